Context: an optimization exercise on an open-source flow, tuned for small area, a short achievable clock period and few clock cycles per item. The choices shown serve that exercise and are no tape-out recipe.
In this exercise RTL edits were held to simulation tests only and were not proved equivalent to the original.
Order is by start time. A run may have started before the one above it ended, and the first run may already hold edits.
Not every run is shown, and edits may drop behaviour that the tests do not exercise.

$ cat design/flow/design.v
module fpu_lzc #(
    parameter W  = 32,
    parameter CW = 6
) (
    input  wire [W-1:0]  x,
    output reg  [CW-1:0] count
);
    integer i;
    always @* begin
        count = W[CW-1:0];
        for (i = 0; i < W; i = i + 1)
            if (x[i]) count = W[CW-1:0] - 1'b1 - i[CW-1:0];
    end
endmodule
module fpu_round (
    input  wire              sign,
    input  wire signed [9:0] exp,
    input  wire [26:0]       sig,
    input  wire [1:0]        rm,
    output reg  [31:0]       res,
    output wire              of,
    output wire              uf,
    output wire              nx
);
    wire              subn      = (exp < 10'sd1);
    wire signed [9:0] shamt_raw = 10'sd1 - exp;
    wire [4:0]        shamt     = !subn ? 5'd0 :
                                  (shamt_raw > 10'sd27) ? 5'd27 : shamt_raw[4:0];
    wire [53:0]       wide      = {sig, 27'b0} >> shamt;
    wire [26:0]       sh        = {wide[53:28], |wide[27:0]};
    wire lsb  = sh[3];
    wire g    = sh[2];
    wire rest = |sh[1:0];
    wire nx_raw = g | rest;
    reg up;
    always @* begin
        case (rm)
            2'd0:    up = g & (rest | lsb);
            2'd1:    up = 1'b0;
            2'd2:    up = sign & nx_raw;
            default: up = ~sign & nx_raw;
        endcase
    end
    wire [24:0] m = {1'b0, sh[26:3]} + {24'b0, up};
    wire g0    = sig[2];
    wire rest0 = |sig[1:0];
    wire nx0   = g0 | rest0;
    reg  up0;
    always @* begin
        case (rm)
            2'd0:    up0 = g0 & (rest0 | sig[3]);
            2'd1:    up0 = 1'b0;
            2'd2:    up0 = sign & nx0;
            default: up0 = ~sign & nx0;
        endcase
    end
    wire carry0 = (&sig[26:3]) & up0;
    wire tiny   = subn & !((exp == 10'sd0) & carry0);
    wire signed [10:0] e_fin = subn ? {10'b0, m[23]} : ({exp[9], exp} + {10'b0, m[24]});
    wire [22:0]        frac  = (!subn & m[24]) ? m[23:1] : m[22:0];
    wire               ovf   = !subn & (e_fin >= 11'sd255);
    wire to_inf = (rm == 2'd0) | ((rm == 2'd2) & sign) | ((rm == 2'd3) & ~sign);
    always @* begin
        if (ovf)
            res = to_inf ? {sign, 8'hff, 23'h0} : {sign, 8'hfe, 23'h7fffff};
        else
            res = {sign, e_fin[7:0], frac};
    end
    assign of = ovf;
    assign uf = tiny & nx_raw;
    assign nx = nx_raw | ovf;
endmodule
module fpu_addsub (
    input  wire [31:0] a,
    input  wire [31:0] b,
    input  wire        sub,
    input  wire [1:0]  rm,
    output reg  [31:0] res,
    output reg  [4:0]  flags     
);
    wire       sa = a[31];
    wire       sb = b[31] ^ sub;
    wire [7:0] ea = a[30:23];
    wire [7:0] eb = b[30:23];
    wire [22:0] fa = a[22:0];
    wire [22:0] fb = b[22:0];
    wire nan_a  = (ea == 8'hff) & (fa != 0);
    wire nan_b  = (eb == 8'hff) & (fb != 0);
    wire snan   = (nan_a & ~fa[22]) | (nan_b & ~fb[22]);
    wire inf_a  = (ea == 8'hff) & (fa == 0);
    wire inf_b  = (eb == 8'hff) & (fb == 0);
    wire effsub = sa ^ sb;
    wire        swap    = b[30:0] > a[30:0];
    wire [7:0]  e_big   = swap ? eb : ea;
    wire [7:0]  e_sml   = swap ? ea : eb;
    wire [22:0] f_big   = swap ? fb : fa;
    wire [22:0] f_sml   = swap ? fa : fb;
    wire        s_big   = swap ? sb : sa;
    wire [7:0]  ee_big  = (e_big == 0) ? 8'd1 : e_big;
    wire [7:0]  ee_sml  = (e_sml == 0) ? 8'd1 : e_sml;
    wire [23:0] m_big   = {e_big != 0, f_big};
    wire [23:0] m_sml   = {e_sml != 0, f_sml};
    wire [7:0]  d       = ee_big - ee_sml;
    wire [5:0]  dd      = (d > 8'd50) ? 6'd50 : d[5:0];
    wire [99:0] b_wide  = {m_sml, 26'b0, 50'b0} >> dd;
    wire        lost    = |b_wide[49:0];
    wire [50:0] op_a    = {1'b0, m_big, 26'b0};
    wire [50:0] op_b    = {1'b0, b_wide[99:51], b_wide[50] | lost};
    wire [50:0] sum     = effsub ? (op_a - op_b) : (op_a + op_b);
    wire [5:0]  lz;
    fpu_lzc #(.W(51), .CW(6)) u_lzc (.x(sum), .count(lz));
    wire [50:0] norm    = sum << lz;
    wire signed [9:0] exp = $signed({2'b0, ee_big}) + 10'sd1 - $signed({4'b0, lz});
    wire [26:0] sig     = {norm[50:25], |norm[24:0]};
    wire [31:0] r_res;
    wire        r_of, r_uf, r_nx;
    fpu_round u_round (
        .sign(s_big), .exp(exp), .sig(sig), .rm(rm),
        .res(r_res), .of(r_of), .uf(r_uf), .nx(r_nx)
    );
    always @* begin
        if (nan_a | nan_b) begin
            res   = 32'h7fc00000;
            flags = {snan, 4'b0};
        end else if (inf_a & inf_b & effsub) begin
            res   = 32'h7fc00000;
            flags = 5'b10000;
        end else if (inf_a) begin
            res   = {sa, 8'hff, 23'h0};
            flags = 5'b0;
        end else if (inf_b) begin
            res   = {sb, 8'hff, 23'h0};
            flags = 5'b0;
        end else if (sum == 0) begin
            res   = {effsub ? (rm == 2'd2) : sa, 31'b0};
            flags = 5'b0;
        end else begin
            res   = r_res;
            flags = {2'b0, r_of, r_uf, r_nx};
        end
    end
endmodule
module fpu_mul (
    input  wire [31:0] a,
    input  wire [31:0] b,
    input  wire [1:0]  rm,
    output reg  [31:0] res,
    output reg  [4:0]  flags     
);
    wire        sr = a[31] ^ b[31];
    wire [7:0]  ea = a[30:23];
    wire [7:0]  eb = b[30:23];
    wire [22:0] fa = a[22:0];
    wire [22:0] fb = b[22:0];
    wire nan_a  = (ea == 8'hff) & (fa != 0);
    wire nan_b  = (eb == 8'hff) & (fb != 0);
    wire snan   = (nan_a & ~fa[22]) | (nan_b & ~fb[22]);
    wire inf_a  = (ea == 8'hff) & (fa == 0);
    wire inf_b  = (eb == 8'hff) & (fb == 0);
    wire zero_a = (ea == 0) & (fa == 0);
    wire zero_b = (eb == 0) & (fb == 0);
    wire [23:0] ma = {ea != 0, fa};
    wire [23:0] mb = {eb != 0, fb};
    wire [4:0]  lza, lzb;
    fpu_lzc #(.W(24), .CW(5)) u_lza (.x(ma), .count(lza));
    fpu_lzc #(.W(24), .CW(5)) u_lzb (.x(mb), .count(lzb));
    wire [23:0] man = ma << lza;
    wire [23:0] mbn = mb << lzb;
    wire signed [9:0] xa = $signed({2'b0, (ea == 0) ? 8'd1 : ea}) - $signed({5'b0, lza});
    wire signed [9:0] xb = $signed({2'b0, (eb == 0) ? 8'd1 : eb}) - $signed({5'b0, lzb});
    wire [47:0] p   = man * mbn;
    wire signed [9:0] exp = xa + xb - 10'sd127 + $signed({9'b0, p[47]});
    wire [26:0] sig = p[47] ? {p[47:22], |p[21:0]} : {p[46:21], |p[20:0]};
    wire [31:0] r_res;
    wire        r_of, r_uf, r_nx;
    fpu_round u_round (
        .sign(sr), .exp(exp), .sig(sig), .rm(rm),
        .res(r_res), .of(r_of), .uf(r_uf), .nx(r_nx)
    );
    always @* begin
        if (nan_a | nan_b) begin
            res   = 32'h7fc00000;
            flags = {snan, 4'b0};
        end else if ((inf_a & zero_b) | (zero_a & inf_b)) begin
            res   = 32'h7fc00000;
            flags = 5'b10000;
        end else if (inf_a | inf_b) begin
            res   = {sr, 8'hff, 23'h0};
            flags = 5'b0;
        end else if (zero_a | zero_b) begin
            res   = {sr, 31'b0};
            flags = 5'b0;
        end else begin
            res   = r_res;
            flags = {2'b0, r_of, r_uf, r_nx};
        end
    end
endmodule
module fpu_divsqrt (
    input  wire        clk,
    input  wire        rst,
    input  wire        start,
    input  wire        is_sqrt,
    input  wire [31:0] a,
    input  wire [31:0] b,
    input  wire [1:0]  rm,
    output wire        done,
    output reg  [31:0] res,
    output reg  [4:0]  flags     
);
    localparam S_IDLE = 2'd0, S_ITER = 2'd1, S_DONE = 2'd2;
    wire [7:0]  ea = a[30:23];
    wire [7:0]  eb = b[30:23];
    wire [22:0] fa = a[22:0];
    wire [22:0] fb = b[22:0];
    wire nan_a  = (ea == 8'hff) & (fa != 0);
    wire nan_b  = (eb == 8'hff) & (fb != 0);
    wire inf_a  = (ea == 8'hff) & (fa == 0);
    wire inf_b  = (eb == 8'hff) & (fb == 0);
    wire zero_a = (ea == 0) & (fa == 0);
    wire zero_b = (eb == 0) & (fb == 0);
    wire snan_a = nan_a & ~fa[22];
    wire snan_b = nan_b & ~fb[22];
    wire [23:0] ma = {ea != 0, fa};
    wire [23:0] mb = {eb != 0, fb};
    wire [4:0]  lza, lzb;
    fpu_lzc #(.W(24), .CW(5)) u_lza (.x(ma), .count(lza));
    fpu_lzc #(.W(24), .CW(5)) u_lzb (.x(mb), .count(lzb));
    wire [23:0] man = ma << lza;
    wire [23:0] mbn = mb << lzb;
    wire signed [9:0] xa = $signed({2'b0, (ea == 0) ? 8'd1 : ea}) - $signed({5'b0, lza});
    wire signed [9:0] xb = $signed({2'b0, (eb == 0) ? 8'd1 : eb}) - $signed({5'b0, lzb});
    reg        sp_hit;
    reg [31:0] sp_res;
    reg [4:0]  sp_flags;
    always @* begin
        sp_hit   = 1'b1;
        sp_res   = 32'h7fc00000;
        sp_flags = 5'b0;
        if (is_sqrt) begin
            if (nan_a)
                sp_flags = {snan_a, 4'b0};
            else if (zero_a)
                sp_res = a;
            else if (a[31])
                sp_flags = 5'b10000;
            else if (inf_a)
                sp_res = a;
            else
                sp_hit = 1'b0;
        end else begin
            if (nan_a | nan_b)
                sp_flags = {snan_a | snan_b, 4'b0};
            else if ((inf_a & inf_b) | (zero_a & zero_b))
                sp_flags = 5'b10000;
            else if (inf_a)
                sp_res = {a[31] ^ b[31], 8'hff, 23'h0};
            else if (zero_b) begin
                sp_res   = {a[31] ^ b[31], 8'hff, 23'h0};
                sp_flags = 5'b01000;
            end else if (zero_a | inf_b)
                sp_res = {a[31] ^ b[31], 31'b0};
            else
                sp_hit = 1'b0;
        end
    end
    wire              a_lt_b   = man < mbn;
    wire signed [9:0] div_exp  = xa - xb + 10'sd127 - (a_lt_b ? 10'sd1 : 10'sd0);
    wire [25:0]       div_rem0 = a_lt_b ? {1'b0, man, 1'b0} : {2'b0, man};
    wire signed [9:0] sq_e     = xa - 10'sd127;
    wire [24:0]       sq_rad   = sq_e[0] ? {man, 1'b0} : {1'b0, man};
    wire signed [9:0] sq_eh    = sq_e - (sq_e[0] ? 10'sd1 : 10'sd0);
    wire signed [9:0] sq_exp   = (sq_eh >>> 1) + 10'sd127;
    reg [1:0]         state;
    reg [4:0]         count;
    reg               op_sqrt;
    reg               special;
    reg [31:0]        s_res;
    reg [4:0]         s_flags;
    reg               r_sign;
    reg signed [9:0]  r_exp;
    reg [1:0]         r_rm;
    reg [29:0]        rem;       
    reg [23:0]        divisor;
    reg [51:0]        rad;       
    reg [25:0]        q;         
    wire [29:0] div_rem_shift = {rem[28:0], 1'b0};
    wire [29:0] sq_bring      = {rem[27:0], rad[51:50]};
    wire [29:0] sq_trial      = {2'b0, q[25:0], 2'b01};
    wire [29:0] div_diff      = rem - {6'b0, divisor};
    wire [29:0] sq_diff       = sq_bring - sq_trial;
    always @(posedge clk) begin
        if (rst) begin
            state <= S_IDLE;
        end else begin
            case (state)
                S_IDLE: if (start) begin
                    op_sqrt <= is_sqrt;
                    special <= sp_hit;
                    s_res   <= sp_res;
                    s_flags <= sp_flags;
                    r_rm    <= rm;
                    q       <= 26'b0;
                    count   <= 5'd25;
                    divisor <= mbn;
                    if (is_sqrt) begin
                        r_sign <= 1'b0;
                        r_exp  <= sq_exp;
                        rem    <= 30'b0;
                        rad    <= {sq_rad, 27'b0};
                    end else begin
                        r_sign <= a[31] ^ b[31];
                        r_exp  <= div_exp;
                        rem    <= {4'b0, div_rem0};
                        rad    <= 52'b0;
                    end
                    state <= sp_hit ? S_DONE : S_ITER;
                end
                S_ITER: begin
                    if (op_sqrt) begin
                        if (sq_bring >= sq_trial) begin
                            rem <= sq_diff;
                            q   <= {q[24:0], 1'b1};
                        end else begin
                            rem <= sq_bring;
                            q   <= {q[24:0], 1'b0};
                        end
                        rad <= {rad[49:0], 2'b0};
                    end else begin
                        if (rem >= {6'b0, divisor}) begin
                            rem <= {div_diff[28:0], 1'b0};
                            q   <= {q[24:0], 1'b1};
                        end else begin
                            rem <= div_rem_shift;
                            q   <= {q[24:0], 1'b0};
                        end
                    end
                    count <= count - 5'd1;
                    if (count == 5'd0)
                        state <= S_DONE;
                end
                default: state <= S_IDLE;
            endcase
        end
    end
    wire [31:0] r_res;
    wire        r_of, r_uf, r_nx;
    fpu_round u_round (
        .sign(r_sign), .exp(r_exp), .sig({q, rem != 30'b0}), .rm(r_rm),
        .res(r_res), .of(r_of), .uf(r_uf), .nx(r_nx)
    );
    assign done = (state == S_DONE);
    always @* begin
        if (special) begin
            res   = s_res;
            flags = s_flags;
        end else begin
            res   = r_res;
            flags = {2'b0, r_of, r_uf, r_nx};
        end
    end
endmodule
module fpu_cvt (
    input  wire [31:0] a,
    input  wire        to_int,     
    input  wire        is_unsigned,
    input  wire [1:0]  rm,
    output reg  [31:0] res,
    output reg  [4:0]  flags       
);
    wire        i_neg  = ~is_unsigned & a[31];
    wire [31:0] i_mag  = i_neg ? (~a + 32'd1) : a;
    wire [5:0]  i_lz;
    fpu_lzc #(.W(32), .CW(6)) u_lzc (.x(i_mag), .count(i_lz));
    wire [31:0] i_norm = i_mag << i_lz;
    wire signed [9:0] i_exp = 10'sd158 - $signed({4'b0, i_lz});
    wire [26:0] i_sig  = {i_norm[31:6], |i_norm[5:0]};
    wire [31:0] r_res;
    wire        r_of, r_uf, r_nx;
    fpu_round u_round (
        .sign(i_neg), .exp(i_exp), .sig(i_sig), .rm(rm),
        .res(r_res), .of(r_of), .uf(r_uf), .nx(r_nx)
    );
    wire        f_sign = a[31];
    wire [7:0]  f_e    = a[30:23];
    wire [22:0] f_f    = a[22:0];
    wire        f_nan  = (f_e == 8'hff) & (f_f != 0);
    wire [7:0]  f_ee   = (f_e == 0) ? 8'd1 : f_e;
    wire [23:0] f_m    = {f_e != 0, f_f};
    wire        f_big  = f_ee >= 8'd150;
    wire [7:0]  f_lsh  = f_ee - 8'd150;
    wire [7:0]  f_rsh  = 8'd150 - f_ee;
    wire [5:0]  f_rs   = (f_rsh > 8'd32) ? 6'd32 : f_rsh[5:0];
    wire [55:0] f_wide = {f_m, 32'b0} >> f_rs;
    wire [23:0] f_int  = f_wide[55:32];
    wire        f_g    = f_big ? 1'b0 : f_wide[31];
    wire        f_st   = f_big ? 1'b0 : |f_wide[30:0];
    wire        f_nx   = f_g | f_st;
    reg up;
    always @* begin
        case (rm)
            2'd0:    up = f_g & (f_st | f_int[0]);
            2'd1:    up = 1'b0;
            2'd2:    up = f_sign & f_nx;
            default: up = ~f_sign & f_nx;
        endcase
    end
    wire [31:0] f_mag = f_big ? ({8'b0, f_m} << f_lsh[3:0]) : ({8'b0, f_int} + {31'b0, up});
    always @* begin
        res   = 32'b0;
        flags = 5'b0;
        if (!to_int) begin
            if (a == 32'b0) begin
                res   = 32'b0;
                flags = 5'b0;
            end else begin
                res   = r_res;
                flags = {2'b0, r_of, r_uf, r_nx};
            end
        end else if (!is_unsigned) begin
            if (f_nan) begin
                res   = 32'b0;
                flags = 5'b10000;
            end else if (f_ee >= 8'd158) begin
                if (f_sign && f_e == 8'd158 && f_f == 0) begin
                    res   = 32'h80000000;
                end else begin
                    res   = f_sign ? 32'h80000000 : 32'h7fffffff;
                    flags = 5'b10000;
                end
            end else begin
                res   = f_sign ? (~f_mag + 32'd1) : f_mag;
                flags = {4'b0, f_nx};
            end
        end else begin
            if (f_nan) begin
                res   = 32'b0;
                flags = 5'b10000;
            end else if (f_ee >= 8'd159) begin
                res   = f_sign ? 32'h0 : 32'hffffffff;
                flags = 5'b10000;
            end else if (f_sign) begin
                res   = 32'b0;
                flags = (f_mag != 0) ? 5'b10000 : {4'b0, f_nx};
            end else begin
                res   = f_mag;
                flags = {4'b0, f_nx};
            end
        end
    end
endmodule
module fpu_cmp (
    input  wire [31:0] a,
    input  wire [31:0] b,
    input  wire [4:0]  func,
    output reg  [31:0] res,
    output reg  [4:0]  flags       
);
    wire [7:0]  ea = a[30:23];
    wire [7:0]  eb = b[30:23];
    wire [22:0] fa = a[22:0];
    wire [22:0] fb = b[22:0];
    wire nan_a  = (ea == 8'hff) & (fa != 0);
    wire nan_b  = (eb == 8'hff) & (fb != 0);
    wire snan_a = nan_a & ~fa[22];
    wire snan_b = nan_b & ~fb[22];
    wire any_nan  = nan_a | nan_b;
    wire any_snan = snan_a | snan_b;
    wire both_zero = (a[30:0] == 0) & (b[30:0] == 0);
    wire lt_total = (a[31] & ~b[31]) |
                    (~a[31] & ~b[31] & (a[30:0] < b[30:0])) |
                    (a[31] & b[31] & (a[30:0] > b[30:0]));
    wire eq  = (a == b) | both_zero;
    wire lt  = lt_total & ~both_zero;
    wire [31:0] vmin = nan_a ? (nan_b ? 32'h7fc00000 : b) : nan_b ? a : (lt_total ? a : b);
    wire [31:0] vmax = nan_a ? (nan_b ? 32'h7fc00000 : b) : nan_b ? a : (lt_total ? b : a);
    wire sub_a  = (ea == 0) & (fa != 0);
    wire zero_a = (ea == 0) & (fa == 0);
    wire inf_a  = (ea == 8'hff) & (fa == 0);
    wire norm_a = (ea != 0) & (ea != 8'hff);
    wire [9:0] cls = {nan_a & fa[22], snan_a,
                      ~a[31] & inf_a, ~a[31] & norm_a, ~a[31] & sub_a, ~a[31] & zero_a,
                       a[31] & zero_a, a[31] & sub_a, a[31] & norm_a, a[31] & inf_a};
    always @* begin
        res   = 32'b0;
        flags = 5'b0;
        case (func)
            5'h05: begin res = vmin; flags = {any_snan, 4'b0}; end
            5'h06: begin res = vmax; flags = {any_snan, 4'b0}; end
            5'h08: res = {1'b0, a[30:0]};
            5'h09: res = {~a[31], a[30:0]};
            5'h18: begin res = {31'b0, ~any_nan & eq};        flags = {any_snan, 4'b0}; end
            5'h19: begin res = {31'b0, ~any_nan & lt};        flags = {any_nan, 4'b0};  end
            5'h1a: begin res = {31'b0, ~any_nan & (lt | eq)}; flags = {any_nan, 4'b0};  end
            5'h1b: begin res = {31'b0, any_nan};              flags = {any_snan, 4'b0}; end
            5'h1c: res = {22'b0, cls};
            default: ;
        endcase
    end
endmodule
module cop1_fpu (
    input  wire        clk,
    input  wire        rst,
    input  wire        in_valid,
    output wire        in_ready,
    input  wire [4:0]  in_func,
    input  wire [1:0]  in_rm,
    input  wire [31:0] in_a,
    input  wire [31:0] in_b,
    output reg         out_valid,
    output reg  [31:0] out_result,
    output reg  [4:0]  out_flags
);
    localparam F_FADD    = 5'h00, F_FSUB    = 5'h01, F_FMUL   = 5'h02,
               F_FDIV    = 5'h03, F_FSQRT   = 5'h04,
               F_FCVTSW  = 5'h10, F_FCVTSWU = 5'h11,
               F_FCVTWS  = 5'h12, F_FCVTWUS = 5'h13;
    localparam S_IDLE = 2'd0, S_EXEC = 2'd1, S_WAIT = 2'd2;
    reg [1:0]  state;
    reg [4:0]  func;
    reg [1:0]  rm;
    reg [31:0] a, b;
    wire [31:0] add_res, mul_res, cvt_res, cmp_res, ds_res;
    wire [4:0]  add_flags, mul_flags, cvt_flags, cmp_flags, ds_flags;
    wire        ds_done;
    wire is_divsqrt = (func == F_FDIV) | (func == F_FSQRT);
    fpu_addsub u_add (
        .a(a), .b(b), .sub(func == F_FSUB), .rm(rm),
        .res(add_res), .flags(add_flags)
    );
    fpu_mul u_mul (
        .a(a), .b(b), .rm(rm),
        .res(mul_res), .flags(mul_flags)
    );
    fpu_cvt u_cvt (
        .a(a), .to_int(func[1]), .is_unsigned(func[0]), .rm(rm),
        .res(cvt_res), .flags(cvt_flags)
    );
    fpu_cmp u_cmp (
        .a(a), .b(b), .func(func),
        .res(cmp_res), .flags(cmp_flags)
    );
    fpu_divsqrt u_divsqrt (
        .clk(clk), .rst(rst),
        .start(state == S_EXEC && is_divsqrt), .is_sqrt(func == F_FSQRT),
        .a(a), .b(b), .rm(rm),
        .done(ds_done), .res(ds_res), .flags(ds_flags)
    );
    reg [31:0] exec_res;
    reg [4:0]  exec_flags;
    always @* begin
        case (func)
            F_FADD, F_FSUB: begin exec_res = add_res; exec_flags = add_flags; end
            F_FMUL:         begin exec_res = mul_res; exec_flags = mul_flags; end
            F_FCVTSW, F_FCVTSWU, F_FCVTWS, F_FCVTWUS:
                            begin exec_res = cvt_res; exec_flags = cvt_flags; end
            default:        begin exec_res = cmp_res; exec_flags = cmp_flags; end
        endcase
    end
    assign in_ready = (state == S_IDLE);
    always @(posedge clk) begin
        if (rst) begin
            state     <= S_IDLE;
            out_valid <= 1'b0;
        end else begin
            out_valid <= 1'b0;
            case (state)
                S_IDLE: if (in_valid) begin
                    func  <= in_func;
                    rm    <= in_rm;
                    a     <= in_a;
                    b     <= in_b;
                    state <= S_EXEC;
                end
                S_EXEC: begin
                    if (is_divsqrt) begin
                        state <= S_WAIT;
                    end else begin
                        out_valid  <= 1'b1;
                        out_result <= exec_res;
                        out_flags  <= exec_flags;
                        state      <= S_IDLE;
                    end
                end
                S_WAIT: if (ds_done) begin
                    out_valid  <= 1'b1;
                    out_result <= ds_res;
                    out_flags  <= ds_flags;
                    state      <= S_IDLE;
                end
                default: state <= S_IDLE;
            endcase
        end
    end
endmodule
$ cat design/flow/run.sh
#!/bin/bash
# synth_recipe.tcl (not shown) runs the flow's synth.tcl, then flattens the netlist and writes it again
# the make line also repeats each setting of config.mk as NAME=value (left out here)
make -C /OpenROAD-flow-scripts/flow DESIGN_CONFIG=/design/flow/config.mk WORK_HOME=/design/flow/orfs CLKGATE_MAP_FILE= SYNTH_SCRIPT=/design/flow/synth_recipe.tcl finish
$ cat design/flow/config.mk
export PLATFORM = sky130hd
export DESIGN_NAME = cop1_fpu
export DESIGN_NICKNAME = cop1_fpu
export VERILOG_FILES = /design/flow/design.v
export SDC_FILE = /design/flow/constraint.sdc
export NUM_CORES = 4
export LEC_CHECK = 0
export CAP_MARGIN = 20
export CORE_MARGIN = 2
export CORE_UTILIZATION = 40
export SLEW_MARGIN = 20
$ cat design/flow/constraint.sdc
create_clock -name core_clock -period 22.0 [get_ports {clk}]
set_input_delay 4.4000 -clock core_clock [delete_from_list [all_inputs] [get_ports {clk}]]
set_output_delay 4.4000 -clock core_clock [all_outputs]
set_load 0.01 [all_outputs]
==> flow_metrics.py, run 1 <==
metrics = {
    "logic_synthesis": {
        "ys_async_sr_fraction_pct": 0,
        "synth_area_leaders": "fa_1, edfxtp_1, ha_1",
        "synthCells": 9837,
        "yosys.area_share.simple_pct": 22.2,
        "synthFlopType": "edfxtp_1",
        "yosysWarnings": 10,
        "synth_top_area_share_pct": 13.4,
        "syn_area_sq_um": 72900,
        "synth_comb_area_leader": "compound AO/OA/AOI/OAI gates",
        "synth-xor-area-share_pct": 4.14,
        "synth_compound_area_share_pct": 24.3,
        "synth_cell_types": 137,
        "avgSynthCellArea_sq_um": 7.41,
        "synth_seq_area_share_pct": 11.1,
        "synth_edf_count": 267,
        "synth_fa_ha_area_share_pct": 21.4,
        "muxShareOfSynthArea_pct": 8.73,
        "yosys.area.top_type": "fa_1",
        "synth.ff_latch_count": 272,
    },
    "setup_path": {
        "critPathArrivalTime_ns": 21.74,
        "crit_slowest_cell": "a211oi_1",
        "crit_top_cell": "buf_4",
        "critPathMaxFanout": 16,
        "slowest_delay_ns": 0.77,
        "worstPathRequired_ns": 22.47,
        "critPathLaunchType": "register",
        "critical_path_class": "reg2reg",
        "worstSetupEndpointType": "register",
    },
    "global_route": {
        "antenna_found_initial": 19,
        "grt.total_usage_pct": 40.0,
        "grt_max_degree": 62,
        "grt_pass1_wl_um": 549000,
        "grt_pass1_vias": 76200,
        "gr-total-overflow": 0,
    },
    "floorplan": {
        "die_h_um": 431,
        "start_util_pct": 40.3,
        "io_pins": 113,
        "fp-row-count": 156,
        "fp.dieArea_sq_um": 186000,
        "core_area_sq_um": 181000,
        "die_w_um": 431,
    },
    "cts": {
        "clk_latency_ns": 0.70,
        "htree_levels": 2,
        "cts_hold_buf": 0,
        "cts_tree": "built",
        "numCtsBuffers": 40,
        "root_buffer": "clkbuf_16",
        "ctsLongestPathBuffers": 3,
        "clock_sinks": 272,
        "clkTransAtPathRegs_ns": 0.06,
    },
    "outcome": {
        "outcome": "timing/DRC/antenna clean",
    },
    "layout": {
        "layout.cells.non_filler": 12500,
        "utilization_pct": 45.5,
        "drive_gt1_share_pct": 11.9,
        "final_net_count": 11100,
        "nFillCells": 18500,
        "synthToLayoutAreaGrowth_pct": 12.9,
        "register_area_sq_um": 8120,
        "multi_input_comb_area_sq_um": 59900,
    },
    "route": {
        "dr.pass1.iters": 9,
        "drc": 0,
        "vias_per_cell": 6.46,
        "route.antenna.remaining_nets": 0,
        "vias": 80800,
        "first_iter_violations": 10400,
        "routed_wl_um": 385000,
        "wire_per_inst_um": 30.8,
    },
    "timing": {
        "finalSetupTns_ns": 0,
        "tightest_slew_ns": 1.31,
        "setup_violations": 0,
        "min_period_ns": 21.27,
        "fmax_mhz": 47.0,
        "relSlewSlack_pct": 12.3,
        "hold_violations": 0,
        "fin_crit_sh_pct": 96.7,
        "fin_ws_ns": 0.732,
        "fin_skew_ns": 0.0535,
        "rsz0062_at_grt": "true",
        "finalMaxSlewViolations": 0,
    },
    "placed_design": {
        "dp_hpwl_um": 314000,
        "place_congestion": 1.06,
        "io_buffers": 112,
        "post-place-cells": 12400,
        "pre_cts_slack_ns": -0.743,
    },
    "min_path": {
        "hold_class": "reg2reg",
    },
    "run": {
        "cap_viol_max_count": 0,
    },
}
## synthesized netlist by cell type (108+ instances only)
master and number:
nor3_1 211, nand3_1 226, fa_1 489, xnor2_1 214
inv_1 830, a21o_1 136, a21oi_1 697, nand2_1 1260
clkbuf_1 497, xor2_1 125, nor2_1 1036, edfxtp_1 267
ha_1 467, o21ai_0 530, o211ai_1 117, o22ai_1 108
mux2i_1 521
## logic make-up (layout without fill, tap and decap cells)
| group | Yosys count | after routing |
|---|---|---|
| fa+ha+maj | 956 | 956 |
| compound gates | 2648 | 2648 |
| flops | 272 | 272 |
| xor+xnor | 342 | 342 |
| simple gates | 3511 | 3511 |
| buf+inv | 1497 | 1753 |
| other cells | 2 | 41 |
| mux | 609 | 609 |
## placed cells by master, fill, tap and decap left out, drive strengths merged, types with 136 or more instances in the layout
master / instances
nor2: 1044
nor3: 224
edfxtp: 267
fa: 489
ha: 467
mux2i: 523
nand2: 1263
nand3: 227
a21oi: 699
o21ai: 568
inv: 836
buf: 715
a21o: 136
xnor2: 216
## sequential cells by signal, summed over array words and instances (netlist names)
signal,count
u_divsqrt.special,1
out_valid,1
func,5
out_result,32
u_divsqrt.op_sqrt,1
u_divsqrt.state,2
u_divsqrt.divisor,24
u_divsqrt.q,26
u_divsqrt.r_exp,10
u_divsqrt.rad,25
u_divsqrt.rem,30
state,2
rm,2
b,32
u_divsqrt.s_res,32
u_divsqrt.count,5
u_divsqrt.s_flags,2
out_flags,5
u_divsqrt.r_sign,1
u_divsqrt.r_rm,2
a,32
## critical path, delay by kind of cell, from the launching register on
| family | cells | cell delay (ns) |
|---|---|---|
| compound gates | 32 | 8.60 |
| simple gates | 28 | 5.88 |
| buf+inv | 16 | 2.91 |
| fa+ha+maj | 9 | 2.51 |
| flops | 1 | 0.49 |
| mux | 2 | 0.43 |
| xor+xnor | 1 | 0.12 |
## worst paths after layout
check | from | endpoint | slack, ns | cells after the start
min | u_divsqrt.rad[46] | u_divsqrt.rad[48] | 0.53 | 2
min reg2reg | u_divsqrt.rad[46] | u_divsqrt.rad[48] | 0.53 | 2
max reg2reg | b[14] | out_result[30] | 0.73 | 88
max | b[14] | out_result[30] | 0.73 | 88
## per-layer routing
metal	vias to the layer above	part of all wire [%]	track usage, %
li1	35500	-	-
met3	908	9.8	7.73
met1	39600	41	54.1
met5	-	0.018	0
met4	10	6.5	21.6
met2	4781	42	59.8
## metrics by stage
step	hold WS, ns	area (sq um)
floorplan	0.482	73000
global placement	0.505	79900
detailed placement	0.511	80000
CTS	0.528	81500
global route	0.540	82300
finish	0.529	82300
## final cells by class
cell class                      count  share of cell area [%]
Clock inverter                     28                   0.459
Antenna cell                       19                  0.0578
Timing Repair Buffer              827                    8.11
Clock buffer                       46                    1.26
Sequential cell                   272                    9.86
Inverter                          852                    3.93
Multi-Input combinational cell   8088                    72.7
Tap cell                         2370                    3.60
## timing repair
| item | in CTS | in global routing |
|---|---|---|
| setup buffers | 3 | 41 |
| pin swaps | 1 | 12 |
| gates resized for setup | 12 | 95 |
| endpoints found under the setup margin | 33 | 33 |
| cloned | 0 | 0 |
Testbench counts, summed over its fixed seeds: cycles 44,870, ops 12,000.
Power of run 1 is not shown: the default activity estimate is doubtful for this run.
==> run 2: changes to the inputs <==
--- a/design/flow/design.v
+++ b/design/flow/design.v
@@ -71,12 +71,16 @@
     assign nx = nx_raw | ovf;
 endmodule
 module fpu_addsub (
-    input  wire [31:0] a,
-    input  wire [31:0] b,
-    input  wire        sub,
-    input  wire [1:0]  rm,
-    output reg  [31:0] res,
-    output reg  [4:0]  flags     
+    input  wire [31:0]       a,
+    input  wire [31:0]       b,
+    input  wire              sub,
+    input  wire [1:0]        rm,
+    output wire              use_rnd,
+    output wire              r_sign,
+    output wire signed [9:0] r_exp,
+    output wire [26:0]       r_sig,
+    output reg  [31:0]       res,
+    output reg  [4:0]        flags     
 );
     wire       sa = a[31];
     wire       sb = b[31] ^ sub;
@@ -110,15 +114,12 @@
     wire [5:0]  lz;
     fpu_lzc #(.W(51), .CW(6)) u_lzc (.x(sum), .count(lz));
     wire [50:0] norm    = sum << lz;
-    wire signed [9:0] exp = $signed({2'b0, ee_big}) + 10'sd1 - $signed({4'b0, lz});
-    wire [26:0] sig     = {norm[50:25], |norm[24:0]};
-    wire [31:0] r_res;
-    wire        r_of, r_uf, r_nx;
-    fpu_round u_round (
-        .sign(s_big), .exp(exp), .sig(sig), .rm(rm),
-        .res(r_res), .of(r_of), .uf(r_uf), .nx(r_nx)
-    );
+    assign r_exp  = $signed({2'b0, ee_big}) + 10'sd1 - $signed({4'b0, lz});
+    assign r_sig  = {norm[50:25], |norm[24:0]};
+    assign r_sign = s_big;
+    reg special;
     always @* begin
+        special = 1'b1;
         if (nan_a | nan_b) begin
             res   = 32'h7fc00000;
             flags = {snan, 4'b0};
@@ -135,17 +136,26 @@
             res   = {effsub ? (rm == 2'd2) : sa, 31'b0};
             flags = 5'b0;
         end else begin
-            res   = r_res;
-            flags = {2'b0, r_of, r_uf, r_nx};
+            special = 1'b0;
+            res   = 32'h0;
+            flags = 5'b0;
         end
     end
+    assign use_rnd = ~special;
 endmodule
 module fpu_mul (
-    input  wire [31:0] a,
-    input  wire [31:0] b,
-    input  wire [1:0]  rm,
-    output reg  [31:0] res,
-    output reg  [4:0]  flags     
+    input  wire [31:0]       a,
+    input  wire [31:0]       b,
+    input  wire [23:0]       man,
+    input  wire [23:0]       mbn,
+    input  wire signed [9:0] xa,
+    input  wire signed [9:0] xb,
+    output wire              use_rnd,
+    output wire              r_sign,
+    output wire signed [9:0] r_exp,
+    output wire [26:0]       r_sig,
+    output reg  [31:0]       res,
+    output reg  [4:0]        flags     
 );
     wire        sr = a[31] ^ b[31];
     wire [7:0]  ea = a[30:23];
@@ -159,25 +169,13 @@
     wire inf_b  = (eb == 8'hff) & (fb == 0);
     wire zero_a = (ea == 0) & (fa == 0);
     wire zero_b = (eb == 0) & (fb == 0);
-    wire [23:0] ma = {ea != 0, fa};
-    wire [23:0] mb = {eb != 0, fb};
-    wire [4:0]  lza, lzb;
-    fpu_lzc #(.W(24), .CW(5)) u_lza (.x(ma), .count(lza));
-    fpu_lzc #(.W(24), .CW(5)) u_lzb (.x(mb), .count(lzb));
-    wire [23:0] man = ma << lza;
-    wire [23:0] mbn = mb << lzb;
-    wire signed [9:0] xa = $signed({2'b0, (ea == 0) ? 8'd1 : ea}) - $signed({5'b0, lza});
-    wire signed [9:0] xb = $signed({2'b0, (eb == 0) ? 8'd1 : eb}) - $signed({5'b0, lzb});
     wire [47:0] p   = man * mbn;
-    wire signed [9:0] exp = xa + xb - 10'sd127 + $signed({9'b0, p[47]});
-    wire [26:0] sig = p[47] ? {p[47:22], |p[21:0]} : {p[46:21], |p[20:0]};
-    wire [31:0] r_res;
-    wire        r_of, r_uf, r_nx;
-    fpu_round u_round (
-        .sign(sr), .exp(exp), .sig(sig), .rm(rm),
-        .res(r_res), .of(r_of), .uf(r_uf), .nx(r_nx)
-    );
+    assign r_exp  = xa + xb - 10'sd127 + $signed({9'b0, p[47]});
+    assign r_sig  = p[47] ? {p[47:22], |p[21:0]} : {p[46:21], |p[20:0]};
+    assign r_sign = sr;
+    reg special;
     always @* begin
+        special = 1'b1;
         if (nan_a | nan_b) begin
             res   = 32'h7fc00000;
             flags = {snan, 4'b0};
@@ -191,24 +189,60 @@
             res   = {sr, 31'b0};
             flags = 5'b0;
         end else begin
-            res   = r_res;
-            flags = {2'b0, r_of, r_uf, r_nx};
+            special = 1'b0;
+            res   = 32'h0;
+            flags = 5'b0;
         end
     end
+    assign use_rnd = ~special;
 endmodule
-module fpu_divsqrt (
-    input  wire        clk,
-    input  wire        rst,
-    input  wire        start,
-    input  wire        is_sqrt,
-    input  wire [31:0] a,
-    input  wire [31:0] b,
-    input  wire [1:0]  rm,
-    output wire        done,
-    output reg  [31:0] res,
-    output reg  [4:0]  flags     
+module fpu_unpack (
+    input  wire [31:0]       a,
+    input  wire [31:0]       b,
+    output wire [23:0]       man,
+    output wire [23:0]       mbn,
+    output wire signed [9:0] xa,
+    output wire signed [9:0] xb
 );
-    localparam S_IDLE = 2'd0, S_ITER = 2'd1, S_DONE = 2'd2;
+    wire [7:0]  ea = a[30:23];
+    wire [7:0]  eb = b[30:23];
+    wire [23:0] ma = {ea != 0, a[22:0]};
+    wire [23:0] mb = {eb != 0, b[22:0]};
+    wire [4:0]  lza, lzb;
+    fpu_lzc #(.W(24), .CW(5)) u_lza (.x(ma), .count(lza));
+    fpu_lzc #(.W(24), .CW(5)) u_lzb (.x(mb), .count(lzb));
+    assign man = ma << lza;
+    assign mbn = mb << lzb;
+    assign xa = $signed({2'b0, (ea == 0) ? 8'd1 : ea}) - $signed({5'b0, lza});
+    assign xb = $signed({2'b0, (eb == 0) ? 8'd1 : eb}) - $signed({5'b0, lzb});
+endmodule
+module fpu_divsqrt #(
+    parameter K = 2
+) (
+    input  wire              clk,
+    input  wire              rst,
+    input  wire              start,
+    input  wire              is_sqrt,
+    input  wire [31:0]       a,
+    input  wire [31:0]       b,
+    input  wire [23:0]       man,
+    input  wire [23:0]       mbn,
+    input  wire signed [9:0] xa,
+    input  wire signed [9:0] xb,
+    input  wire [1:0]        rm,
+    output reg               sp_hit,
+    output reg  [31:0]       sp_res,
+    output reg  [4:0]        sp_flags,    
+    output wire              last,
+    output wire              fin,
+    output reg               r_sign,
+    output reg signed [9:0]  r_exp,
+    output wire [26:0]       r_sig,
+    output reg  [1:0]        r_rm
+);
+    localparam N  = (26 + K - 1) / K;    
+    localparam QB = K * N;               
+    localparam W  = QB + 4;              
     wire [7:0]  ea = a[30:23];
     wire [7:0]  eb = b[30:23];
     wire [22:0] fa = a[22:0];
@@ -221,18 +255,6 @@
     wire zero_b = (eb == 0) & (fb == 0);
     wire snan_a = nan_a & ~fa[22];
     wire snan_b = nan_b & ~fb[22];
-    wire [23:0] ma = {ea != 0, fa};
-    wire [23:0] mb = {eb != 0, fb};
-    wire [4:0]  lza, lzb;
-    fpu_lzc #(.W(24), .CW(5)) u_lza (.x(ma), .count(lza));
-    fpu_lzc #(.W(24), .CW(5)) u_lzb (.x(mb), .count(lzb));
-    wire [23:0] man = ma << lza;
-    wire [23:0] mbn = mb << lzb;
-    wire signed [9:0] xa = $signed({2'b0, (ea == 0) ? 8'd1 : ea}) - $signed({5'b0, lza});
-    wire signed [9:0] xb = $signed({2'b0, (eb == 0) ? 8'd1 : eb}) - $signed({5'b0, lzb});
-    reg        sp_hit;
-    reg [31:0] sp_res;
-    reg [4:0]  sp_flags;
     always @* begin
         sp_hit   = 1'b1;
         sp_res   = 32'h7fc00000;
@@ -271,24 +293,40 @@
     wire [24:0]       sq_rad   = sq_e[0] ? {man, 1'b0} : {1'b0, man};
     wire signed [9:0] sq_eh    = sq_e - (sq_e[0] ? 10'sd1 : 10'sd0);
     wire signed [9:0] sq_exp   = (sq_eh >>> 1) + 10'sd127;
-    reg [1:0]         state;
-    reg [4:0]         count;
-    reg               op_sqrt;
-    reg               special;
-    reg [31:0]        s_res;
-    reg [4:0]         s_flags;
-    reg               r_sign;
-    reg signed [9:0]  r_exp;
-    reg [1:0]         r_rm;
-    reg [29:0]        rem;       
-    reg [23:0]        divisor;
-    reg [51:0]        rad;       
-    reg [25:0]        q;         
-    wire [29:0] div_rem_shift = {rem[28:0], 1'b0};
-    wire [29:0] sq_bring      = {rem[27:0], rad[51:50]};
-    wire [29:0] sq_trial      = {2'b0, q[25:0], 2'b01};
-    wire [29:0] div_diff      = rem - {6'b0, divisor};
-    wire [29:0] sq_diff       = sq_bring - sq_trial;
+    localparam S_IDLE = 2'd0, S_ITER = 2'd1, S_FIN = 2'd2;
+    reg [1:0]    state;
+    reg [3:0]    count;
+    reg          op_sqrt;
+    reg [W-1:0]  rem;        
+    reg [23:0]   divisor;
+    reg [25:0]   rad;        
+    reg [QB-1:0] q;          
+    reg [W-1:0]  s, x, y, m;
+    reg [W:0]    t;
+    reg [QB-1:0] qq;
+    reg [25:0]   rr;
+    reg          sel;
+    integer j;
+    always @* begin
+        s  = rem;
+        qq = q;
+        rr = rad;
+        for (j = 0; j < K; j = j + 1) begin
+            if (op_sqrt) begin
+                x = {s[W-3:0], rr[25:24]};
+                y = {qq, 2'b01};
+            end else begin
+                x = s;
+                y = {{(W-24){1'b0}}, divisor};
+            end
+            t   = {1'b0, x} - {1'b0, y};
+            sel = ~t[W];
+            m   = sel ? t[W-1:0] : x;
+            s   = op_sqrt ? m : {m[W-2:0], 1'b0};
+            qq  = {qq[QB-2:0], sel};
+            rr  = {rr[23:0], 2'b00};
+        end
+    end
     always @(posedge clk) begin
         if (rst) begin
             state <= S_IDLE;
@@ -296,91 +334,66 @@
             case (state)
                 S_IDLE: if (start) begin
                     op_sqrt <= is_sqrt;
-                    special <= sp_hit;
-                    s_res   <= sp_res;
-                    s_flags <= sp_flags;
                     r_rm    <= rm;
-                    q       <= 26'b0;
-                    count   <= 5'd25;
+                    q       <= {QB{1'b0}};
+                    count   <= N - 1;
                     divisor <= mbn;
                     if (is_sqrt) begin
                         r_sign <= 1'b0;
                         r_exp  <= sq_exp;
-                        rem    <= 30'b0;
-                        rad    <= {sq_rad, 27'b0};
+                        rem    <= {W{1'b0}};
+                        rad    <= {sq_rad, 1'b0};
                     end else begin
                         r_sign <= a[31] ^ b[31];
                         r_exp  <= div_exp;
-                        rem    <= {4'b0, div_rem0};
-                        rad    <= 52'b0;
+                        rem    <= {{(W-26){1'b0}}, div_rem0};
+                        rad    <= 26'b0;
                     end
-                    state <= sp_hit ? S_DONE : S_ITER;
+                    state <= S_ITER;
                 end
                 S_ITER: begin
-                    if (op_sqrt) begin
-                        if (sq_bring >= sq_trial) begin
-                            rem <= sq_diff;
-                            q   <= {q[24:0], 1'b1};
-                        end else begin
-                            rem <= sq_bring;
-                            q   <= {q[24:0], 1'b0};
-                        end
-                        rad <= {rad[49:0], 2'b0};
-                    end else begin
-                        if (rem >= {6'b0, divisor}) begin
-                            rem <= {div_diff[28:0], 1'b0};
-                            q   <= {q[24:0], 1'b1};
-                        end else begin
-                            rem <= div_rem_shift;
-                            q   <= {q[24:0], 1'b0};
-                        end
-                    end
-                    count <= count - 5'd1;
-                    if (count == 5'd0)
-                        state <= S_DONE;
+                    rem   <= s;
+                    q     <= qq;
+                    rad   <= rr;
+                    count <= count - 4'd1;
+                    if (count == 4'd0)
+                        state <= S_FIN;
                 end
                 default: state <= S_IDLE;
             endcase
         end
     end
-    wire [31:0] r_res;
-    wire        r_of, r_uf, r_nx;
-    fpu_round u_round (
-        .sign(r_sign), .exp(r_exp), .sig({q, rem != 30'b0}), .rm(r_rm),
-        .res(r_res), .of(r_of), .uf(r_uf), .nx(r_nx)
-    );
-    assign done = (state == S_DONE);
-    always @* begin
-        if (special) begin
-            res   = s_res;
-            flags = s_flags;
-        end else begin
-            res   = r_res;
-            flags = {2'b0, r_of, r_uf, r_nx};
+    assign last  = (state == S_ITER) & (count == 4'd0);
+    assign fin   = (state == S_FIN);
+    generate
+        if (QB > 26) begin : g_extra
+            assign r_sig = {q[QB-1:QB-26], (|q[QB-27:0]) | (rem != 0)};
+        end else begin : g_exact
+            assign r_sig = {q, rem != 0};
         end
-    end
+    endgenerate
 endmodule
 module fpu_cvt (
-    input  wire [31:0] a,
-    input  wire        to_int,     
-    input  wire        is_unsigned,
-    input  wire [1:0]  rm,
-    output reg  [31:0] res,
-    output reg  [4:0]  flags       
+    input  wire [31:0]       a,
+    input  wire              to_int,     
+    input  wire              is_unsigned,
+    input  wire [1:0]        rm,
+    output wire              use_rnd,
+    output wire              r_sign,
+    output wire signed [9:0] r_exp,
+    output wire [26:0]       r_sig,
+    output reg  [31:0]       res,
+    output reg  [4:0]        flags       
 );
     wire        i_neg  = ~is_unsigned & a[31];
     wire [31:0] i_mag  = i_neg ? (~a + 32'd1) : a;
     wire [5:0]  i_lz;
     fpu_lzc #(.W(32), .CW(6)) u_lzc (.x(i_mag), .count(i_lz));
     wire [31:0] i_norm = i_mag << i_lz;
-    wire signed [9:0] i_exp = 10'sd158 - $signed({4'b0, i_lz});
-    wire [26:0] i_sig  = {i_norm[31:6], |i_norm[5:0]};
-    wire [31:0] r_res;
-    wire        r_of, r_uf, r_nx;
-    fpu_round u_round (
-        .sign(i_neg), .exp(i_exp), .sig(i_sig), .rm(rm),
-        .res(r_res), .of(r_of), .uf(r_uf), .nx(r_nx)
-    );
+    assign r_exp  = 10'sd158 - $signed({4'b0, i_lz});
+    assign r_sig  = {i_norm[31:6], |i_norm[5:0]};
+    assign r_sign = i_neg;
+    assign use_rnd = ~to_int & (a != 32'b0);
     wire        f_sign = a[31];
     wire [7:0]  f_e    = a[30:23];
     wire [22:0] f_f    = a[22:0];
@@ -410,13 +423,8 @@
         res   = 32'b0;
         flags = 5'b0;
         if (!to_int) begin
-            if (a == 32'b0) begin
-                res   = 32'b0;
-                flags = 5'b0;
-            end else begin
-                res   = r_res;
-                flags = {2'b0, r_of, r_uf, r_nx};
-            end
+            res   = 32'b0;
+            flags = 5'b0;
         end else if (!is_unsigned) begin
             if (f_nan) begin
                 res   = 32'b0;
@@ -515,81 +523,133 @@
                F_FDIV    = 5'h03, F_FSQRT   = 5'h04,
                F_FCVTSW  = 5'h10, F_FCVTSWU = 5'h11,
                F_FCVTWS  = 5'h12, F_FCVTWUS = 5'h13;
-    localparam S_IDLE = 2'd0, S_EXEC = 2'd1, S_WAIT = 2'd2;
-    reg [1:0]  state;
-    reg [4:0]  func;
-    reg [1:0]  rm;
-    reg [31:0] a, b;
-    wire [31:0] add_res, mul_res, cvt_res, cmp_res, ds_res;
-    wire [4:0]  add_flags, mul_flags, cvt_flags, cmp_flags, ds_flags;
-    wire        ds_done;
-    wire is_divsqrt = (func == F_FDIV) | (func == F_FSQRT);
+    reg        busy;         
+    reg        v0;
+    reg [4:0]  f0;
+    reg [1:0]  rm0;
+    reg [31:0] a0, b0;
+    assign in_ready = ~busy;
+    wire accept = in_valid & ~busy;
+    always @(posedge clk) begin
+        f0  <= in_func;
+        rm0 <= in_rm;
+        a0  <= in_a;
+        b0  <= in_b;
+        if (rst) v0 <= 1'b0;
+        else     v0 <= accept;
+    end
+    wire [23:0]       man, mbn;
+    wire signed [9:0] xa, xb;
+    fpu_unpack u_unpack (.a(a0), .b(b0), .man(man), .mbn(mbn), .xa(xa), .xb(xb));
+    wire              add_use, mul_use, cvt_use;
+    wire              add_sign, mul_sign, cvt_sign;
+    wire signed [9:0] add_exp, mul_exp, cvt_exp;
+    wire [26:0]       add_sig, mul_sig, cvt_sig;
+    wire [31:0]       add_res, mul_res, cvt_res, cmp_res, ds_res;
+    wire [4:0]        add_flags, mul_flags, cvt_flags, cmp_flags, ds_flags;
     fpu_addsub u_add (
-        .a(a), .b(b), .sub(func == F_FSUB), .rm(rm),
+        .a(a0), .b(b0), .sub(f0 == F_FSUB), .rm(rm0),
+        .use_rnd(add_use), .r_sign(add_sign), .r_exp(add_exp), .r_sig(add_sig),
         .res(add_res), .flags(add_flags)
     );
     fpu_mul u_mul (
-        .a(a), .b(b), .rm(rm),
+        .a(a0), .b(b0), .man(man), .mbn(mbn), .xa(xa), .xb(xb),
+        .use_rnd(mul_use), .r_sign(mul_sign), .r_exp(mul_exp), .r_sig(mul_sig),
         .res(mul_res), .flags(mul_flags)
     );
     fpu_cvt u_cvt (
-        .a(a), .to_int(func[1]), .is_unsigned(func[0]), .rm(rm),
+        .a(a0), .to_int(f0[1]), .is_unsigned(f0[0]), .rm(rm0),
+        .use_rnd(cvt_use), .r_sign(cvt_sign), .r_exp(cvt_exp), .r_sig(cvt_sig),
         .res(cvt_res), .flags(cvt_flags)
     );
     fpu_cmp u_cmp (
-        .a(a), .b(b), .func(func),
+        .a(a0), .b(b0), .func(f0),
         .res(cmp_res), .flags(cmp_flags)
     );
+    wire is_ds = (f0 == F_FDIV) | (f0 == F_FSQRT);
+    wire              ds_hit, ds_last, ds_fin, ds_sign;
+    wire signed [9:0] ds_exp;
+    wire [26:0]       ds_sig;
+    wire [1:0]        ds_rm;
     fpu_divsqrt u_divsqrt (
         .clk(clk), .rst(rst),
-        .start(state == S_EXEC && is_divsqrt), .is_sqrt(func == F_FSQRT),
-        .a(a), .b(b), .rm(rm),
-        .done(ds_done), .res(ds_res), .flags(ds_flags)
+        .start(v0 & is_ds & ~ds_hit), .is_sqrt(f0 == F_FSQRT),
+        .a(a0), .b(b0), .man(man), .mbn(mbn), .xa(xa), .xb(xb), .rm(rm0),
+        .sp_hit(ds_hit), .sp_res(ds_res), .sp_flags(ds_flags),
+        .last(ds_last), .fin(ds_fin),
+        .r_sign(ds_sign), .r_exp(ds_exp), .r_sig(ds_sig), .r_rm(ds_rm)
     );
-    reg [31:0] exec_res;
-    reg [4:0]  exec_flags;
+    reg              e_use, e_sign;
+    reg signed [9:0] e_exp;
+    reg [26:0]       e_sig;
+    reg [31:0]       e_res;
+    reg [4:0]        e_flags;
     always @* begin
-        case (func)
-            F_FADD, F_FSUB: begin exec_res = add_res; exec_flags = add_flags; end
-            F_FMUL:         begin exec_res = mul_res; exec_flags = mul_flags; end
-            F_FCVTSW, F_FCVTSWU, F_FCVTWS, F_FCVTWUS:
-                            begin exec_res = cvt_res; exec_flags = cvt_flags; end
-            default:        begin exec_res = cmp_res; exec_flags = cmp_flags; end
+        e_use = 1'b0; e_sign = add_sign; e_exp = add_exp; e_sig = add_sig;
+        case (f0)
+            F_FADD, F_FSUB: begin
+                e_use = add_use; e_sign = add_sign; e_exp = add_exp; e_sig = add_sig;
+                e_res = add_res; e_flags = add_flags;
+            end
+            F_FMUL: begin
+                e_use = mul_use; e_sign = mul_sign; e_exp = mul_exp; e_sig = mul_sig;
+                e_res = mul_res; e_flags = mul_flags;
+            end
+            F_FDIV, F_FSQRT: begin
+                e_res = ds_res; e_flags = ds_flags;
+            end
+            F_FCVTSW, F_FCVTSWU, F_FCVTWS, F_FCVTWUS: begin
+                e_use = cvt_use; e_sign = cvt_sign; e_exp = cvt_exp; e_sig = cvt_sig;
+                e_res = cvt_res; e_flags = cvt_flags;
+            end
+            default: begin
+                e_res = cmp_res; e_flags = cmp_flags;
+            end
         endcase
     end
-    assign in_ready = (state == S_IDLE);
     always @(posedge clk) begin
-        if (rst) begin
-            state     <= S_IDLE;
-            out_valid <= 1'b0;
+        if (rst)
+            busy <= 1'b0;
+        else if (accept)
+            busy <= (in_func == F_FDIV) | (in_func == F_FSQRT);
+        else if ((v0 & is_ds & ds_hit) | ds_last)
+            busy <= 1'b0;
+    end
+    reg              v1, m_use, m_sign;
+    reg signed [9:0] m_exp;
+    reg [26:0]       m_sig;
+    reg [1:0]        m_rm;
+    reg [31:0]       m_res;
+    reg [4:0]        m_flags;
+    always @(posedge clk) begin
+        if (ds_fin) begin
+            m_use  <= 1'b1;
+            m_sign <= ds_sign;
+            m_exp  <= ds_exp;
+            m_sig  <= ds_sig;
+            m_rm   <= ds_rm;
         end else begin
-            out_valid <= 1'b0;
-            case (state)
-                S_IDLE: if (in_valid) begin
-                    func  <= in_func;
-                    rm    <= in_rm;
-                    a     <= in_a;
-                    b     <= in_b;
-                    state <= S_EXEC;
-                end
-                S_EXEC: begin
-                    if (is_divsqrt) begin
-                        state <= S_WAIT;
-                    end else begin
-                        out_valid  <= 1'b1;
-                        out_result <= exec_res;
-                        out_flags  <= exec_flags;
-                        state      <= S_IDLE;
-                    end
-                end
-                S_WAIT: if (ds_done) begin
-                    out_valid  <= 1'b1;
-                    out_result <= ds_res;
-                    out_flags  <= ds_flags;
-                    state      <= S_IDLE;
-                end
-                default: state <= S_IDLE;
-            endcase
+            m_use  <= e_use;
+            m_sign <= e_sign;
+            m_exp  <= e_exp;
+            m_sig  <= e_sig;
+            m_rm   <= rm0;
         end
+        m_res   <= e_res;
+        m_flags <= e_flags;
+        if (rst) v1 <= 1'b0;
+        else     v1 <= ds_fin | (v0 & ~(is_ds & ~ds_hit));
+    end
+    wire [31:0] r_res;
+    wire        r_of, r_uf, r_nx;
+    fpu_round u_round (
+        .sign(m_sign), .exp(m_exp), .sig(m_sig), .rm(m_rm),
+        .res(r_res), .of(r_of), .uf(r_uf), .nx(r_nx)
+    );
+    always @(posedge clk) begin
+        out_result <= m_use ? r_res : m_res;
+        out_flags  <= m_use ? {2'b0, r_of, r_uf, r_nx} : m_flags;
+        if (rst) out_valid <= 1'b0;
+        else     out_valid <= v1;
     end
 endmodule
==> flow_metrics.py, run 2 <==
metrics = {
    "logic_synthesis": {
        "synthFlopType": "dfxtp_1",
        "synthCells": 8071,
        "ys_async_sr_fraction_pct": 0,
        "yosysWarnings": 10,
        "synthMostInstantiatedCell": "nand2_1",
        "synth_top_area_share_pct": 16.2,
        "syn_area_sq_um": 60500,
        "synth_edf_count": 123,
        "synth_area_leaders": "fa_1, ha_1, mux2i_1",
        "synth_cell_types": 118,
        "synth_seq_area_share_pct": 12.4,
        "avgSynthCellArea_sq_um": 7.50,
        "synth.ff_latch_count": 313,
        "synth_common_cells": "nand2_1, nor2_1, inv_1",
        "yosys.area.top_type": "fa_1",
    },
    "timing": {
        "rsz0062_at_grt": "false",
        "fin_crit_sh_pct": 80.8,
        "hold_violations": 0,
        "min_period_ns": 17.77,
        "finalMaxSlewViolations": 0,
        "relSlewSlack_pct": 19.0,
        "finalSetupTns_ns": 0,
        "fmax_mhz": 56.3,
        "fin_skew_ns": 0.0481,
        "tightest_slew_ns": 1.20,
        "setup_violations": 0,
    },
    "global_route": {
        "grt_max_degree": 72,
        "grt_pass1_wl_um": 388000,
        "grt_pass1_vias": 59000,
        "antenna_found_initial": 18,
        "grt.total_usage_pct": 33.2,
        "gr-total-overflow": 0,
    },
    "setup_path": {
        "critPathMaxFanout": 28,
        "reg2reg_from": "a0[25]",
        "slowest_delay_ns": 0.88,
        "r2r-end": "m_exp[8]",
        "worstPathRequired_ns": 22.52,
        "cp-startpoint": "a0[25]",
        "critPathArrivalTime_ns": 18.29,
        "critPathLaunchType": "register",
        "r2r_slack_ns": 4.23,
        "crit_top_cell": "a21oi_1",
        "worstSetupEndpoint": "m_exp[8]",
        "crit_slowest_cell": "o21a_1",
        "critical_path_class": "reg2reg",
        "worstSetupEndpointType": "register",
        "reg2reg_depth": 60,
    },
    "cts": {
        "ctsResizeCount": 0,
        "cts_post_setup_buffers_inserted": 0,
        "numCtsBuffers": 38,
        "cts_tree": "built",
        "cts_hold_buf": 0,
        "clk_latency_ns": 0.62,
        "root_buffer": "clkbuf_16",
        "clock_sinks": 313,
        "ctsLongestPathBuffers": 3,
        "htree_levels": 2,
        "clkTransAtPathRegs_ns": 0.08,
    },
    "route": {
        "routed_wl_um": 262000,
        "drc": 0,
        "route.antenna.remaining_nets": 0,
        "wire_per_inst_um": 26.4,
        "first_iter_violations": 7862,
        "vias_per_cell": 6.19,
        "dr.pass1.iters": 10,
        "vias": 61600,
    },
    "layout": {
        "final_net_count": 8901,
        "utilization_pct": 43.4,
        "final_cell_mix": "nand2_1, nor2_1, inv_1, a21oi_1, fa_1",
        "layout_commonest_cell": "nand2_1",
        "synthToLayoutAreaGrowth_pct": 7.64,
        "drive_gt1_share_pct": 6.34,
    },
    "floorplan": {
        "die_w_um": 393,
        "start_util_pct": 40.3,
        "fp.dieArea_sq_um": 155000,
        "core_area_sq_um": 150000,
        "fp-row-count": 142,
        "io_pins": 113,
        "die_h_um": 393,
    },
    "run": {
        "cap_viol_max_count": 0,
    },
    "min_path": {
        "hold_class": "reg2reg",
    },
    "placed_design": {
        "place_congestion": 1.07,
        "dp_hpwl_um": 205000,
        "io_buffers": 112,
    },
    "outcome": {
        "outcome": "timing/DRC/antenna clean",
    },
}
-- run 2: kinds of logic (layout without fill, tap and decap cells) --
| family | Yosys count | in the layout | synth area share, % |
|---|---|---|---|
| AO/OA/AOI/OAI | 1958 | 1958 | 20.7 |
| XOR/XNOR | 261 | 261 | 3.78 |
| adder cells (fa/ha/maj) | 928 | 928 | 25.3 |
| buffers and inverters | 1326 | 1183 | 8.45 |
| flip-flops | 313 | 313 | 12.4 |
| multiplexers | 494 | 494 | 8.94 |
| other | 1 | 5 | 0.00619 |
| AND/OR/NAND/NOR | 2790 | 2790 | 20.5 |
-- run 2: how the worst min path moves through the flow --
stage / from / endpoint / slack [ns] / cells after the start
3_5_place_dp: m_res[5] / out_result[5] / 0.42 / 1
4_1_cts: m_res[3] / out_result[3] / 0.43 / 1
5_1_grt: m_res[5] / out_result[5] / 0.44 / 1
6_report: m_res[5] / out_result[5] / 0.43 / 1
2_1_floorplan: m_res[0] / out_result[0] / 0.41 / 1
3_3_place_gp: m_res[5] / out_result[5] / 0.42 / 1
-- run 2: final cells by class --
cell class | count | area [sq um]
Timing Repair Buffer | 292 | 2500
Clock inverter | 20 | 223
Multi-Input combinational cell | 6432 | 48300
Clock buffer | 49 | 1080
Fill cell | 15400 | 85000
Antenna cell | 4 | 10.0
Inverter | 822 | 3090
Tap cell | 2016 | 2520
Sequential cell | 313 | 7500
-- run 2: through the flow --
step           setup slack (ns)  hold slack (ns)  area (sq um)  instances
4_1_cts                    4.23            0.434         65100       9941
5_1_grt                    3.33            0.442         65200       9944
3_3_place_gp               4.46            0.416         63800       9872
3_5_place_dp               4.31            0.421         63800       9872
6_report                   4.23            0.431         65200       9948
2_1_floorplan              6.77            0.405         60500       8071
-- run 2: critical path, delay by kind of cell (launching register included) --
kind            cells  cell delay [ns]
fa+ha+maj          11             4.48
buf+inv             9             2.48
xor+xnor            3             1.14
mux                 3             0.80
compound gates     24             6.74
simple gates       10             1.67
flops               1             0.32
-- run 2: routing by layer --
| metal | routed length, um | vias to the layer above | track usage, % | part of all wire (%) |
|---|---|---|---|---|
| li1 | - | 27600 | - | - |
| met3 | 29500 | 606 | 8.36 | 11 |
| met5 | 137 | - | 0 | 0.052 |
| met4 | 10900 | 18 | 12.0 | 4.2 |
| met1 | 111000 | 30000 | 46.2 | 42 |
| met2 | 111000 | 3379 | 49.6 | 42 |
Testbench counts for the RTL of run 2, summed over its fixed seeds: cycles 22,941, ops 12,000.
Power of run 2 is not shown: the default activity estimate is doubtful for this run.
==> run 3: changes to the inputs <==
--- a/design/flow/design.v
+++ b/design/flow/design.v
@@ -217,7 +217,8 @@
     assign xb = $signed({2'b0, (eb == 0) ? 8'd1 : eb}) - $signed({5'b0, lzb});
 endmodule
 module fpu_divsqrt #(
-    parameter K = 2
+    parameter KD = 5,    
+    parameter KS = 2     
 ) (
     input  wire              clk,
     input  wire              rst,
@@ -240,9 +241,12 @@
     output wire [26:0]       r_sig,
     output reg  [1:0]        r_rm
 );
-    localparam N  = (26 + K - 1) / K;    
-    localparam QB = K * N;               
-    localparam W  = QB + 4;              
+    localparam ND = (26 + KD - 1) / KD;  
+    localparam QD = KD * ND;             
+    localparam NS = (26 + KS - 1) / KS;  
+    localparam QS = KS * NS;             
+    localparam WS = QS + 4;              
+    localparam WD = 28;                  
     wire [7:0]  ea = a[30:23];
     wire [7:0]  eb = b[30:23];
     wire [22:0] fa = a[22:0];
@@ -297,36 +301,99 @@
     reg [1:0]    state;
     reg [3:0]    count;
     reg          op_sqrt;
-    reg [W-1:0]  rem;        
-    reg [23:0]   divisor;
+    reg [WD-1:0] ws, wc;
+    reg [24:0]   dd;         
+    reg [QD-1:0] qp, qn;     
+    reg [WD-1:0] s2, c2, md, ns, nc;
+    reg [3:0]    yh;
+    reg          qpos, qneg;
+    reg [QD-1:0] qpp, qnn;
+    integer j;
+    always @* begin
+        ns  = ws;
+        nc  = wc;
+        qpp = qp;
+        qnn = qn;
+        for (j = 0; j < KD; j = j + 1) begin
+            s2   = {ns[WD-2:0], 1'b0};
+            c2   = {nc[WD-2:0], 1'b0};
+            yh   = s2[WD-1:WD-4] + c2[WD-1:WD-4];
+            qpos = ~yh[3];
+            qneg = yh[3] & (yh != 4'b1111);
+            md   = qpos ? ~{{(WD-25){1'b0}}, dd} : qneg ? {{(WD-25){1'b0}}, dd} : {WD{1'b0}};
+            ns   = s2 ^ c2 ^ md;
+            nc   = {((s2[WD-2:0] & c2[WD-2:0]) | (s2[WD-2:0] & md[WD-2:0]) | (c2[WD-2:0] & md[WD-2:0])), qpos};
+            qpp  = {qpp[QD-2:0], qpos};
+            qnn  = {qnn[QD-2:0], qneg};
+        end
+    end
+    wire [WD-1:0] wr     = ws + wc;
+    wire          wneg   = wr[WD-1];
+    wire [WD-1:0] wrd    = wr + {{(WD-25){1'b0}}, dd};
+    wire          dstick = wneg ? (wrd != 0) : (wr != 0);
+    wire [QD-1:0] qf     = qp + ~qn + {{(QD-1){1'b0}}, ~wneg};
+    wire [26:0]   dsig;
+    generate
+        if (QD > 26) begin : g_dx
+            assign dsig = {qf[QD-1:QD-26], (|qf[QD-27:0]) | dstick};
+        end else begin : g_de
+            assign dsig = {qf, dstick};
+        end
+    endgenerate
+    reg [WS-1:0] rem;        
     reg [25:0]   rad;        
-    reg [QB-1:0] q;          
-    reg [W-1:0]  s, x, y, m;
-    reg [W:0]    t;
-    reg [QB-1:0] qq;
+    reg [QS-1:0] q;          
+    reg [WS-1:0] s, x, y;
+    reg [WS:0]   t;
+    reg [QS-1:0] qq;
     reg [25:0]   rr;
     reg          sel;
-    integer j;
+    integer i;
     always @* begin
         s  = rem;
         qq = q;
         rr = rad;
-        for (j = 0; j < K; j = j + 1) begin
-            if (op_sqrt) begin
-                x = {s[W-3:0], rr[25:24]};
-                y = {qq, 2'b01};
-            end else begin
-                x = s;
-                y = {{(W-24){1'b0}}, divisor};
-            end
+        for (i = 0; i < KS; i = i + 1) begin
+            x   = {s[WS-3:0], rr[25:24]};
+            y   = {{(WS-QS-2){1'b0}}, qq, 2'b01};
             t   = {1'b0, x} - {1'b0, y};
-            sel = ~t[W];
-            m   = sel ? t[W-1:0] : x;
-            s   = op_sqrt ? m : {m[W-2:0], 1'b0};
-            qq  = {qq[QB-2:0], sel};
+            sel = ~t[WS];
+            s   = sel ? t[WS-1:0] : x;
+            qq  = {qq[QS-2:0], sel};
             rr  = {rr[23:0], 2'b00};
         end
     end
+    wire [26:0] ssig;
+    generate
+        if (QS > 26) begin : g_sx
+            assign ssig = {q[QS-1:QS-26], (|q[QS-27:0]) | (rem != 0)};
+        end else begin : g_se
+            assign ssig = {q, rem != 0};
+        end
+    endgenerate
+    always @(posedge clk) begin
+        if (start & is_sqrt) begin
+            q   <= {QS{1'b0}};
+            rem <= {WS{1'b0}};
+            rad <= {sq_rad, 1'b0};
+        end else begin
+            rem <= s;
+            q   <= qq;
+            rad <= rr;
+        end
+        if (start & ~is_sqrt) begin
+            ws  <= {{(WD-26){1'b0}}, div_rem0};
+            wc  <= {WD{1'b0}};
+            dd  <= {mbn, 1'b0};
+            qp  <= {QD{1'b0}};
+            qn  <= {QD{1'b0}};
+        end else begin
+            ws  <= ns;
+            wc  <= nc;
+            qp  <= qpp;
+            qn  <= qnn;
+        end
+    end
     always @(posedge clk) begin
         if (rst) begin
             state <= S_IDLE;
@@ -335,26 +402,18 @@
                 S_IDLE: if (start) begin
                     op_sqrt <= is_sqrt;
                     r_rm    <= rm;
-                    q       <= {QB{1'b0}};
-                    count   <= N - 1;
-                    divisor <= mbn;
                     if (is_sqrt) begin
+                        count  <= NS - 1;
                         r_sign <= 1'b0;
                         r_exp  <= sq_exp;
-                        rem    <= {W{1'b0}};
-                        rad    <= {sq_rad, 1'b0};
                     end else begin
+                        count  <= ND - 1;
                         r_sign <= a[31] ^ b[31];
                         r_exp  <= div_exp;
-                        rem    <= {{(W-26){1'b0}}, div_rem0};
-                        rad    <= 26'b0;
                     end
                     state <= S_ITER;
                 end
                 S_ITER: begin
-                    rem   <= s;
-                    q     <= qq;
-                    rad   <= rr;
                     count <= count - 4'd1;
                     if (count == 4'd0)
                         state <= S_FIN;
@@ -365,13 +424,7 @@
     end
     assign last  = (state == S_ITER) & (count == 4'd0);
     assign fin   = (state == S_FIN);
-    generate
-        if (QB > 26) begin : g_extra
-            assign r_sig = {q[QB-1:QB-26], (|q[QB-27:0]) | (rem != 0)};
-        end else begin : g_exact
-            assign r_sig = {q, rem != 0};
-        end
-    endgenerate
+    assign r_sig = op_sqrt ? ssig : dsig;
 endmodule
 module fpu_cvt (
     input  wire [31:0]       a,
@@ -619,8 +672,8 @@
     reg signed [9:0] m_exp;
     reg [26:0]       m_sig;
     reg [1:0]        m_rm;
-    reg [31:0]       m_res;
-    reg [4:0]        m_flags;
+    wire [31:0]      m_res   = {m_exp, m_sig[26:5]};
+    wire [4:0]       m_flags = m_sig[4:0];
     always @(posedge clk) begin
         if (ds_fin) begin
             m_use  <= 1'b1;
@@ -631,12 +684,9 @@
         end else begin
             m_use  <= e_use;
             m_sign <= e_sign;
-            m_exp  <= e_exp;
-            m_sig  <= e_sig;
+            {m_exp, m_sig} <= e_use ? {e_exp, e_sig} : {e_res, e_flags};
             m_rm   <= rm0;
         end
-        m_res   <= e_res;
-        m_flags <= e_flags;
         if (rst) v1 <= 1'b0;
         else     v1 <= ds_fin | (v0 & ~(is_ds & ~ds_hit));
     end
==> flow_metrics.py, run 3 <==
metrics = {
    "timing": {
        "fin_skew_ns": 0.0472,
        "relSlewSlack_pct": 18.9,
        "finalMaxSlewViolations": 0,
        "hold_violations": 0,
        "tightest_slew_ns": 1.21,
        "fin_crit_sh_pct": 81.8,
        "finalSetupTns_ns": 0,
        "rsz0062_at_grt": "false",
        "min_period_ns": 17.99,
        "fmax_mhz": 55.6,
        "setup_violations": 0,
    },
    "cts": {
        "clkTransAtPathRegs_ns": 0.07,
        "clk_latency_ns": 0.68,
        "cts_tree": "built",
        "htree_levels": 2,
        "ctsLongestPathBuffers": 3,
        "clock_sinks": 391,
        "ctsResizeCount": 0,
        "root_buffer": "clkbuf_16",
        "cts_hold_buf": 0,
        "numCtsBuffers": 50,
        "cts_post_setup_buffers_inserted": 0,
    },
    "layout": {
        "multi_input_comb_area_sq_um": 57000,
        "register_area_sq_um": 8250,
        "final_cell_mix": "nand2_1, inv_1, nor2_1, a21oi_1, fa_1",
        "synthToLayoutAreaGrowth_pct": 7.92,
        "nFillCells": 18000,
        "layout_commonest_cell": "nand2_1",
        "drive_gt1_share_pct": 5.83,
        "reg.largest.list": "a0: 32 flops, b0: 32 flops, out_result: 32 flops",
        "final_net_count": 10500,
    },
    "floorplan": {
        "start_util_pct": 40.3,
        "die_h_um": 425,
        "die_w_um": 425,
        "fp.dieArea_sq_um": 181000,
        "fp-row-count": 154,
        "core_area_sq_um": 176000,
        "io_pins": 113,
    },
    "route": {
        "drc": 0,
        "drt-met1-wl_um": 130000,
        "route.antenna.remaining_nets": 0,
        "route.met2.wl_um": 139000,
        "wl_met3_um": 26700,
        "wire_per_inst_um": 27.0,
        "first_iter_violations": 7822,
        "vias": 71000,
        "dr.pass1.iters": 6,
        "vias_per_cell": 6.10,
        "routed_wl_um": 315000,
        "top_layer": "met5",
    },
    "setup_path": {
        "critPathArrivalTime_ns": 18.51,
        "critPathMaxFanout": 73,
        "critPathLaunchType": "register",
        "worstSetupEndpointType": "register",
        "slowest_delay_ns": 0.82,
        "crit_slowest_cell": "nor4_1",
        "critical_path_class": "reg2reg",
        "worstPathRequired_ns": 22.51,
        "reg2reg_depth": 50,
    },
    "logic_synthesis": {
        "syn_area_sq_um": 71000,
        "yosysWarnings": 10,
        "yosys.area.top_type": "fa_1",
        "synthCells": 9485,
        "synthFlopType": "dfxtp_1",
        "synth_edf_count": 42,
        "ys_async_sr_fraction_pct": 0,
        "synth.ff_latch_count": 391,
        "synth_top_area_share_pct": 17.3,
        "synth_area_leaders": "fa_1, dfxtp_1, ha_1",
        "avgSynthCellArea_sq_um": 7.48,
        "synth_common_cells": "nand2_1, inv_1, nor2_1",
        "synth_cell_types": 120,
        "synth_seq_area_share_pct": 11.6,
        "synthMostInstantiatedCell": "nand2_1",
    },
    "global_route": {
        "grt_pass1_wl_um": 465000,
        "grt_max_degree": 84,
        "grt.total_usage_pct": 34.1,
        "gr-total-overflow": 0,
        "grt_pass1_vias": 68900,
        "antenna_found_initial": 13,
    },
    "placed_design": {
        "io_buffers": 112,
        "dp_hpwl_um": 247000,
        "place_congestion": 1.02,
    },
    "run": {
        "cap_viol_max_count": 0,
    },
    "min_path": {
        "hold_class": "reg2reg",
        "hold_depth": 2,
    },
    "outcome": {
        "outcome": "timing/DRC/antenna clean",
    },
}
[run 3: changes by cell type after synthesis, sizes merged, moves of 100 or more]
cell,previous run,this run
inv,802,1033
nand2,1018,1124
dfxtp,190,349
mux2i,391,519
fa,490,613
a21oi,595,695
[run 3: final timing paths]
path / from / endpoint / slack [ns]
hold reg to reg: u_divsqrt.rad[14] / u_divsqrt.rad[18] / 0.44
setup / recovery: b0[22] / m_sig[20] / 4.01
hold / removal: u_divsqrt.rad[14] / u_divsqrt.rad[18] / 0.44
setup reg to reg: b0[22] / m_sig[20] / 4.01
[run 3: metal layers]
metal | vias to the layer above | global-route usage [%]
li1 | 32100 | -
met4 | 12 | 17.4
met3 | 649 | 5.57
met2 | 3497 | 53.6
met1 | 34800 | 45.2
met5 | - | 0
[run 3: layout make-up]
| type | count | area share (%) |
|---|---|---|
| Antenna cell | 2 | 0.00653 |
| Clock buffer | 63 | 1.87 |
| Clock inverter | 31 | 0.477 |
| Inverter | 1040 | 5.10 |
| Multi-Input combinational cell | 7454 | 74.4 |
| Sequential cell | 391 | 10.8 |
| Tap cell | 2340 | 3.82 |
| Timing Repair Buffer | 329 | 3.60 |
[run 3: critical path, delay by kind of cell, from the launching register on]
| family | cells | cell delay [ns] |
|---|---|---|
| and+or+nand+nor | 21 | 7.40 |
| AOI/OAI and AO/OA | 17 | 5.69 |
| buffers and inverters | 8 | 2.76 |
| adders and majority gates | 3 | 1.09 |
| DFF | 1 | 0.64 |
| xor gates and xnor gates | 1 | 0.17 |
[run 3: through the flow]
step           hold slack [ns]  setup slack, ns  instance area (sq um)  utilization (%)  std cells
2_1_floorplan            0.401             7.00                  71000                -       9486
3_3_place_gp             0.412             5.04                  74700             42.4      11600
3_5_place_dp             0.415             4.57                  74800             42.4      11600
4_1_cts                  0.435             4.52                  76600             43.4      11600
5_1_grt                  0.458             3.10                  76600             43.5      11600
6_report                 0.437             4.01                  76600             43.5      11700
[run 3: kinds of logic after synthesis]
logic type	after synthesis	share of synthesized area, %
muxes	572	8.29
other	1	0.00528
xor gates and xnor gates	335	4.14
adders and majority gates	1148	26.7
DFF	391	11.6
buffers and inverters	1641	8.84
and+or+nand+nor	3102	19.6
AOI/OAI and AO/OA	2295	20.8
Testbench counts for the RTL of run 3, summed over its fixed seeds: cycles 18,328, ops 12,000.
Power of run 3 is left out: the tool's default activity adds up to more than one toggle a clock period on the data nets, which glitch-free logic cannot reach.
==> run 4: changes to the inputs <==
--- a/design/flow/design.v
+++ b/design/flow/design.v
@@ -3,14 +3,43 @@
     parameter CW = 6
 ) (
     input  wire [W-1:0]  x,
-    output reg  [CW-1:0] count
+    output wire [CW-1:0] count
 );
-    integer i;
-    always @* begin
-        count = W[CW-1:0];
-        for (i = 0; i < W; i = i + 1)
-            if (x[i]) count = W[CW-1:0] - 1'b1 - i[CW-1:0];
-    end
+    localparam L = (W < 2) ? 1 : (W < 4) ? 2 : (W < 8) ? 3 : (W < 16) ? 4 :
+                   (W < 32) ? 5 : (W < 64) ? 6 : 7;    
+    localparam N = 1 << L;               
+    wire [N-1:0] xp = {x, 1'b1, {(N-W-1){1'b0}}};
+    wire [N-1:0]   z [0:L];
+    wire [N*L-1:0] c [0:L];
+    assign z[0] = ~xp;
+    assign c[0] = {(N*L){1'b0}};
+    genvar l, n;
+    generate
+        for (l = 1; l <= L; l = l + 1) begin : g_lvl
+            for (n = 0; n < (N >> l); n = n + 1) begin : g_node
+                wire zh = z[l-1][2*n+1];
+                wire zl = z[l-1][2*n];
+                assign z[l][n] = zh & zl;
+                if (l == 1) begin : g_first
+                    assign c[l][n*L +: 1] = zh;
+                end else begin : g_rest
+                    wire [l-2:0] ch = c[l-1][(2*n+1)*L +: (l-1)];
+                    wire [l-2:0] cl = c[l-1][(2*n)*L +: (l-1)];
+                    assign c[l][n*L +: l] = zh ? {1'b1, cl} : {1'b0, ch};
+                end
+            end
+            assign z[l][N-1:(N >> l)] = {(N - (N >> l)){1'b0}};
+            for (n = 0; n < (N >> l); n = n + 1) begin : g_pad
+                if (l < L) begin : g_p
+                    assign c[l][n*L + l +: (L - l)] = {(L - l){1'b0}};
+                end
+            end
+            if ((N >> l) < N) begin : g_top
+                assign c[l][N*L-1:(N >> l)*L] = {((N - (N >> l))*L){1'b0}};
+            end
+        end
+    endgenerate
+    assign count = c[L][CW-1:0];
 endmodule
 module fpu_round (
     input  wire              sign,
@@ -101,10 +130,13 @@
     wire [22:0] f_sml   = swap ? fa : fb;
     wire        s_big   = swap ? sb : sa;
     wire [7:0]  ee_big  = (e_big == 0) ? 8'd1 : e_big;
-    wire [7:0]  ee_sml  = (e_sml == 0) ? 8'd1 : e_sml;
     wire [23:0] m_big   = {e_big != 0, f_big};
     wire [23:0] m_sml   = {e_sml != 0, f_sml};
-    wire [7:0]  d       = ee_big - ee_sml;
+    wire [7:0]  eea     = (ea == 0) ? 8'd1 : ea;
+    wire [7:0]  eeb     = (eb == 0) ? 8'd1 : eb;
+    wire [7:0]  d_ab    = eea - eeb;
+    wire [7:0]  d_ba    = eeb - eea;
+    wire [7:0]  d       = swap ? d_ba : d_ab;
     wire [5:0]  dd      = (d > 8'd50) ? 6'd50 : d[5:0];
     wire [99:0] b_wide  = {m_sml, 26'b0, 50'b0} >> dd;
     wire        lost    = |b_wide[49:0];
@@ -132,7 +164,7 @@
         end else if (inf_b) begin
             res   = {sb, 8'hff, 23'h0};
             flags = 5'b0;
-        end else if (sum == 0) begin
+        end else if (effsub ? (a[30:0] == b[30:0]) : ((a[30:0] == 0) & (b[30:0] == 0))) begin
             res   = {effsub ? (rm == 2'd2) : sa, 31'b0};
             flags = 5'b0;
         end else begin
@@ -170,7 +202,9 @@
     wire zero_a = (ea == 0) & (fa == 0);
     wire zero_b = (eb == 0) & (fb == 0);
     wire [47:0] p   = man * mbn;
-    assign r_exp  = xa + xb - 10'sd127 + $signed({9'b0, p[47]});
+    wire signed [9:0] e0 = xa + xb - 10'sd127;
+    wire signed [9:0] e1 = xa + xb - 10'sd126;
+    assign r_exp  = p[47] ? e1 : e0;
     assign r_sig  = p[47] ? {p[47:22], |p[21:0]} : {p[46:21], |p[20:0]};
     assign r_sign = sr;
     reg special;
@@ -234,12 +268,11 @@
     output reg               sp_hit,
     output reg  [31:0]       sp_res,
     output reg  [4:0]        sp_flags,    
-    output wire              last,
-    output wire              fin,
-    output reg               r_sign,
-    output reg signed [9:0]  r_exp,
-    output wire [26:0]       r_sig,
-    output reg  [1:0]        r_rm
+    output wire              can_start,
+    output wire              sq_tok,
+    output wire              fin2,
+    output wire [31:0]       res,
+    output wire [4:0]        flags
 );
     localparam ND = (26 + KD - 1) / KD;  
     localparam QD = KD * ND;             
@@ -297,10 +330,14 @@
     wire [24:0]       sq_rad   = sq_e[0] ? {man, 1'b0} : {1'b0, man};
     wire signed [9:0] sq_eh    = sq_e - (sq_e[0] ? 10'sd1 : 10'sd0);
     wire signed [9:0] sq_exp   = (sq_eh >>> 1) + 10'sd127;
-    localparam S_IDLE = 2'd0, S_ITER = 2'd1, S_FIN = 2'd2;
+    localparam S_IDLE = 2'd0, S_ITER = 2'd1, S_FIN1 = 2'd2, S_FIN2 = 2'd3;
     reg [1:0]    state;
     reg [3:0]    count;
     reg          op_sqrt;
+    reg          r_sign;
+    reg signed [9:0] r_exp;
+    reg [1:0]    r_rm;
+    reg [26:0]   r_sig;
     reg [WD-1:0] ws, wc;
     reg [24:0]   dd;         
     reg [QD-1:0] qp, qn;     
@@ -399,7 +436,7 @@
             state <= S_IDLE;
         end else begin
             case (state)
-                S_IDLE: if (start) begin
+                S_IDLE, S_FIN2: if (start) begin
                     op_sqrt <= is_sqrt;
                     r_rm    <= rm;
                     if (is_sqrt) begin
@@ -412,19 +449,36 @@
                         r_exp  <= div_exp;
                     end
                     state <= S_ITER;
+                end else begin
+                    state <= S_IDLE;
                 end
                 S_ITER: begin
                     count <= count - 4'd1;
                     if (count == 4'd0)
-                        state <= S_FIN;
+                        state <= S_FIN1;
+                end
+                default: begin
+                    r_sig <= op_sqrt ? ssig : dsig;
+                    state <= S_FIN2;
                 end
-                default: state <= S_IDLE;
             endcase
         end
     end
-    assign last  = (state == S_ITER) & (count == 4'd0);
-    assign fin   = (state == S_FIN);
-    assign r_sig = op_sqrt ? ssig : dsig;
+    assign can_start = (state == S_IDLE) | (state == S_FIN2);
+    assign fin2      = (state == S_FIN2);
+    generate
+        if (NS > ND) begin : g_sqtok
+            assign sq_tok = (state == S_ITER) & op_sqrt & (count == ND);
+        end else begin : g_sqtok0
+            assign sq_tok = 1'b0;
+        end
+    endgenerate
+    wire r_of, r_uf, r_nx;
+    fpu_round u_round (
+        .sign(r_sign), .exp(r_exp), .sig(r_sig), .rm(r_rm),
+        .res(res), .of(r_of), .uf(r_uf), .nx(r_nx)
+    );
+    assign flags = {2'b0, r_of, r_uf, r_nx};
 endmodule
 module fpu_cvt (
     input  wire [31:0]       a,
@@ -576,20 +630,24 @@
                F_FDIV    = 5'h03, F_FSQRT   = 5'h04,
                F_FCVTSW  = 5'h10, F_FCVTSWU = 5'h11,
                F_FCVTWS  = 5'h12, F_FCVTWUS = 5'h13;
-    reg        busy;         
+    localparam KD = 4;
+    localparam ND = (26 + KD - 1) / KD;
+    localparam TL = ND + 3;
     reg        v0;
     reg [4:0]  f0;
     reg [1:0]  rm0;
     reg [31:0] a0, b0;
-    assign in_ready = ~busy;
-    wire accept = in_valid & ~busy;
+    wire       go0;           
+    assign in_ready = ~v0 | go0;
     always @(posedge clk) begin
-        f0  <= in_func;
-        rm0 <= in_rm;
-        a0  <= in_a;
-        b0  <= in_b;
-        if (rst) v0 <= 1'b0;
-        else     v0 <= accept;
+        if (in_ready) begin
+            f0  <= in_func;
+            rm0 <= in_rm;
+            a0  <= in_a;
+            b0  <= in_b;
+        end
+        if (rst)           v0 <= 1'b0;
+        else if (in_ready) v0 <= in_valid;
     end
     wire [23:0]       man, mbn;
     wire signed [9:0] xa, xb;
@@ -620,18 +678,29 @@
         .res(cmp_res), .flags(cmp_flags)
     );
     wire is_ds = (f0 == F_FDIV) | (f0 == F_FSQRT);
-    wire              ds_hit, ds_last, ds_fin, ds_sign;
-    wire signed [9:0] ds_exp;
-    wire [26:0]       ds_sig;
-    wire [1:0]        ds_rm;
-    fpu_divsqrt u_divsqrt (
+    wire              ds_hit, ds_can, ds_sqtok, ds_fin2;
+    wire [31:0]       dq_res;
+    wire [4:0]        dq_flags;
+    reg               started0;   
+    wire              ds0   = v0 & is_ds & ~ds_hit;
+    wire              start = ds0 & ~started0 & ds_can;
+    fpu_divsqrt #(.KD(KD)) u_divsqrt (
         .clk(clk), .rst(rst),
-        .start(v0 & is_ds & ~ds_hit), .is_sqrt(f0 == F_FSQRT),
+        .start(start), .is_sqrt(f0 == F_FSQRT),
         .a(a0), .b(b0), .man(man), .mbn(mbn), .xa(xa), .xb(xb), .rm(rm0),
         .sp_hit(ds_hit), .sp_res(ds_res), .sp_flags(ds_flags),
-        .last(ds_last), .fin(ds_fin),
-        .r_sign(ds_sign), .r_exp(ds_exp), .r_sig(ds_sig), .r_rm(ds_rm)
+        .can_start(ds_can), .sq_tok(ds_sqtok), .fin2(ds_fin2),
+        .res(dq_res), .flags(dq_flags)
     );
+    assign go0 = v0 & (~ds0 | (start & (f0 != F_FSQRT)) | (started0 & ds_sqtok));
+    always @(posedge clk) begin
+        if (rst)
+            started0 <= 1'b0;
+        else if (start & (f0 == F_FSQRT))
+            started0 <= 1'b1;
+        else if (ds_sqtok)
+            started0 <= 1'b0;
+    end
     reg              e_use, e_sign;
     reg signed [9:0] e_exp;
     reg [26:0]       e_sig;
@@ -660,35 +729,20 @@
             end
         endcase
     end
-    always @(posedge clk) begin
-        if (rst)
-            busy <= 1'b0;
-        else if (accept)
-            busy <= (in_func == F_FDIV) | (in_func == F_FSQRT);
-        else if ((v0 & is_ds & ds_hit) | ds_last)
-            busy <= 1'b0;
-    end
-    reg              v1, m_use, m_sign;
+    reg              v1, t1, m_use, m_sign;
     reg signed [9:0] m_exp;
     reg [26:0]       m_sig;
     reg [1:0]        m_rm;
     wire [31:0]      m_res   = {m_exp, m_sig[26:5]};
     wire [4:0]       m_flags = m_sig[4:0];
     always @(posedge clk) begin
-        if (ds_fin) begin
-            m_use  <= 1'b1;
-            m_sign <= ds_sign;
-            m_exp  <= ds_exp;
-            m_sig  <= ds_sig;
-            m_rm   <= ds_rm;
-        end else begin
-            m_use  <= e_use;
-            m_sign <= e_sign;
-            {m_exp, m_sig} <= e_use ? {e_exp, e_sig} : {e_res, e_flags};
-            m_rm   <= rm0;
-        end
+        m_use  <= e_use;
+        m_sign <= e_sign;
+        {m_exp, m_sig} <= e_use ? {e_exp, e_sig} : {e_res, e_flags};
+        m_rm   <= rm0;
+        t1     <= ds0;
         if (rst) v1 <= 1'b0;
-        else     v1 <= ds_fin | (v0 & ~(is_ds & ~ds_hit));
+        else     v1 <= go0;
     end
     wire [31:0] r_res;
     wire        r_of, r_uf, r_nx;
@@ -696,10 +750,21 @@
         .sign(m_sign), .exp(m_exp), .sig(m_sig), .rm(m_rm),
         .res(r_res), .of(r_of), .uf(r_uf), .nx(r_nx)
     );
+    localparam DW = 38;
+    reg  [TL-3:0]        dv;
+    reg  [DW*(TL-2)-1:0] dl;
+    wire [DW-1:0]        d2 = {t1, m_use ? r_res : m_res,
+                               m_use ? {2'b0, r_of, r_uf, r_nx} : m_flags};
+    wire [DW-1:0]        dlast = dl[DW*(TL-2)-1 -: DW];
+    always @(posedge clk) begin
+        dl <= {dl[DW*(TL-3)-1:0], d2};
+        if (rst) dv <= {(TL-2){1'b0}};
+        else     dv <= {dv[TL-4:0], v1};
+    end
     always @(posedge clk) begin
-        out_result <= m_use ? r_res : m_res;
-        out_flags  <= m_use ? {2'b0, r_of, r_uf, r_nx} : m_flags;
+        out_result <= dlast[DW-1] ? dq_res   : dlast[36:5];
+        out_flags  <= dlast[DW-1] ? dq_flags : dlast[4:0];
         if (rst) out_valid <= 1'b0;
-        else     out_valid <= v1;
+        else     out_valid <= dv[TL-3];
     end
 endmodule
--- a/design/flow/config.mk
+++ b/design/flow/config.mk
@@ -7,5 +7,6 @@
 export LEC_CHECK = 0
 export CAP_MARGIN = 20
 export CORE_MARGIN = 2
-export CORE_UTILIZATION = 40
+export CORE_UTILIZATION = 55
+export SETUP_SLACK_MARGIN = 5
 export SLEW_MARGIN = 20
==> flow_metrics.py, run 4 <==
metrics = {
    "route": {
        "routed_wl_um": 339000,
        "vias_per_cell": 6.62,
        "drc": 0,
        "dr.pass1.iters": 6,
        "wire_per_inst_um": 28.1,
        "first_iter_violations": 10300,
        "vias": 80000,
        "route.antenna.remaining_nets": 0,
    },
    "logic_synthesis": {
        "yosys.area.top_type": "fa_1",
        "ys_async_sr_fraction_pct": 0,
        "synthMostInstantiatedCell": "nand2_1",
        "synth_area_leaders": "fa_1, dfxtp_1, ha_1",
        "synth_edf_count": 140,
        "synth_cell_types": 130,
        "synth_top_area_share_pct": 14.5,
        "synthFlopType": "dfxtp_1",
        "synth_seq_area_share_pct": 19.5,
        "yosysWarnings": 10,
        "synth_common_cells": "nand2_1, nor2_1, inv_1",
        "avgSynthCellArea_sq_um": 7.98,
        "syn_area_sq_um": 81900,
        "synthCells": 10300,
        "synth.ff_latch_count": 727,
    },
    "layout": {
        "layout_commonest_cell": "nand2_1",
        "synthToLayoutAreaGrowth_pct": 7.48,
        "postLayoutCellArea_sq_um": 88000,
        "utilization_pct": 59.5,
        "largest_reg_flops": 304,
        "register_area_sq_um": 16000,
        "nFillCells": 13300,
        "drive_gt1_share_pct": 6.79,
        "multi_input_comb_area_sq_um": 60100,
        "final_cell_mix": "nand2_1, nor2_1, inv_1, a21oi_1, mux2i_1",
        "final_net_count": 11300,
        "top_register": "dl",
    },
    "floorplan": {
        "core_area_sq_um": 148000,
        "fp.dieArea_sq_um": 152000,
        "fp-row-count": 141,
        "start_util_pct": 55.4,
        "die_h_um": 390,
        "die_w_um": 390,
        "io_pins": 113,
    },
    "global_route": {
        "grt_pass1_wl_um": 505000,
        "grt.total_usage_pct": 44.1,
        "grt_max_degree": 84,
        "grt_pass1_vias": 78500,
        "antenna_found_initial": 23,
        "gr-total-overflow": 0,
    },
    "timing": {
        "setup_violations": 0,
        "tightest_slew_ns": 1.29,
        "fin_crit_sh_pct": 73.7,
        "rsz0062_at_grt": "false",
        "fin_skew_ns": 0.0606,
        "min_period_ns": 16.21,
        "finalSetupTns_ns": 0,
        "fin_ws_ns": 5.79,
        "hold_violations": 0,
        "fmax_mhz": 61.7,
        "finalMaxSlewViolations": 0,
        "relSlewSlack_pct": 13.3,
    },
    "setup_path": {
        "worstPathRequired_ns": 22.61,
        "crit_slowest_cell": "clkinv_1",
        "critPathTopFamily": "compound AO/OA/AOI/OAI gates",
        "crit_top_cell": "fa_1",
        "r2r_slack_ns": 5.79,
        "critical_path_class": "reg2reg",
        "critPathMaxFanout": 31,
        "critPathLaunchType": "register",
        "crit_buf_inv": 7,
        "slowest_delay_ns": 1.07,
        "critPathArrivalTime_ns": 16.81,
        "worstSetupEndpointType": "register",
    },
    "cts": {
        "cts_tree": "built",
        "root_buffer": "clkbuf_16",
        "htree_levels": 3,
        "clk_latency_ns": 0.75,
        "clkTransAtPathRegs_ns": 0.07,
        "cts_hold_buf": 0,
        "clock_sinks": 727,
        "ctsLongestPathBuffers": 3,
        "numCtsBuffers": 79,
    },
    "run": {
        "cap_viol_max_count": 0,
    },
    "min_path": {
        "hold_class": "reg2reg",
    },
    "placed_design": {
        "pre_cts_slack_ns": 5.69,
        "place_congestion": 1.12,
        "place_area_sq_um": 85100,
        "io_buffers": 112,
        "dp_hpwl_um": 258000,
    },
    "outcome": {
        "outcome": "timing/DRC/antenna clean",
    },
}
[run 4: cell types whose count changed in the layout (fill, tap and decap cells not counted), moves of 39 or more]
cell	delta
edfxtp_1	+98
dfxtp_1	+240
mux2i_1	+96
nand3_1	+39
nor2b_1	+46
nor2_1	+65
a21oi_1	+70
[run 4: path summary, 6_finish.rpt]
check,from,end,cells past startpoint
worst max-delay path,a0[26],m_sig[22],44
worst max register to register,a0[26],m_sig[22],44
worst min register to register,dl[2],dl[40],0
worst min-delay path,dl[2],dl[40],0
[run 4: logic make-up after synthesis]
logic type | synth area share, %
flip-flops | 19.5
buffers and inverters | 7.78
AND/OR/NAND/NOR | 18.3
XOR/XNOR | 3.98
adder cells (fa/ha/maj) | 22.8
AO/OA/AOI/OAI | 18.4
multiplexers | 9.29
[run 4: worst register-to-register path: cells and delay by family (launching register included)]
family | cells | cell delay [ns]
AO/OA/AOI/OAI | 15 | 5.43
adder cells (fa/ha/maj) | 8 | 3.80
XOR/XNOR | 1 | 0.14
AND/OR/NAND/NOR | 9 | 2.52
buffers and inverters | 7 | 2.23
flip-flops | 1 | 0.75
multiplexers | 4 | 1.23
[run 4: cell type report]
type,instances,area share (%)
diodes,10,0.0284
multi-input cells,7892,68.2
well taps,1930,2.74
flip-flops and latches,727,18.1
clock buffers,102,2.52
clock inverters,44,0.630
repair buffers,351,3.31
inverters,1024,4.39
[run 4: timing repair]
item	4_1_cts	5_1_grt
setup buffers	0	0
endpoints found under the setup margin	0	22
resized for setup	0	7
[run 4: per-layer routing]
| metal | GRT usage (%) | vias up | part of all wire, % |
|---|---|---|---|
| li1 | - | 35000 | - |
| met1 | 54.0 | 38300 | 37 |
| met2 | 66.0 | 5171 | 42 |
| met3 | 12.1 | 1551 | 11 |
| met4 | 33.5 | 20 | 9.5 |
| met5 | 0 | - | 0.038 |
[run 4: through the flow]
stage / hold WS (ns) / cells
floorplan: 0.310 / 10300
CTS: 0.314 / 12100
global placement: 0.311 / 11900
detailed placement: 0.312 / 11900
global route: 0.321 / 12100
finish: 0.311 / 12100
Testbench counts for the RTL of run 4, summed over its fixed seeds: cycles 14,207, ops 12,000.
Power of run 4 is left out for the same reason.
==> run 5: changes to the inputs <==
--- a/design/flow/design.v
+++ b/design/flow/design.v
@@ -252,7 +252,7 @@
 endmodule
 module fpu_divsqrt #(
     parameter KD = 5,    
-    parameter KS = 2     
+    parameter KS = 3     
 ) (
     input  wire              clk,
     input  wire              rst,
==> flow_metrics.py, run 5 <==
metrics = {
    "route": {
        "routed_wl_um": 325000,
        "dr.pass1.iters": 9,
        "wire_per_inst_um": 26.7,
        "first_iter_violations": 10000,
        "vias": 79500,
        "drc": 0,
        "route.antenna.remaining_nets": 0,
        "vias_per_cell": 6.53,
    },
    "setup_path": {
        "reg2reg_from": "a0[26]",
        "crit_slowest_cell": "clkinv_1",
        "worstSetupEndpointType": "register",
        "critPathTopFamily": "compound AO/OA/AOI/OAI gates",
        "critPathLaunchType": "register",
        "crit_buf_inv": 7,
        "slowest_delay_ns": 0.94,
        "critPathArrivalTime_ns": 16.92,
        "critPathMaxFanout": 30,
        "worstPathRequired_ns": 22.62,
        "cp-startpoint": "a0[26]",
        "critical_path_class": "reg2reg",
    },
    "timing": {
        "hold_violations": 0,
        "setup_violations": 0,
        "hold_slack_ns": 0.299,
        "min_period_ns": 16.30,
        "fin_skew_ns": 0.0514,
        "relSlewSlack_pct": 9.05,
        "rsz0062_at_grt": "false",
        "fin_crit_sh_pct": 74.1,
        "fmax_mhz": 61.3,
        "finalSetupTns_ns": 0,
        "finalMaxSlewViolations": 0,
        "tightest_slew_ns": 1.35,
    },
    "logic_synthesis": {
        "yosysWarnings": 10,
        "synth_top_area_share_pct": 14.4,
        "synth_edf_count": 140,
        "avgSynthCellArea_sq_um": 7.91,
        "ys_async_sr_fraction_pct": 0,
        "syn_area_sq_um": 82200,
        "yosys.area.top_type": "fa_1",
        "synth_seq_area_share_pct": 19.4,
        "synth_area_leaders": "fa_1, dfxtp_1, ha_1",
        "synth_cell_types": 123,
        "synthCells": 10400,
        "synth.ff_latch_count": 729,
        "synthMostInstantiatedCell": "nand2_1",
        "synth_common_cells": "nand2_1, nor2_1, inv_1",
        "synthFlopType": "dfxtp_1",
    },
    "min_path": {
        "min_from": "dl[75]",
        "hold_class": "reg2reg",
    },
    "outcome": {
        "outcome": "timing/DRC/antenna clean",
    },
    "floorplan": {
        "die_h_um": 391,
        "die_w_um": 391,
        "start_util_pct": 55.6,
        "fp-row-count": 141,
        "fp.dieArea_sq_um": 153000,
        "core_area_sq_um": 148000,
        "io_pins": 113,
    },
    "cts": {
        "clkTransAtPathRegs_ns": 0.06,
        "ctsLongestPathBuffers": 3,
        "cts_tree": "built",
        "cts_hold_buf": 0,
        "cts_post_setup_buffers_inserted": 0,
        "clock_sinks": 729,
        "ctsResizeCount": 0,
        "clk_latency_ns": 0.70,
        "htree_levels": 3,
        "root_buffer": "clkbuf_16",
        "numCtsBuffers": 80,
    },
    "global_route": {
        "gr-total-overflow": 0,
        "grt_pass1_vias": 76800,
        "grt.total_usage_pct": 41.8,
        "antenna_found_initial": 19,
        "grt_max_degree": 75,
        "grt_pass1_wl_um": 484000,
    },
    "placed_design": {
        "post-place-cells": 12000,
        "place_congestion": 1.10,
        "io_buffers": 112,
        "dp_hpwl_um": 249000,
    },
    "layout": {
        "final_net_count": 11400,
        "synthToLayoutAreaGrowth_pct": 7.02,
        "largest_reg_flops": 304,
        "drive_gt1_share_pct": 5.86,
        "layout_commonest_cell": "nand2_1",
        "multi_input_comb_area_sq_um": 60400,
        "layout.cells.non_filler": 12200,
        "final_cell_mix": "nand2_1, nor2_1, inv_1, a21oi_1, fa_1",
        "top_register": "dl",
        "nFillCells": 13400,
        "register_area_sq_um": 16000,
    },
    "run": {
        "cap_viol_max_count": 0,
    },
}
==> run 5: worst paths after layout <==
path / end / slack, ns / depth (start not counted)
max: m_exp[9] / 5.70 / 49
min reg2reg: dl[113] / 0.30 / 0
min: dl[113] / 0.30 / 0
max reg2reg: m_exp[9] / 5.70 / 49
==> run 5: kinds of logic after synthesis <==
group,count (synthesis),synth area share (%)
AND/OR/NAND/NOR,3302,18.4
multiplexers,624,7.78
buffers and inverters,1629,7.64
XOR/XNOR,409,4.36
AO/OA/AOI/OAI,2533,19.3
flip-flops,729,19.4
adder cells (fa/ha/maj),1166,23.1
==> run 5: layer usage <==
layer	vias up	part of all wire [%]	GRT usage (%)
met5	-	0.046	0
met4	18	5.8	19.4
met3	1086	13	13.7
met2	4949	42	61.7
met1	38200	40	55.1
li1	35300	-	-
==> run 5: final cells by class <==
type | count | area share (%)
clock inverters | 43 | 0.553
clock buffers | 103 | 2.56
repair buffers | 313 | 2.99
multi-input cells | 8034 | 68.6
flip-flops and latches | 729 | 18.2
well taps | 1930 | 2.74
inverters | 1018 | 4.35
diodes | 8 | 0.0227
==> run 5: through the flow <==
step                area [sq um]  utilization [%]  setup slack, ns
global placement           85200             57.6             6.10
floorplan                  82200                -             8.87
global route               88000             59.5             5.01
finish                     88000             59.5             5.70
detailed placement         85200             57.6             5.83
CTS                        88000             59.4             5.78
Testbench counts for the RTL of run 5, summed over its fixed seeds: cycles 13,783, ops 12,000.
Power of run 5 is left out for the same reason.
==> run 6: changes to the inputs <==
--- a/design/flow/design.v
+++ b/design/flow/design.v
@@ -330,14 +330,18 @@
     wire [24:0]       sq_rad   = sq_e[0] ? {man, 1'b0} : {1'b0, man};
     wire signed [9:0] sq_eh    = sq_e - (sq_e[0] ? 10'sd1 : 10'sd0);
     wire signed [9:0] sq_exp   = (sq_eh >>> 1) + 10'sd127;
-    localparam S_IDLE = 2'd0, S_ITER = 2'd1, S_FIN1 = 2'd2, S_FIN2 = 2'd3;
+    localparam S_IDLE = 2'd0, S_ITER = 2'd1, S_FIN1 = 2'd2;
     reg [1:0]    state;
     reg [3:0]    count;
     reg          op_sqrt;
     reg          r_sign;
     reg signed [9:0] r_exp;
     reg [1:0]    r_rm;
-    reg [26:0]   r_sig;
+    reg          fin2_r;     
+    reg          g_sign;
+    reg signed [9:0] g_exp;
+    reg [1:0]    g_rm;
+    reg [26:0]   g_sig;
     reg [WD-1:0] ws, wc;
     reg [24:0]   dd;         
     reg [QD-1:0] qp, qn;     
@@ -436,7 +440,7 @@
             state <= S_IDLE;
         end else begin
             case (state)
-                S_IDLE, S_FIN2: if (start) begin
+                S_IDLE, S_FIN1: if (start) begin
                     op_sqrt <= is_sqrt;
                     r_rm    <= rm;
                     if (is_sqrt) begin
@@ -457,15 +461,22 @@
                     if (count == 4'd0)
                         state <= S_FIN1;
                 end
-                default: begin
-                    r_sig <= op_sqrt ? ssig : dsig;
-                    state <= S_FIN2;
-                end
+                default: state <= S_IDLE;
             endcase
         end
     end
-    assign can_start = (state == S_IDLE) | (state == S_FIN2);
-    assign fin2      = (state == S_FIN2);
+    always @(posedge clk) begin
+        if (rst) fin2_r <= 1'b0;
+        else     fin2_r <= (state == S_FIN1);
+        if (state == S_FIN1) begin
+            g_sign <= r_sign;
+            g_exp  <= r_exp;
+            g_rm   <= r_rm;
+            g_sig  <= op_sqrt ? ssig : dsig;
+        end
+    end
+    assign can_start = (state == S_IDLE) | (state == S_FIN1);
+    assign fin2      = fin2_r;
     generate
         if (NS > ND) begin : g_sqtok
             assign sq_tok = (state == S_ITER) & op_sqrt & (count == ND);
@@ -475,7 +486,7 @@
     endgenerate
     wire r_of, r_uf, r_nx;
     fpu_round u_round (
-        .sign(r_sign), .exp(r_exp), .sig(r_sig), .rm(r_rm),
+        .sign(g_sign), .exp(g_exp), .sig(g_sig), .rm(g_rm),
         .res(res), .of(r_of), .uf(r_uf), .nx(r_nx)
     );
     assign flags = {2'b0, r_of, r_uf, r_nx};
==> design/flow/flow/run.sh (new file) <==
#!/bin/bash
set -euo pipefail
bash standard.sh SETUP_SLACK_MARGIN=8 finish > standard.log 2>&1
==> design/flow/standard.sh (new file) <==
#!/bin/bash
# synth_recipe.tcl (not shown) runs the flow's synth.tcl, then flattens the netlist and writes it again
# the make line also repeats each setting of config.mk as NAME=value (left out here)
make -C /OpenROAD-flow-scripts/flow DESIGN_CONFIG=/design/flow/config.mk WORK_HOME=/design/flow/orfs CLKGATE_MAP_FILE= SYNTH_SCRIPT=/design/flow/synth_recipe.tcl "${@:-finish}"
--- a/design/flow/config.mk
+++ b/design/flow/config.mk
@@ -8,5 +8,4 @@
 export CAP_MARGIN = 20
 export CORE_MARGIN = 2
 export CORE_UTILIZATION = 55
-export SETUP_SLACK_MARGIN = 5
 export SLEW_MARGIN = 20
removed: design/flow/run.sh
==> flow_metrics.py, run 6 <==
metrics = {
    "logic_synthesis": {
        "synth_compound_area_share_pct": 19.1,
        "synth_edf_count": 153,
        "syn_area_sq_um": 83300,
        "synth_fa_ha_area_share_pct": 22.8,
        "muxShareOfSynthArea_pct": 7.98,
        "yosys.area.top_type": "fa_1",
        "synth_common_cells": "nand2_1, nor2_1, inv_1",
        "synth_top_area_share_pct": 14.2,
        "synth.ff_latch_count": 742,
        "yosysWarnings": 10,
        "synthCells": 10500,
        "synthMostInstantiatedCell": "nand2_1",
        "synth_cell_types": 141,
        "ys_async_sr_fraction_pct": 0,
        "avgSynthCellArea_sq_um": 7.94,
        "synthFlopType": "dfxtp_1",
        "synth_area_leaders": "fa_1, dfxtp_1, ha_1",
        "yosys.area_share.simple_pct": 18.8,
        "synth_seq_area_share_pct": 19.7,
        "synth_comb_area_leader": "adder cells",
        "synth-xor-area-share_pct": 4.03,
    },
    "setup_path": {
        "r2r-end": "m_exp[9]",
        "reg2reg_depth": 43,
        "crit_slowest_cell": "edfxtp_1",
        "cp-startpoint": "b0[14]",
        "critPathMaxFanout": 73,
        "worstSetupEndpointType": "register",
        "crit_top_cell": "ha_1",
        "worstSetupEndpoint": "m_exp[9]",
        "worstPathRequired_ns": 22.61,
        "critPathLaunchType": "register",
        "reg2reg_from": "b0[14]",
        "critical_path_class": "reg2reg",
        "r2r_slack_ns": 8.35,
        "critPathArrivalTime_ns": 14.26,
        "slowest_delay_ns": 0.86,
    },
    "cts": {
        "cts_tree": "built",
        "clock_sinks": 742,
        "htree_levels": 3,
        "ctsLongestPathBuffers": 3,
        "clk_latency_ns": 0.72,
        "root_buffer": "clkbuf_16",
        "numCtsBuffers": 78,
        "clkTransAtPathRegs_ns": 0.07,
    },
    "floorplan": {
        "die_h_um": 393,
        "core_area_sq_um": 150000,
        "fp-row-count": 142,
        "io_pins": 113,
        "fp.dieArea_sq_um": 155000,
        "start_util_pct": 55.5,
        "die_w_um": 393,
    },
    "layout": {
        "largest_reg_flops": 304,
        "layout.cells.non_filler": 12500,
        "final_cell_mix": "nand2_1, nor2_1, inv_1, a21oi_1, fa_1",
        "layout_commonest_cell": "nand2_1",
        "synthToLayoutAreaGrowth_pct": 8.48,
        "final_net_count": 11600,
        "top_register": "dl",
        "drive_gt1_share_pct": 7.62,
    },
    "placed_design": {
        "place_congestion": 1.10,
        "dp_hpwl_um": 256000,
        "io_buffers": 112,
        "post-place-cells": 12200,
    },
    "route": {
        "vias_per_cell": 6.55,
        "first_iter_violations": 10600,
        "route.antenna.remaining_nets": 0,
        "routed_wl_um": 335000,
        "dr.pass1.iters": 9,
        "vias": 81500,
        "wire_per_inst_um": 26.9,
        "drc": 0,
    },
    "timing": {
        "rsz0062_at_grt": "false",
        "fmax_mhz": 73.3,
        "tightest_slew_ns": 1.27,
        "fin_skew_ns": 0.0655,
        "hold_slack_ns": 0.285,
        "min_period_ns": 13.65,
        "finalSetupTns_ns": 0,
        "relSlewSlack_pct": 14.8,
        "setup_violations": 0,
        "hold_violations": 0,
        "finalMaxSlewViolations": 0,
        "fin_crit_sh_pct": 62.0,
    },
    "global_route": {
        "grt_pass1_wl_um": 491000,
        "antenna_found_initial": 11,
        "gr-total-overflow": 0,
        "gr-usage-met2_pct": 60.7,
        "grt-busiest-layer": "met2",
        "grt_max_degree": 100,
        "grt.total_usage_pct": 42.1,
        "met1_usage_pct": 55.6,
        "grt_pass1_vias": 77400,
        "grtUsageMet3_pct": 13.9,
    },
    "run": {
        "cap_viol_max_count": 0,
    },
    "min_path": {
        "hold_class": "reg2reg",
    },
    "outcome": {
        "outcome": "timing/DRC/antenna clean",
    },
}
[run 6: cell families (layout without fill, tap and decap cells)]
| kind of cell | Yosys count | after routing |
|---|---|---|
| AOI/OAI and AO/OA | 2490 | 2491 |
| xor gates and xnor gates | 383 | 383 |
| adders and majority gates | 1164 | 1164 |
| buffers and inverters | 1632 | 1566 |
| DFF | 742 | 742 |
| muxes | 646 | 646 |
| other | 0 | 14 |
| and+or+nand+nor | 3426 | 3430 |
[run 6: worst min-delay path by stage]
stage / startpoint / end / slack, ns / depth (start not counted)
floorplan: dl[62] / dl[100] / 0.31 / 0
global placement: dl[238] / dl[276] / 0.31 / 0
detailed placement: dl[66] / dl[104] / 0.31 / 0
CTS: dl[144] / dl[182] / 0.29 / 0
global route: dl[175] / dl[213] / 0.29 / 0
finish: dl[144] / dl[182] / 0.29 / 0
[run 6: final cells by class]
class | instances | area [sq um]
inverter | 1033 | 3950
clock inverter | 42 | 515
timing repair inverter | 3 | 17.5
sequential | 742 | 16400
clock buffer | 103 | 2150
timing repair buffer | 385 | 3330
fill | 13300 | 59800
antenna | 14 | 35.0
multi-input combinational | 8114 | 61400
tap | 2016 | 2520
[run 6: per-stage QoR]
step	cell area [sq um]	util [%]	setup slack, ns
after floorplan	83300	-	8.52
after global placement	86300	57.5	6.11
after detailed placement	86400	57.5	5.77
after CTS	89400	59.5	8.03
after global routing	90300	60.2	7.92
final	90400	60.2	8.35
[run 6: what timing repair did]
action,4_1_cts,5_1_grt
setup buffers,13,54
hold buffers,0,0
endpoints found under the hold margin,0,0
cloned,3,9
endpoints found under the setup margin,37,37
gates resized for setup,54,99
pin swaps,4,17
[run 6: layer usage]
metal,wire (um),vias to the layer above,part of all wire (%)
met5,211,-,0.063
met1,131000,39000,39
met2,137000,5325,41
met3,44800,1219,13
li1,-,35900,-
met4,21700,8,6.5
[run 6: worst max-delay path: cells and delay by family (launching register included)]
| family | cells | cell delay, ns |
|---|---|---|
| buffers and inverters | 6 | 1.62 |
| xor gates and xnor gates | 1 | 0.50 |
| adders and majority gates | 3 | 0.87 |
| DFF | 1 | 0.86 |
| muxes | 1 | 0.50 |
| AOI/OAI and AO/OA | 16 | 4.19 |
| and+or+nand+nor | 16 | 4.94 |
Testbench counts for the RTL of run 6, summed over its fixed seeds: cycles 13,479, ops 12,000.
Power of run 6 is left out for the same reason.
==> run 7: changes to the inputs <==
--- a/design/flow/design.v
+++ b/design/flow/design.v
@@ -138,16 +138,23 @@
     wire [7:0]  d_ba    = eeb - eea;
     wire [7:0]  d       = swap ? d_ba : d_ab;
     wire [5:0]  dd      = (d > 8'd50) ? 6'd50 : d[5:0];
+    wire        near    = (effsub & (d[7:1] == 7'd0)) | (e_big == 0);
     wire [99:0] b_wide  = {m_sml, 26'b0, 50'b0} >> dd;
     wire        lost    = |b_wide[49:0];
     wire [50:0] op_a    = {1'b0, m_big, 26'b0};
     wire [50:0] op_b    = {1'b0, b_wide[99:51], b_wide[50] | lost};
     wire [50:0] sum     = effsub ? (op_a - op_b) : (op_a + op_b);
-    wire [5:0]  lz;
-    fpu_lzc #(.W(51), .CW(6)) u_lzc (.x(sum), .count(lz));
-    wire [50:0] norm    = sum << lz;
+    wire [1:0]  flz     = sum[50] ? 2'd0 : sum[49] ? 2'd1 : 2'd2;
+    wire [50:0] fnorm   = sum[50] ? sum : sum[49] ? {sum[49:0], 1'b0} : {sum[48:0], 2'b0};
+    wire [25:0] na      = {1'b0, m_big, 1'b0};
+    wire [25:0] nb      = d[0] ? {2'b0, m_sml} : {1'b0, m_sml, 1'b0};
+    wire [25:0] nsum    = effsub ? (na - nb) : (na + nb);
+    wire [4:0]  nlz;
+    fpu_lzc #(.W(26), .CW(5)) u_lzc (.x(nsum), .count(nlz));
+    wire [25:0] nnorm   = nsum << nlz;
+    wire [5:0]  lz      = near ? {1'b0, nlz} : {4'b0, flz};
     assign r_exp  = $signed({2'b0, ee_big}) + 10'sd1 - $signed({4'b0, lz});
-    assign r_sig  = {norm[50:25], |norm[24:0]};
+    assign r_sig  = near ? {nnorm, 1'b0} : {fnorm[50:25], |fnorm[24:0]};
     assign r_sign = s_big;
     reg special;
     always @* begin
@@ -650,19 +657,25 @@
     reg [31:0] a0, b0;
     wire       go0;           
     assign in_ready = ~v0 | go0;
+    wire [23:0]       in_man, in_mbn;
+    wire signed [9:0] in_xa, in_xb;
+    fpu_unpack u_unpack (.a(in_a), .b(in_b), .man(in_man), .mbn(in_mbn), .xa(in_xa), .xb(in_xb));
+    reg [23:0]        man, mbn;
+    reg signed [9:0]  xa, xb;
     always @(posedge clk) begin
         if (in_ready) begin
             f0  <= in_func;
             rm0 <= in_rm;
             a0  <= in_a;
             b0  <= in_b;
+            man <= in_man;
+            mbn <= in_mbn;
+            xa  <= in_xa;
+            xb  <= in_xb;
         end
         if (rst)           v0 <= 1'b0;
         else if (in_ready) v0 <= in_valid;
     end
-    wire [23:0]       man, mbn;
-    wire signed [9:0] xa, xb;
-    fpu_unpack u_unpack (.a(a0), .b(b0), .man(man), .mbn(mbn), .xa(xa), .xb(xb));
     wire              add_use, mul_use, cvt_use;
     wire              add_sign, mul_sign, cvt_sign;
     wire signed [9:0] add_exp, mul_exp, cvt_exp;
==> design/flow/flow/run.sh (replaced) <==
#!/bin/bash
set -euo pipefail
bash standard.sh SETUP_SLACK_MARGIN=10 finish > standard.log 2>&1
==> flow_metrics.py, run 7 <==
metrics = {
    "floorplan": {
        "io_pins": 113,
        "start_util_pct": 55.5,
        "fp-row-count": 145,
        "fp.dieArea_sq_um": 161000,
        "die_h_um": 401,
        "die_w_um": 401,
        "core_area_sq_um": 156000,
    },
    "global_route": {
        "grt.total_usage_pct": 39.6,
        "gr-total-overflow": 0,
        "antenna_found_initial": 24,
        "grt_pass1_wl_um": 489000,
        "grt_pass1_vias": 78900,
        "grt_max_degree": 137,
    },
    "timing": {
        "hold_violations": 0,
        "tightest_slew_ns": 1.21,
        "relSlewSlack_pct": 18.8,
        "min_period_ns": 11.61,
        "fin_crit_sh_pct": 52.8,
        "rsz0062_at_grt": "true",
        "finalMaxSlewViolations": 0,
        "fin_skew_ns": 0.0552,
        "finalSetupTns_ns": 0,
        "fmax_mhz": 86.2,
        "setup_violations": 0,
    },
    "layout": {
        "largest_reg_flops": 304,
        "final_net_count": 11900,
        "postLayoutCellArea_sq_um": 93600,
        "top_register": "dl",
        "final_cell_mix": "nand2_1, inv_1, nor2_1, a21oi_1, ha_1",
        "nFillCells": 13900,
        "drive_gt1_share_pct": 6.31,
        "synthToLayoutAreaGrowth_pct": 7.92,
        "layout_commonest_cell": "nand2_1",
        "utilization_pct": 59.8,
    },
    "placed_design": {
        "dp_hpwl_um": 252000,
        "place_area_sq_um": 89800,
        "io_buffers": 112,
        "place_congestion": 1.13,
    },
    "setup_path": {
        "critPathLaunchType": "register",
        "slowest_delay_ns": 0.68,
        "critPathMaxFanout": 17,
        "crit_buf_inv": 5,
        "reg2reg_from": "b0[30]",
        "worstSetupEndpointType": "register",
        "critPathArrivalTime_ns": 12.17,
        "worstPathRequired_ns": 22.56,
        "crit_slowest_cell": "or4_1",
        "critical_path_class": "reg2reg",
        "critPathTopFamily": "compound AO/OA/AOI/OAI gates",
        "cp-startpoint": "b0[30]",
    },
    "route": {
        "vias_per_cell": 6.39,
        "routed_wl_um": 327000,
        "top_layer": "met5",
        "route.met2.wl_um": 143000,
        "drt-met1-wl_um": 125000,
        "wl_met3_um": 31400,
        "wire_per_inst_um": 25.7,
        "vias": 81500,
        "drc": 0,
        "dr.pass1.iters": 6,
        "first_iter_violations": 8139,
        "route.antenna.remaining_nets": 0,
    },
    "logic_synthesis": {
        "synth_top_area_share_pct": 13.7,
        "ys_async_sr_fraction_pct": 0,
        "synth_edf_count": 219,
        "synth_common_cells": "nand2_1, inv_1, nor2_1",
        "synthMostInstantiatedCell": "nand2_1",
        "synthFlopType": "dfxtp_1",
        "synthCells": 10800,
        "synth.ff_latch_count": 809,
        "synth_area_leaders": "fa_1, dfxtp_1, ha_1",
        "synth_seq_area_share_pct": 21.2,
        "yosysWarnings": 10,
        "avgSynthCellArea_sq_um": 8.04,
        "yosys.area.top_type": "fa_1",
        "syn_area_sq_um": 86700,
        "synth_cell_types": 126,
    },
    "min_path": {
        "min_from": "dl[91]",
        "hold_class": "reg2reg",
    },
    "cts": {
        "ctsLongestPathBuffers": 3,
        "clock_sinks": 809,
        "htree_levels": 3,
        "root_buffer": "clkbuf_16",
        "clkTransAtPathRegs_ns": 0.07,
        "numCtsBuffers": 86,
        "cts_tree": "built",
        "cts_hold_buf": 0,
        "clk_latency_ns": 0.73,
    },
    "outcome": {
        "outcome": "timing/DRC/antenna clean",
    },
    "run": {
        "cap_viol_max_count": 0,
    },
}
[run 7: timing repair]
item	in CTS	in global routing
setup buffers	14	11
setup endpoints to repair	29	81
pin swaps	4	12
gates resized for setup	17	47
gates cloned	1	2
[run 7: layer usage]
layer | up-vias | global-route usage (%)
met4 | 8 | 27.8
li1 | 36700 | -
met3 | 1127 | 8.77
met2 | 4447 | 61.4
met5 | - | 0
met1 | 39200 | 49.1
[run 7: final cells by class]
class	count	area [sq um]	area share, %
clock inverters	50	656	0.701
well taps	2058	2570	2.75
diodes	19	47.5	0.0508
flip-flops and latches	809	18400	19.6
repair buffers	350	3050	3.26
clock buffers	111	2420	2.58
inverters	1069	4020	4.30
multi-input cells	8286	62400	66.7
[run 7: path summary, 6_finish.rpt]
kind                                 end  slack, ns  cells past startpoint
worst max-delay path            m_exp[7]      10.39                     42
worst min-delay path             dl[129]       0.31                      0
worst max register to register  m_exp[7]      10.39                     42
worst min register to register   dl[129]       0.31                      0
[run 7: metrics by stage]
step / std cells / hold WS (ns) / worst slack, ns
5_1_grt: 12700 / 0.318 / 9.82
3_3_place_gp: 12500 / 0.310 / 8.17
3_5_place_dp: 12500 / 0.312 / 8.24
4_1_cts: 12700 / 0.319 / 10.02
2_1_floorplan: 10800 / 0.310 / 10.92
6_report: 12800 / 0.312 / 10.39
[run 7: cell families after synthesis]
logic type | share of synthesized area, %
AND/OR/NAND/NOR | 19.4
AO/OA/AOI/OAI | 18.3
buffers and inverters | 7.49
adder cells (fa/ha/maj) | 22.6
flip-flops | 21.2
multiplexers | 7.01
XOR/XNOR | 4.05
Testbench counts for the RTL of run 7, summed over its fixed seeds: cycles 13,479, ops 12,000.
Power of run 7 is left out for the same reason.
==> run 8: changes to the inputs <==
==> design/flow/flow/run.sh (replaced) <==
#!/bin/bash
set -euo pipefail
bash standard.sh SETUP_SLACK_MARGIN=12 finish > standard.log 2>&1
==> flow_metrics.py, run 8 <==
metrics = {
    "outcome": {
        "outcome": "timing/DRC/antenna clean",
    },
    "floorplan": {
        "fp.dieArea_sq_um": 161000,
        "die_w_um": 401,
        "core_area_sq_um": 156000,
        "io_pins": 113,
        "start_util_pct": 55.5,
        "fp-row-count": 145,
        "die_h_um": 401,
    },
    "logic_synthesis": {
        "synthFlopType": "dfxtp_1",
        "yosysWarnings": 10,
        "syn_area_sq_um": 86700,
        "synthCells": 10800,
        "synth_area_leaders": "fa_1, dfxtp_1, ha_1",
        "ys_async_sr_fraction_pct": 0,
        "synthMostInstantiatedCell": "nand2_1",
        "synth_cell_types": 126,
        "synth_seq_area_share_pct": 21.2,
        "synth.ff_latch_count": 809,
        "synth_common_cells": "nand2_1, inv_1, nor2_1",
        "synth_edf_count": 219,
        "synth_top_area_share_pct": 13.7,
        "avgSynthCellArea_sq_um": 8.04,
        "yosys.area.top_type": "fa_1",
    },
    "min_path": {
        "hold_class": "reg2reg",
    },
    "cts": {
        "numCtsBuffers": 87,
        "root_buffer": "clkbuf_16",
        "clock_sinks": 809,
        "cts_tree": "built",
        "htree_levels": 3,
        "clkTransAtPathRegs_ns": 0.07,
        "ctsLongestPathBuffers": 3,
        "clk_latency_ns": 0.74,
    },
    "setup_path": {
        "crit_buf_inv": 8,
        "worstSetupEndpointType": "register",
        "critical_path_class": "reg2reg",
        "critPathTopFamily": "compound AO/OA/AOI/OAI gates",
        "crit_top_cell": "o21ai_1",
        "critPathArrivalTime_ns": 11.07,
        "slowest_delay_ns": 0.44,
        "worstPathRequired_ns": 22.54,
        "critPathLaunchType": "register",
        "critPathMaxFanout": 29,
        "crit_slowest_cell": "edfxtp_1",
    },
    "layout": {
        "register_area_sq_um": 18400,
        "drive_gt1_share_pct": 9.79,
        "final_cell_mix": "nand2_1, inv_1, nor2_1, a21oi_1, ha_1",
        "final_net_count": 12100,
        "utilization_pct": 61.8,
        "top_register": "dl",
        "synthToLayoutAreaGrowth_pct": 11.5,
        "nFillCells": 13700,
        "multi_input_comb_area_sq_um": 64000,
        "layout_commonest_cell": "nand2_1",
        "largest_reg_flops": 304,
    },
    "timing": {
        "rsz0062_at_grt": "true",
        "min_period_ns": 10.53,
        "relSlewSlack_pct": 12.8,
        "hold_violations": 0,
        "finalMaxSlewViolations": 0,
        "fin_crit_sh_pct": 47.9,
        "fin_skew_ns": 0.0450,
        "tightest_slew_ns": 1.30,
        "setup_violations": 0,
        "finalSetupTns_ns": 0,
        "fmax_mhz": 95.0,
        "fin_ws_ns": 11.47,
    },
    "route": {
        "vias_per_cell": 6.42,
        "drc": 0,
        "routed_wl_um": 338000,
        "route.met2.wl_um": 142000,
        "route.antenna.remaining_nets": 0,
        "wire_per_inst_um": 26.2,
        "first_iter_violations": 9601,
        "wl_met3_um": 40300,
        "dr.pass1.iters": 8,
        "drt-met1-wl_um": 136000,
        "vias": 82800,
        "top_layer": "met5",
    },
    "global_route": {
        "grt.total_usage_pct": 40.5,
        "gr-total-overflow": 0,
        "grt_pass1_wl_um": 500000,
        "grt_max_degree": 131,
        "grt_pass1_vias": 80100,
        "antenna_found_initial": 16,
    },
    "placed_design": {
        "place_congestion": 1.06,
        "pre_cts_slack_ns": 8.80,
        "io_buffers": 112,
        "dp_hpwl_um": 252000,
    },
    "run": {
        "cap_viol_max_count": 0,
    },
}
run 8: changes by cell type in the layout (fill, tap and decap cells not counted), moves of 11 or more:
cell / before / now
a21boi_0: 53 / 37
a21boi_1: 0 / 11
a21oi_1: 817 / 768
a21oi_2: 11 / 51
buf_12: 3 / 21
buf_4: 226 / 338
buf_6: 0 / 27
diode_2: 19 / 4
nand2_1: 1216 / 1204
nand3_1: 248 / 236
nand3_2: 4 / 15
o21ai_0: 523 / 456
o21ai_1: 23 / 75
o21ai_2: 10 / 23
run 8: logic make-up after synthesis:
logic type | synth area share, %
fa+ha+maj | 22.6
flops | 21.2
mux | 7.01
compound gates | 18.3
buf+inv | 7.49
simple gates | 19.4
xor+xnor | 4.05
run 8: path summary, 6_finish.rpt:
kind / startpoint / to / slack (ns) / cells past startpoint
hold reg to reg: dl[255] / dl[293] / 0.30 / 0
setup / recovery: a0[27] / m_exp[7] / 11.47 / 57
hold / removal: dl[255] / dl[293] / 0.30 / 0
setup reg to reg: a0[27] / m_exp[7] / 11.47 / 57
run 8: layer usage:
metal | global-route usage [%] | vias to the layer above
li1 | - | 37100
met1 | 54.2 | 40000
met2 | 60.2 | 4786
met3 | 11.4 | 956
met4 | 19.5 | 10
met5 | 0 | -
run 8: per-stage QoR:
stage	area (sq um)	hold slack [ns]	cells
global route	96700	0.317	12900
finish	96700	0.301	12900
global placement	89900	0.310	12500
CTS	95300	0.304	12800
detailed placement	89900	0.312	12500
floorplan	86900	0.310	10800
run 8: what timing repair did:
action / in CTS / in global routing
setup buffers: 135 / 49
endpoints found under the setup margin: 167 / 172
hold buffers: 0 / 0
pin swaps: 69 / 72
resized for setup: 245 / 229
cloned: 12 / 5
run 8: final cells by class:
| class | instances | area share, % |
|---|---|---|
| clock inverter | 36 | 0.545 |
| inverter | 1069 | 4.19 |
| antenna | 4 | 0.0104 |
| timing repair buffer | 507 | 4.75 |
| multi-input combinational | 8293 | 66.2 |
| timing repair inverter | 1 | 0.00776 |
| sequential | 809 | 19.0 |
| clock buffer | 125 | 2.66 |
| tap | 2058 | 2.66 |
run 8: worst reg2reg max path, delay by kind of cell (launching register included):
family	cells	cell delay (ns)
DFF	1	0.44
AOI/OAI and AO/OA	32	5.50
muxes	1	0.34
xor gates and xnor gates	1	0.14
adders and majority gates	4	1.02
buffers and inverters	8	0.97
and+or+nand+nor	11	1.89
Power of run 8 is left out for the same reason.
==> run 9: changes to the inputs <==
==> design/flow/flow/run.sh (replaced) <==
#!/bin/bash
set -euo pipefail
bash standard.sh SETUP_SLACK_MARGIN=16 finish > standard.log 2>&1
==> flow_metrics.py, run 9 <==
metrics = {
    "logic_synthesis": {
        "synthMostInstantiatedCell": "nand2_1",
        "synth_cell_types": 126,
        "synthFlopType": "dfxtp_1",
        "yosys.area.top_type": "fa_1",
        "synth_top_area_share_pct": 13.7,
        "synth_area_leaders": "fa_1, dfxtp_1, ha_1",
        "synth_common_cells": "nand2_1, inv_1, nor2_1",
        "ys_async_sr_fraction_pct": 0,
        "synth_seq_area_share_pct": 21.2,
        "synth_edf_count": 219,
        "avgSynthCellArea_sq_um": 8.04,
        "synthCells": 10800,
        "synth.ff_latch_count": 809,
        "syn_area_sq_um": 86700,
        "yosysWarnings": 10,
    },
    "cts": {
        "ctsLongestPathBuffers": 3,
        "cts_hold_buf": 0,
        "clock_sinks": 809,
        "htree_levels": 3,
        "numCtsBuffers": 87,
        "root_buffer": "clkbuf_16",
    },
    "placed_design": {
        "dp_hpwl_um": 258000,
        "place_congestion": 1.05,
        "place_area_sq_um": 91400,
        "pre_cts_slack_ns": 9.11,
        "io_buffers": 112,
    },
    "timing": {
        "worst_endpoint_kind": "sequential cell input",
        "grt-worst-endpoint": "m_exp[7]$_DFF_P_/D",
    },
    "floorplan": {
        "start_util_pct": 55.5,
        "io_pins": 113,
        "fp-row-count": 145,
        "die_w_um": 401,
        "die_h_um": 401,
    },
    "global_route": {
        "grt.total_usage_pct": 58.7,
        "gr-total-overflow": 59,
        "antenna_found_initial": 68,
        "grt_max_degree": 138,
    },
    "outcome": {
        "lastStage": "global routing (5_1_grt)",
        "outcome": "aborted with a tool error",
        "error_message": "[ERROR GRT-0232] Routing congestion too high. Check the congestion heatmap in the GUI.",
    },
}
[run 9: cell counts after synthesis]
No cell type changed its count.
[run 9: repair_timing]
action,in CTS
endpoints found under the setup margin,439
cloned,56
resized for setup,1289
pin swaps,415
setup buffers,621
[run 9: worst min-delay path by stage]
stage                start  depth (start not counted)  endpoint  slack, ns
floorplan           dl[62]                          0   dl[100]       0.31
global placement    dl[86]                          0   dl[124]       0.31
detailed placement  dl[84]                          0   dl[122]       0.31
CTS                 dl[33]                          0    dl[71]       0.26
[run 9: metrics by stage]
stage                     cells  hold slack, ns
after floorplan           10800           0.310
after global placement    12500           0.310
after detailed placement  12500           0.312
after CTS                 13400           0.264
[run 9: cell families after synthesis]
| logic type | count (synthesis) | share of synthesized area, % |
|---|---|---|
| muxes | 589 | 7.01 |
| adders and majority gates | 1211 | 22.6 |
| buffers and inverters | 1688 | 7.49 |
| DFF | 809 | 21.2 |
| AOI/OAI and AO/OA | 2493 | 18.3 |
| xor gates and xnor gates | 401 | 4.05 |
| and+or+nand+nor | 3589 | 19.4 |
[run 9: per-layer routing]
layer | GRT overflow | track usage, %
met1 | 5 | 67.7
met5 | 1 | 17.2
met2 | 25 | 75.2
met4 | 18 | 44.3
met3 | 10 | 37.3

==> afterwards: timing with drivers on the ports <==
Ports are ideal in the flow. The routed layouts listed here were re-timed in OpenROAD.
Step 1 sets driving cells, clkbuf_16 on the clock port and buf_2 on the other inputs (assumed; they add their load-dependent delay and slew).
Step 2 moves the port delays by t, midway between the first and last clock arrival at a register: inputs arrive t later, outputs are due t later. That takes back most of the time a late clock gives input paths.
Three values: ideal ports, drivers, drivers and shift; two values: the first two.
run | t, ns | setup slack, ns | hold WS [ns]
run 1 | 0.754 | 0.732 / 0.732 / 0.732 | 0.529 / 0.529 / 0.529
run 2 | 0.685 | 4.228 / 4.228 / 4.228 | 0.431 / 0.431 / 0.431
run 3 | 0.728 | 4.008 / 4.008 / 4.008 | 0.437 / 0.437 / 0.437
run 4 | 0.806 | 5.794 / 5.794 / 5.794 | 0.311 / 0.311 / 0.311
run 5 | 0.761 | 5.698 / 5.698 / 5.698 | 0.299 / 0.299 / 0.299
run 6 | 0.776 | 8.352 / 8.352 / 8.352 | 0.285 / 0.285 / 0.285
run 7 | 0.795 | 10.393 / 10.393 / 10.305 | 0.312 / 0.312 / 0.312
run 8 | 0.812 | 11.469 / 11.469 / 11.349 | 0.301 / 0.301 / 0.301
After both steps every run listed still meets setup and hold. The setup slack of run 8, which loses most, moves by 0.000 ns with the drivers and by -0.120 ns with both steps.
